This design comes from an exercise in tuning for small area on the open sky130 flow, not from production work.
RTL that was checked went through simulation tests only; none was proved equivalent to the original.
The runs stand in the order in which they began. Some may have run side by side, so a run need not build on the results above it, and the first need not be the original design.
Not every run is shown, and edits may drop behaviour that the tests do not exercise.
Only the layout flow was run in runs 2 and 7; the RTL was not checked for function there.
Power and IR drop assume default switching activity.

## run.sh

```bash
#!/bin/bash
# synth_recipe.tcl (not shown) runs the flow's synth.tcl, then flattens the netlist and writes it again
# the make line also repeats each setting of config.mk as NAME=value (left out here)
make -C /OpenROAD-flow-scripts/flow DESIGN_CONFIG=/design/flow/config.mk WORK_HOME=/design/flow/orfs CLKGATE_MAP_FILE= SYNTH_SCRIPT=/design/flow/synth_recipe.tcl finish
```

## config.mk

```make
export PLATFORM = sky130hd
export DESIGN_NAME = lane_pid
export DESIGN_NICKNAME = lane_pid
export VERILOG_FILES = /design/flow/design.v
export SDC_FILE = /design/flow/constraint.sdc
export NUM_CORES = 4
export LEC_CHECK = 0
export CAP_MARGIN = 20
export CORE_MARGIN = 2
export CORE_UTILIZATION = 40
export SLEW_MARGIN = 20
```

## constraint.sdc

```tcl
create_clock -name core_clock -period 150.0 [get_ports {clk}]
set_input_delay 30.0000 -clock core_clock [delete_from_list [all_inputs] [get_ports {clk}]]
set_output_delay 30.0000 -clock core_clock [all_outputs]
set_load 0.01 [all_outputs]
```

## design.v

```verilog
module lane_pid (
    input  wire               clk,
    input  wire               rst,
    input  wire               start,
    input  wire               load,
    output wire               ready,
    output reg                done,
    input  wire        [1:0]  op,
    input  wire               pv_prev,
    input  wire               dmeas,
    input  wire               inhib_up,
    input  wire               inhib_dn,
    input  wire signed [31:0] sp_in,
    input  wire signed [31:0] pv,
    input  wire signed [31:0] g_sp,
    input  wire signed [31:0] g_out,
    input  wire signed [31:0] u_ref,
    input  wire signed [31:0] kp,
    input  wire signed [31:0] ki,
    input  wire signed [31:0] kd,
    input  wire signed [31:0] kf,
    input  wire        [4:0]  sh_p,
    input  wire        [4:0]  sh_i,
    input  wire        [4:0]  sh_d,
    input  wire        [4:0]  sh_f,
    input  wire signed [31:0] ilim_lo,
    input  wire signed [31:0] ilim_hi,
    input  wire signed [31:0] out_lo,
    input  wire signed [31:0] out_hi,
    input  wire signed [31:0] ld_f,
    input  wire        [31:0] ld_fres,
    input  wire signed [31:0] ld_i,
    input  wire        [31:0] ld_ires,
    output reg  signed [31:0] u,
    output reg  signed [31:0] p_out,
    output reg  signed [31:0] d_out,
    output wire signed [31:0] f_out,
    output wire        [31:0] fres_out,
    output wire signed [31:0] i_out,
    output wire        [31:0] ires_out,
    output reg         [4:0]  sat,
    output reg                frozen
);
    localparam [5:0]
        S_IDLE = 6'd0,
        S_E1   = 6'd1,  S_E2  = 6'd2,  S_E3  = 6'd3,
        S_OFF  = 6'd4,  S_MUL = 6'd5,  S_POST = 6'd6, S_PW = 6'd7,
        S_DX1  = 6'd8,  S_D2  = 6'd9,  S_D3  = 6'd10, S_D4 = 6'd11,
        S_F1   = 6'd12, S_F2  = 6'd13, S_F3  = 6'd14, S_F4 = 6'd15,
        S_DW   = 6'd16,
        S_I0   = 6'd17, S_I1  = 6'd18, S_I2  = 6'd19, S_I3 = 6'd20,
        S_C1   = 6'd21, S_C2  = 6'd22, S_C3  = 6'd23,
        S_Z1   = 6'd24, S_Z2  = 6'd25, S_Z3  = 6'd26, S_Z4 = 6'd27, S_Z5 = 6'd28, S_Z6 = 6'd29,
        S_S1   = 6'd30, S_S2  = 6'd31, S_S3  = 6'd32, S_S4 = 6'd33,
        S_S5   = 6'd34, S_S6  = 6'd35, S_S7  = 6'd36,
        S_T1   = 6'd37, S_T2  = 6'd38, S_T3  = 6'd39,
        S_B1   = 6'd40, S_B2  = 6'd41, S_B3  = 6'd42, S_B4 = 6'd43;
    localparam [1:0] PH_P = 2'd0, PH_F = 2'd1, PH_D = 2'd2, PH_I = 2'd3;
    localparam [2:0] X_Z = 3'd0, X_A = 3'd1, X_A1 = 3'd2, X_A4 = 3'd3, X_M1 = 3'd4, X_AZ = 3'd5;
    localparam [4:0]
        Y_0 = 5'd0, Y_SPIN = 5'd1, Y_GSP = 5'd2, Y_PV = 5'd3, Y_OH = 5'd4, Y_COEF = 5'd5,
        Y_FRES = 5'd6, Y_IRES = 5'd7, Y_F = 5'd8, Y_Q = 5'd9, Y_QX = 5'd10, Y_P = 5'd11,
        Y_D = 5'd12, Y_I = 5'd13, Y_U = 5'd14, Y_ILIM = 5'd15, Y_OLIM = 5'd16, Y_GOUT = 5'd17,
        Y_UREF = 5'd18;
    reg  [5:0]  st;
    reg  [1:0]  ph;
    reg  [5:0]  cnt;
    reg  signed [33:0] a;
    reg  [31:0] q;
    reg  signed [31:0] f_q, i_q;
    reg  [30:0] fres_q, ires_q;
    reg         below, above, gt, di_pos, di_neg;
    assign f_out    = f_q;
    assign i_out    = i_q;
    assign fres_out = {1'b0, fres_q};
    assign ires_out = {1'b0, ires_q};
    assign ready    = (st == S_IDLE);
    wire restart = (op == 2'd1) && !pv_prev;
    wire flag_en = (op != 2'd3);
    reg signed [31:0] coef;
    reg        [4:0]  shs;
    always @(*) begin
        case (ph)
            PH_P:    begin coef = kp; shs = sh_p; end
            PH_F:    begin coef = kf; shs = sh_f; end
            PH_D:    begin coef = kd; shs = sh_d; end
            default: begin coef = ki; shs = sh_i; end
        endcase
    end
    wire [31:0] onehot = (shs == 5'd0) ? 32'd0 : (32'd1 << (shs - 5'd1));
    wire        off_neg = (coef[31] ^ q[31]) && (shs != 5'd0);
    reg  [2:0] xsel;
    reg  [4:0] ysel;
    reg        yinv, cin;
    reg        sat_en, prod;
    reg        a_we, q_we, q_sh;
    reg        p_we, d_we, u_we, f_we, i_we, ires_we;
    reg        fl_p, fl_i, fl_d, fl_s, fl_o, fl_lim_i, fl_lim_o;
    reg  [5:0] st_n;
    wire lim_out = (st == S_S5) || (st == S_S6) || (st == S_S7) ||
                   (st == S_B2) || (st == S_B3) || (st == S_B4) ||
                   (st == S_Z4) || (st == S_Z5);
    always @(*) begin
        xsel = X_Z; ysel = Y_0; yinv = 1'b0; cin = 1'b0; sat_en = 1'b0; prod = 1'b0;
        a_we = 1'b0; q_we = 1'b0; q_sh = 1'b0;
        p_we = 1'b0; d_we = 1'b0; u_we = 1'b0; f_we = 1'b0; i_we = 1'b0; ires_we = 1'b0;
        fl_p = 1'b0; fl_i = 1'b0; fl_d = 1'b0; fl_s = 1'b0; fl_o = 1'b0;
        fl_lim_i = 1'b0; fl_lim_o = 1'b0;
        st_n = st;
        case (st)
            S_IDLE: if (start) st_n = S_E1;
            S_E1: begin ysel = Y_SPIN; a_we = 1'b1; st_n = S_E2; end
            S_E2: begin xsel = X_A; ysel = Y_GSP; sat_en = 1'b1; a_we = 1'b1; fl_p = 1'b1; st_n = S_E3; end
            S_E3: begin
                xsel = X_A; ysel = Y_PV; yinv = 1'b1; cin = 1'b1; sat_en = 1'b1; fl_p = 1'b1;
                if (ph == PH_F) begin a_we = 1'b1; st_n = S_D2; end
                else begin q_we = 1'b1; st_n = (ph == PH_P) ? S_OFF : S_I0; end
            end
            S_OFF: begin
                xsel = off_neg ? X_M1 : X_Z; ysel = Y_OH; a_we = 1'b1; st_n = S_MUL;
            end
            S_MUL: begin
                xsel = (cnt[4:0] == 5'd0) ? X_A : X_A1;
                ysel = q[0] ? Y_COEF : Y_0;
                yinv = q[0] && (cnt[4:0] == 5'd31);
                cin  = q[0] && (cnt[4:0] == 5'd31);
                a_we = 1'b1; q_sh = 1'b1;
                if (cnt[4:0] == 5'd31) st_n = S_POST;
            end
            S_POST: begin
                xsel = (cnt >= 6'd4) ? X_A4 : X_A1; a_we = 1'b1; q_sh = 1'b1;
                if (cnt == 6'd4 || cnt == 6'd1)
                    case (ph)
                        PH_P:    st_n = S_PW;
                        PH_F:    st_n = S_F1;
                        PH_D:    st_n = S_DW;
                        default: st_n = S_I1;
                    endcase
            end
            S_PW: begin
                ysel = Y_Q; prod = 1'b1; sat_en = 1'b1; p_we = 1'b1; fl_p = 1'b1;
                st_n = dmeas ? S_DX1 : S_E1;
            end
            S_DX1: begin ysel = Y_PV; yinv = 1'b1; cin = 1'b1; a_we = 1'b1; st_n = S_D2; end
            S_D2:  begin xsel = X_A; f_we = restart; st_n = S_D3; end
            S_D3:  begin
                xsel = X_A; ysel = Y_F; yinv = 1'b1; cin = 1'b1; sat_en = 1'b1; q_we = 1'b1;
                fl_d = 1'b1; st_n = S_D4;
            end
            S_D4:  begin ysel = restart ? Y_0 : Y_FRES; a_we = 1'b1; st_n = S_MUL; end
            S_F1:  begin ysel = Y_QX; a_we = 1'b1; st_n = S_F2; end
            S_F2:  begin xsel = X_A; ysel = Y_F; sat_en = 1'b1; a_we = 1'b1; fl_d = 1'b1; st_n = S_F3; end
            S_F3:  begin
                xsel = X_A; ysel = Y_F; yinv = 1'b1; cin = 1'b1; sat_en = 1'b1; q_we = 1'b1;
                fl_d = 1'b1; st_n = S_F4;
            end
            S_F4:  begin xsel = X_A; f_we = 1'b1; st_n = S_OFF; end
            S_DW:  begin
                ysel = Y_Q; prod = 1'b1; sat_en = 1'b1; d_we = 1'b1; fl_d = 1'b1;
                case (op)
                    2'd0:    st_n = S_E1;
                    2'd1:    st_n = S_T1;
                    default: st_n = S_B1;
                endcase
            end
            S_I0:  begin ysel = Y_IRES; a_we = 1'b1; u_we = 1'b1; st_n = S_MUL; end
            S_I1:  begin ysel = Y_Q; prod = 1'b1; sat_en = 1'b1; q_we = 1'b1; fl_i = 1'b1; st_n = S_I2; end
            S_I2:  begin xsel = X_M1; ysel = Y_Q; a_we = 1'b1; st_n = S_I3; end
            S_I3:  begin xsel = X_A; ysel = Y_I; cin = 1'b1; a_we = 1'b1; st_n = S_C1; end
            S_C1:  begin xsel = X_A; ysel = Y_ILIM; yinv = 1'b1; cin = 1'b1; st_n = S_C2; end
            S_C2:  begin xsel = X_A; ysel = Y_ILIM; yinv = 1'b1; st_n = S_C3; end
            S_C3:  begin
                xsel = X_AZ; ysel = Y_ILIM; fl_lim_i = 1'b1;
                if (op == 2'd0) begin q_we = 1'b1; st_n = S_Z1; end
                else begin i_we = 1'b1; st_n = (op == 2'd1) ? S_S1 : S_IDLE; end
            end
            S_Z1:  begin ysel = Y_P; a_we = 1'b1; st_n = S_Z2; end
            S_Z2:  begin xsel = X_A; ysel = Y_D; a_we = 1'b1; st_n = S_Z3; end
            S_Z3:  begin xsel = X_A; ysel = Y_Q; a_we = 1'b1; st_n = S_Z4; end
            S_Z4:  begin xsel = X_A; ysel = Y_OLIM; yinv = 1'b1; st_n = S_Z5; end
            S_Z5:  begin xsel = X_A; ysel = Y_OLIM; yinv = 1'b1; cin = 1'b1; st_n = S_Z6; end
            S_Z6:  begin
                xsel = X_Z; ysel = frozen ? Y_U : Y_Q;
                i_we = !frozen; ires_we = frozen; st_n = S_S1;
            end
            S_S1:  begin ysel = Y_P; a_we = 1'b1; st_n = S_S2; end
            S_S2:  begin xsel = X_A; ysel = Y_D; a_we = 1'b1; st_n = S_S3; end
            S_S3:  begin xsel = X_A; ysel = Y_I; sat_en = 1'b1; a_we = 1'b1; fl_s = 1'b1; st_n = S_S4; end
            S_S4:  begin xsel = X_A; ysel = Y_GOUT; sat_en = 1'b1; a_we = 1'b1; fl_o = 1'b1; st_n = S_S5; end
            S_S5:  begin xsel = X_A; ysel = Y_OLIM; yinv = 1'b1; cin = 1'b1; st_n = S_S6; end
            S_S6:  begin xsel = X_A; ysel = Y_OLIM; yinv = 1'b1; st_n = S_S7; end
            S_S7:  begin xsel = X_AZ; ysel = Y_OLIM; u_we = 1'b1; fl_lim_o = 1'b1; st_n = S_IDLE; end
            S_T1:  begin ysel = Y_UREF; a_we = 1'b1; st_n = S_T2; end
            S_T2:  begin xsel = X_A; ysel = Y_P; yinv = 1'b1; cin = 1'b1; a_we = 1'b1; st_n = S_T3; end
            S_T3:  begin xsel = X_A; ysel = Y_D; yinv = 1'b1; cin = 1'b1; a_we = 1'b1; st_n = S_C1; end
            S_B1:  begin
                ysel = Y_UREF; a_we = 1'b1; u_we = 1'b1;
                st_n = (op == 2'd3) ? S_T2 : S_B2;
            end
            S_B2:  begin xsel = X_A; ysel = Y_OLIM; yinv = 1'b1; cin = 1'b1; st_n = S_B3; end
            S_B3:  begin xsel = X_A; ysel = Y_OLIM; yinv = 1'b1; st_n = S_B4; end
            S_B4:  begin xsel = X_AZ; ysel = Y_OLIM; a_we = 1'b1; u_we = 1'b1; st_n = S_T2; end
            default: st_n = S_IDLE;
        endcase
    end
    wire cmp_lo = (st == S_C1) || (st == S_S5) || (st == S_B2) || (st == S_Z5);
    wire [31:0] lim_lo = lim_out ? out_lo : ilim_lo;
    wire [31:0] lim_hi = lim_out ? out_hi : ilim_hi;
    wire pick = (st == S_C3) || (st == S_S7) || (st == S_B4);
    reg signed [34:0] xv;
    always @(*) begin
        case (xsel)
            X_A:     xv = {a[33], a};
            X_A1:    xv = {{2{a[33]}}, a[33:1]};
            X_A4:    xv = {{5{a[33]}}, a[33:4]};
            X_M1:    xv = -35'sd1;
            X_AZ:    xv = (below | above) ? 35'sd0 : {a[33], a};
            default: xv = 35'sd0;
        endcase
    end
    reg [31:0] yv;
    reg        yext;
    always @(*) begin
        yext = 1'b0;
        case (ysel)
            Y_SPIN: yv = sp_in;
            Y_GSP:  yv = g_sp;
            Y_PV:   yv = pv;
            Y_OH:   yv = onehot;
            Y_COEF: yv = coef;
            Y_FRES: yv = {1'b0, fres_q};
            Y_IRES: yv = {1'b0, ires_q};
            Y_F:    yv = f_q;
            Y_Q:    yv = q;
            Y_QX:   begin yv = q; yext = a[0]; end
            Y_P:    yv = p_out;
            Y_D:    yv = d_out;
            Y_I:    yv = i_q;
            Y_U:    yv = u;
            Y_ILIM, Y_OLIM:
                    yv = pick ? (below ? lim_lo : above ? lim_hi : 32'd0)
                              : (cmp_lo ? lim_lo : lim_hi);
            Y_GOUT: yv = g_out;
            Y_UREF: yv = u_ref;
            default: yv = 32'd0;
        endcase
        if (ysel != Y_QX) yext = yv[31];
    end
    wire [34:0] yw  = {{3{yext}}, yv};
    wire [34:0] bus = xv + (yinv ? ~yw : yw) + {34'd0, cin};
    wire hi_ok = prod ? ((a == {34{q[31]}})) : (bus[34:31] == 4'b0000 || bus[34:31] == 4'b1111);
    wire neg   = prod ? a[33] : bus[34];
    wire is_min = bus[31] && (bus[30:0] == 31'd0);
    wire clip_hi = !hi_ok && !neg;
    wire clip_lo = (!hi_ok && neg) || (hi_ok && is_min);
    wire clip  = clip_hi || clip_lo;
    wire [31:0] sv = clip_hi ? 32'h7fffffff : clip_lo ? 32'h80000001 : bus[31:0];
    wire [33:0] rb = sat_en ? {{2{sv[31]}}, sv} : bus[33:0];
    wire cap    = (st == S_MUL) && (cnt[4:0] != 5'd0);
    wire capbit = a[0] && ({1'b0, cnt[4:0]} <= {1'b0, shs});
    wire lim_i = below | above;
    always @(posedge clk) begin
        if (rst) begin
            st     <= S_IDLE;
            done   <= 1'b0;
            f_q    <= 32'sd0;
            fres_q <= 31'd0;
            i_q    <= 32'sd0;
            ires_q <= 31'd0;
        end else begin
            st   <= st_n;
            done <= (st != S_IDLE) && (st_n == S_IDLE);
            if (st == S_IDLE) begin
                if (start) begin
                    sat    <= 5'd0;
                    frozen <= 1'b0;
                    ph     <= PH_P;
                end else if (load) begin
                    f_q    <= ld_f;
                    fres_q <= ld_fres[30:0];
                    i_q    <= ld_i;
                    ires_q <= ld_ires[30:0];
                end
            end
            if (f_we) f_q <= rb[31:0];
            if (i_we) i_q <= rb[31:0];
            if (ires_we) ires_q <= rb[30:0];
            if (cap && ph == PH_F) fres_q <= {capbit, fres_q[30:1]};
            if (cap && ph == PH_I) ires_q <= {capbit, ires_q[30:1]};
            if (st == S_C3 && op != 2'd0) ires_q <= 31'd0;
        end
        if (a_we) a <= rb;
        if (q_we) q <= rb[31:0];
        else if (q_sh) q <= (xsel == X_A4) ? {a[3:0], q[31:4]} : {a[0], q[31:1]};
        if (p_we) p_out <= rb[31:0];
        if (d_we) d_out <= rb[31:0];
        if (u_we) u <= rb[31:0];
        if (st == S_OFF || st == S_D4 || st == S_I0) cnt <= 6'd0;
        else if (st == S_MUL) cnt <= (cnt[4:0] == 5'd31) ? ({1'b0, shs} + 6'd1) : cnt + 6'd1;
        else if (st == S_POST) cnt <= (cnt >= 6'd4) ? cnt - 6'd4 : cnt - 6'd1;
        if (st == S_PW) ph <= PH_F;
        if (st == S_F4) ph <= PH_D;
        if (st == S_DW) ph <= PH_I;
        if (cmp_lo) below <= bus[34];
        if (st == S_C2 || st == S_S6 || st == S_B3 || st == S_Z4) above <= !bus[34];
        if (st == S_Z4) gt <= !bus[34];
        if (st == S_I2) begin di_pos <= !bus[34]; di_neg <= q[31]; end
        if (st == S_Z5)
            frozen <= (gt && di_pos) || (bus[34] && di_neg) || (inhib_up && di_pos) || (inhib_dn && di_neg);
        if (flag_en && st != S_IDLE) begin
            if (fl_p && clip) sat[0] <= 1'b1;
            if ((fl_i && clip) || (fl_lim_i && lim_i)) sat[1] <= 1'b1;
            if (fl_d && clip) sat[2] <= 1'b1;
            if (fl_s && clip) sat[3] <= 1'b1;
            if ((fl_o && clip) || (fl_lim_o && lim_i)) sat[4] <= 1'b1;
        end
    end
endmodule
```

==> key figures, run 1 <==
Final layout
  – FILL cells: 4885
  – Area of the multi-input gates: 13600 sq um
  – Fraction of layout cells with a size suffix above 1: 6.02%
  – Register area: 7970 sq um
  – Area growth syn-to-layout: 44.5%
  – Util after Layout: 58.7%
  – Nets: 3990

Timing
  – Min Tclk post-route: 38.91 ns
  – Setup_tns: 0 ns
  – Fin. max-slew vios: 0
  – Relative slew slack: 7.76%
  – Max Freq: 25.7 MHz
  – Clk_skew: 0.0426 ns
  – Setup violations, final: 0
  – Final Hold Fails: 0
  – PnR worst setup slack: 111.09 ns
  – Period utilization: 25.9%
  – RSZ-0062 raised after global routing: no
  – Actual slew at the worst max-slew pin: 1.38 ns
  – WHS: 0.495 ns

Detailed routing
  – Post-DRT Antenna Nets: 0
  – Drt drc: 0
  – Vias post-DR: 30200
  – DR pass1 iterations: 10
  – Final WL: 169000 microns
  – Drt via density: 7.28
  – Wire length per cell: 40.7 microns
  – Initial DRC Count: 6005

CTS
  – CTS tree: built
  – # hold bufs at CTS: 0
  – Root Buffer: clkbuf_16
  – Total CTS buffers: 37
  – Skew-Pair Late Insertion Delay: 0.61 ns
  – Post-CTS setup buffers: 0
  – Post-CTS sizing: 0
  – Max clock buf depth: 3
  – H-tree depth: 2
  – Clock transition at the registers of the reported paths: 0.07 ns
  – Clock sink total: 314

Pwr
  – Tot Pwr: 0.761 mW
  – Pint: 0.328 mW
  – Clock share of power: 12.5%
  – Sw Ratio: 57.0%
  – Worst vdd ir: 0.0172 mV
  – Gate power share: 65.9%
  – P_sw: 0.434 mW
  – Sequential share of power: 21.6%
  – Leak: 11.6 nW
  – Pwr dens: 23.5 nW/um^2

Run
  – Max Cap Viol: 0

Placement
  – Buffers on Ports: 801
  – Final HPWL from detailed placement: 130000 microns
  – Routability cong.: 1.17
  – Setup WS pre-CTS: 111.03 ns

Die
  – Die area: 58100 sq um
  – IO Count: 806
  – # rows: 86
  – Die width: 241 microns
  – Initial Utilization: 40.6%
  – Die height: 241 microns
  – Core Area: 55300 sq um

Synth
  – Synth top cells by count: nor2_1, nand2_1, a22oi_1
  – Post-synth ARST share: 0%
  – Avg Synthesized Cell Area: 8.38 sq um
  – Mapped Cells: 2679
  – Yosys reg bits: 314
  – Synth top area cells: edfxtp_1, dfxtp_1, a22oi_1
  – Netlist cell types: 96
  – Post-synth top area share: 22.5%
  – Post-synthesis sequential area ratio: 35.5%
  – Mapped Area: 22500 sq um
  – Most frequent cell after synthesis: nor2_1
  – Top_reg_cell synth: edfxtp_1
  – Yosys Warn Count: 1
  – Post-synth EDFFs: 168
  – Area leader, netlist: edfxtp_1

GRT
  – Number of global-route vias before repair: 27600
  – First-pass GRT wire length: 222000 microns
  – Largest net degree at the start of global routing: 70
  – Overflow after GRT: 0
  – Overall fraction of global-route tracks in use: 55.8%
  – Initial antenna violation count: 30

Critical path
  – Worst Setup End Kind: register
  – CP Depth: 26
  – Critical path required time: 150.29 ns
  – Critical Path Start: sh_p[1]
  – CP Buf/Inv Count: 4
  – Reg2reg path depth: 25
  – Startpoint Class: primary input
  – Critical path arrival: 39.20 ns
  – Reg2reg setup slack: 139.37 ns
  – Worst R2R Start: st[1]
  – Crit path kind: primary input to register
  – Worst path max stage delay: 0.95 ns
  – Reg2reg end: q[21]
  – CP max FO: 35
  – Slowest CP cell: a41oi_2
  – Setup crit end: q[21]
  – Cell family with most CP delay: compound AO/OA/AOI/OAI gates

Outcome
  – Outcome: finished clean

Hold path
  – Hold WC Path Type: register to register
[power groups by stage]
stage	clock (mW)	combinational (mW)	sequential (mW)
floorplan	0	0.245	0.154
global placement	0	0.451	0.163
detailed placement	0	0.455	0.163
CTS	0.0935	0.457	0.162
global route	0.0966	0.497	0.163
finish	0.0952	0.502	0.164
[registers in the layout, indices dropped and copies added, names as in the netlist, 2 cells and up]
| signal | cells |
|---|---|
| fres_q | 31 |
| d_out | 32 |
| u | 32 |
| ph | 2 |
| st | 6 |
| sat | 5 |
| f_q | 32 |
| p_out | 32 |
| q | 32 |
| a | 34 |
| i_q | 32 |
| ires_q | 31 |
| cnt | 6 |
[placed cells by master, fill, tap and decap left out, types with 13 or more instances in the layout]
cell and count:
a222oi_1 69, o22ai_1 61, nor4_1 39, ha_1 49, o21ai_0 109, o221ai_1 26, o21ai_1 35, a2bb2oi_1 22
buf_4 72, a221o_1 36, or3_1 14, inv_1 40, nand2_1 268, mux2i_1 100, a211oi_1 22, nand4_1 52
diode_2 15, a31oi_1 22, a22oi_1 195, clkdlybuf4s50_1 800, nand2b_1 13, nor2b_1 16, edfxtp_1 168, nand3_1 65
a21oi_1 164, dfxtp_1 146, and2_1 18, xor2_1 47, xnor2_1 20, clkbuf_16 37, a221oi_1 66, o21a_1 13
nor3_1 49, nor2_1 295
[layer usage]
layer / wire length, microns / GRT usage, % / vias to the layer above / share of wire (%)
met3: 26400 / 24.8 / 898 / 16
met5: 222 / 0.589 / - / 0.13
li1: - / - / 11800 / -
met2: 68500 / 80.1 / 3281 / 41
met1: 52100 / 59.7 / 14200 / 31
met4: 21800 / 56.7 / 24 / 13
[worst min path at each step]
stage | startpoint | endpoint | slack [ns] | cells past startpoint
floorplan | q[31] | di_neg | 0.47 | 0
global placement | sat[0] | sat[0] | 0.47 | 1
detailed placement | sat[0] | sat[0] | 0.47 | 1
CTS | sat[0] | sat[0] | 0.49 | 1
global route | sat[2] | sat[2] | 0.50 | 1
finish | sat[3] | sat[3] | 0.49 | 1
[area by class of cell]
type	count	area share, %
diodes	15	0.116
clock buffers	42	2.91
clock inverters	25	0.817
inverters	45	0.520
multi-input cells	2087	41.8
flip-flops and latches	314	24.5
well taps	748	2.88
repair buffers	876	26.4
[worst register-to-register path, stage by stage, from the launching register on]
cell	delay, ns
dfxtp_1	0.31
buf_4	0.34
inv_1	0.37
nand2_1	0.59
nor2_2	0.34
buf_4	0.35
a22oi_1	0.40
nand2_1	0.20
a221oi_1	0.83
nand4_1	0.61
a221o_1	0.45
a21oi_1	0.16
xor2_1	0.11
ha_1	0.50
nand4_1	0.25
nor3_2	0.36
o211ai_2	0.35
a311oi_1	0.45
o211ai_1	0.16
a311oi_1	0.47
nand4_1	0.22
a41oi_2	0.95
or2_1	0.21
buf_4	0.33
nand2_1	0.68
a2bb2oi_1	0.34
[cell families after synthesis]
| kind of cell | Yosys count | share of synthesized area (%) |
|---|---|---|
| AOI/OAI and AO/OA | 970 | 31.3 |
| and+or+nand+nor | 892 | 18.1 |
| DFF | 314 | 35.5 |
| buffers and inverters | 279 | 4.89 |
| muxes | 101 | 4.51 |
| xor gates and xnor gates | 67 | 2.61 |
| adders and majority gates | 55 | 3.13 |
| other | 1 | 0.0167 |
[metrics by stage]
step           std cells  cell area (sq um)
2_1_floorplan       2680              22500
3_3_place_gp        4065              31200
3_5_place_dp        4066              31200
4_1_cts             4133              32400
5_1_grt             4141              32400
6_report            4152              32500
==> run 2, diff against run 1 <==
--- a/design.v
+++ b/design.v
@@ -69,7 +69,7 @@
     reg  [31:0] q;
     reg  signed [31:0] f_q, i_q;
     reg  [30:0] fres_q, ires_q;
-    reg         below, above, gt, di_pos, di_neg;
+    reg         below, above, gt, di_pos, di_neg, pass2;
     assign f_out    = f_q;
     assign i_out    = i_q;
     assign fres_out = {1'b0, fres_q};
@@ -87,14 +87,16 @@
             default: begin coef = ki; shs = sh_i; end
         endcase
     end
-    wire [31:0] onehot = (shs == 5'd0) ? 32'd0 : (32'd1 << (shs - 5'd1));
-    wire        off_neg = (coef[31] ^ q[31]) && (shs != 5'd0);
+    wire        rnd_mode = (ph == PH_P) || (ph == PH_D);
+    wire        off_neg  = (coef[31] ^ q[31]) && (shs != 5'd0);
+    wire        rnd_bit  = ({1'b0, cnt[4:0]} + 6'd1) == {1'b0, shs};
+    wire        res_bit  = (ph == PH_F) ? (fres_q[0] && !restart) : ires_q[0];
     reg  [2:0] xsel;
     reg  [4:0] ysel;
     reg        yinv, cin;
     reg        sat_en, prod;
     reg        a_we, q_we, q_sh;
-    reg        p_we, d_we, u_we, f_we, i_we, ires_we;
+    reg        p_we, d_we, u_we, f_we, i_we;
     reg        fl_p, fl_i, fl_d, fl_s, fl_o, fl_lim_i, fl_lim_o;
     reg  [5:0] st_n;
     wire lim_out = (st == S_S5) || (st == S_S6) || (st == S_S7) ||
@@ -103,7 +105,7 @@
     always @(*) begin
         xsel = X_Z; ysel = Y_0; yinv = 1'b0; cin = 1'b0; sat_en = 1'b0; prod = 1'b0;
         a_we = 1'b0; q_we = 1'b0; q_sh = 1'b0;
-        p_we = 1'b0; d_we = 1'b0; u_we = 1'b0; f_we = 1'b0; i_we = 1'b0; ires_we = 1'b0;
+        p_we = 1'b0; d_we = 1'b0; u_we = 1'b0; f_we = 1'b0; i_we = 1'b0;
         fl_p = 1'b0; fl_i = 1'b0; fl_d = 1'b0; fl_s = 1'b0; fl_o = 1'b0;
         fl_lim_i = 1'b0; fl_lim_o = 1'b0;
         st_n = st;
@@ -114,18 +116,16 @@
             S_E3: begin
                 xsel = X_A; ysel = Y_PV; yinv = 1'b1; cin = 1'b1; sat_en = 1'b1; fl_p = 1'b1;
                 if (ph == PH_F) begin a_we = 1'b1; st_n = S_D2; end
-                else begin q_we = 1'b1; st_n = (ph == PH_P) ? S_OFF : S_I0; end
-            end
-            S_OFF: begin
-                xsel = off_neg ? X_M1 : X_Z; ysel = Y_OH; a_we = 1'b1; st_n = S_MUL;
+                else begin q_we = 1'b1; st_n = S_MUL; end
             end
             S_MUL: begin
-                xsel = (cnt[4:0] == 5'd0) ? X_A : X_A1;
+                xsel = (cnt[4:0] != 5'd0) ? X_A1 : (rnd_mode && off_neg) ? X_M1 : X_Z;
                 ysel = q[0] ? Y_COEF : Y_0;
                 yinv = q[0] && (cnt[4:0] == 5'd31);
-                cin  = q[0] && (cnt[4:0] == 5'd31);
+                cin  = (cnt[4:0] == 5'd31) ? q[0] : rnd_mode ? rnd_bit : res_bit;
                 a_we = 1'b1; q_sh = 1'b1;
                 if (cnt[4:0] == 5'd31) st_n = S_POST;
+                if (cnt[4:0] == 5'd30 && pass2) st_n = S_S1;
             end
             S_POST: begin
                 xsel = (cnt >= 6'd4) ? X_A4 : X_A1; a_we = 1'b1; q_sh = 1'b1;
@@ -145,16 +145,15 @@
             S_D2:  begin xsel = X_A; f_we = restart; st_n = S_D3; end
             S_D3:  begin
                 xsel = X_A; ysel = Y_F; yinv = 1'b1; cin = 1'b1; sat_en = 1'b1; q_we = 1'b1;
-                fl_d = 1'b1; st_n = S_D4;
+                fl_d = 1'b1; st_n = S_MUL;
             end
-            S_D4:  begin ysel = restart ? Y_0 : Y_FRES; a_we = 1'b1; st_n = S_MUL; end
             S_F1:  begin ysel = Y_QX; a_we = 1'b1; st_n = S_F2; end
             S_F2:  begin xsel = X_A; ysel = Y_F; sat_en = 1'b1; a_we = 1'b1; fl_d = 1'b1; st_n = S_F3; end
             S_F3:  begin
                 xsel = X_A; ysel = Y_F; yinv = 1'b1; cin = 1'b1; sat_en = 1'b1; q_we = 1'b1;
                 fl_d = 1'b1; st_n = S_F4;
             end
-            S_F4:  begin xsel = X_A; f_we = 1'b1; st_n = S_OFF; end
+            S_F4:  begin xsel = X_A; f_we = 1'b1; st_n = S_MUL; end
             S_DW:  begin
                 ysel = Y_Q; prod = 1'b1; sat_en = 1'b1; d_we = 1'b1; fl_d = 1'b1;
                 case (op)
@@ -163,7 +162,6 @@
                     default: st_n = S_B1;
                 endcase
             end
-            S_I0:  begin ysel = Y_IRES; a_we = 1'b1; u_we = 1'b1; st_n = S_MUL; end
             S_I1:  begin ysel = Y_Q; prod = 1'b1; sat_en = 1'b1; q_we = 1'b1; fl_i = 1'b1; st_n = S_I2; end
             S_I2:  begin xsel = X_M1; ysel = Y_Q; a_we = 1'b1; st_n = S_I3; end
             S_I3:  begin xsel = X_A; ysel = Y_I; cin = 1'b1; a_we = 1'b1; st_n = S_C1; end
@@ -180,8 +178,7 @@
             S_Z4:  begin xsel = X_A; ysel = Y_OLIM; yinv = 1'b1; st_n = S_Z5; end
             S_Z5:  begin xsel = X_A; ysel = Y_OLIM; yinv = 1'b1; cin = 1'b1; st_n = S_Z6; end
             S_Z6:  begin
-                xsel = X_Z; ysel = frozen ? Y_U : Y_Q;
-                i_we = !frozen; ires_we = frozen; st_n = S_S1;
+                ysel = Y_Q; i_we = !frozen; st_n = frozen ? S_S1 : S_E1;
             end
             S_S1:  begin ysel = Y_P; a_we = 1'b1; st_n = S_S2; end
             S_S2:  begin xsel = X_A; ysel = Y_D; a_we = 1'b1; st_n = S_S3; end
@@ -226,17 +223,13 @@
             Y_SPIN: yv = sp_in;
             Y_GSP:  yv = g_sp;
             Y_PV:   yv = pv;
-            Y_OH:   yv = onehot;
             Y_COEF: yv = coef;
-            Y_FRES: yv = {1'b0, fres_q};
-            Y_IRES: yv = {1'b0, ires_q};
             Y_F:    yv = f_q;
             Y_Q:    yv = q;
             Y_QX:   begin yv = q; yext = a[0]; end
             Y_P:    yv = p_out;
             Y_D:    yv = d_out;
             Y_I:    yv = i_q;
-            Y_U:    yv = u;
             Y_ILIM, Y_OLIM:
                     yv = pick ? (below ? lim_lo : above ? lim_hi : 32'd0)
                               : (cmp_lo ? lim_lo : lim_hi);
@@ -247,7 +240,17 @@
         if (ysel != Y_QX) yext = yv[31];
     end
     wire [34:0] yw  = {{3{yext}}, yv};
-    wire [34:0] bus = xv + (yinv ? ~yw : yw) + {34'd0, cin};
+    wire [34:0] yo = yinv ? ~yw : yw;
+    wire [35:0] cy;
+    wire [34:0] bus;
+    assign cy[0] = cin;
+    genvar gi;
+    generate
+        for (gi = 0; gi < 35; gi = gi + 1) begin : g_add
+            assign bus[gi]    = xv[gi] ^ yo[gi] ^ cy[gi];
+            assign cy[gi + 1] = (xv[gi] & yo[gi]) | (cy[gi] & (xv[gi] ^ yo[gi]));
+        end
+    endgenerate
     wire hi_ok = prod ? ((a == {34{q[31]}})) : (bus[34:31] == 4'b0000 || bus[34:31] == 4'b1111);
     wire neg   = prod ? a[33] : bus[34];
     wire is_min = bus[31] && (bus[30:0] == 31'd0);
@@ -256,8 +259,8 @@
     wire clip  = clip_hi || clip_lo;
     wire [31:0] sv = clip_hi ? 32'h7fffffff : clip_lo ? 32'h80000001 : bus[31:0];
     wire [33:0] rb = sat_en ? {{2{sv[31]}}, sv} : bus[33:0];
-    wire cap    = (st == S_MUL) && (cnt[4:0] != 5'd0);
-    wire capbit = a[0] && ({1'b0, cnt[4:0]} <= {1'b0, shs});
+    wire rsh    = (st == S_MUL) && (cnt[4:0] != 5'd31);
+    wire capbit = bus[0] && (cnt[4:0] < shs);
     wire lim_i = below | above;
     always @(posedge clk) begin
         if (rst) begin
@@ -275,6 +278,7 @@
                     sat    <= 5'd0;
                     frozen <= 1'b0;
                     ph     <= PH_P;
+                    pass2  <= 1'b0;
                 end else if (load) begin
                     f_q    <= ld_f;
                     fres_q <= ld_fres[30:0];
@@ -284,9 +288,8 @@
             end
             if (f_we) f_q <= rb[31:0];
             if (i_we) i_q <= rb[31:0];
-            if (ires_we) ires_q <= rb[30:0];
-            if (cap && ph == PH_F) fres_q <= {capbit, fres_q[30:1]};
-            if (cap && ph == PH_I) ires_q <= {capbit, ires_q[30:1]};
+            if (rsh && ph == PH_F) fres_q <= {capbit, fres_q[30:1]};
+            if (rsh && ph == PH_I) ires_q <= {pass2 ? capbit : ires_q[0], ires_q[30:1]};
             if (st == S_C3 && op != 2'd0) ires_q <= 31'd0;
         end
         if (a_we) a <= rb;
@@ -295,12 +298,13 @@
         if (p_we) p_out <= rb[31:0];
         if (d_we) d_out <= rb[31:0];
         if (u_we) u <= rb[31:0];
-        if (st == S_OFF || st == S_D4 || st == S_I0) cnt <= 6'd0;
+        if (st == S_E3 || st == S_D3 || st == S_F4) cnt <= 6'd0;
         else if (st == S_MUL) cnt <= (cnt[4:0] == 5'd31) ? ({1'b0, shs} + 6'd1) : cnt + 6'd1;
         else if (st == S_POST) cnt <= (cnt >= 6'd4) ? cnt - 6'd4 : cnt - 6'd1;
         if (st == S_PW) ph <= PH_F;
         if (st == S_F4) ph <= PH_D;
         if (st == S_DW) ph <= PH_I;
+        if (st == S_Z6) pass2 <= 1'b1;
         if (cmp_lo) below <= bus[34];
         if (st == S_C2 || st == S_S6 || st == S_B3 || st == S_Z4) above <= !bus[34];
         if (st == S_Z4) gt <= !bus[34];
==> flow/run.sh (new file) <==
#!/bin/bash
# Own layout flow: the standard ORFS flow (standard.sh) with
#  - synthesis mapped by ABC for area (flow/synth.tcl, flow/abc_area.script),
#  - one sky130_fd_sc_hd__buf_1 on every input and output port,
#  - a clock tree of smaller buffers without dummy loads.
# make's full output goes to flow_make.log here; ORFS's per-step logs stay under orfs/logs.
set -euo pipefail
W=$(pwd)
export OWN_ABC_SCRIPT="$W/flow/abc_area.script"
bash "$W/standard.sh" \
  "SYNTH_SCRIPT=$W/flow/synth.tcl" \
  "BUFFER_PORTS_ARGS=-buffer_cell sky130_fd_sc_hd__buf_1" \
  "CTS_ARGS=-sink_clustering_enable -repair_clock_nets -dont_use_dummy_load -buf_list sky130_fd_sc_hd__clkbuf_8 -sink_clustering_size 30 -sink_clustering_max_diameter 100" \
  finish > "$W/flow_make.log" 2>&1
==> flow/abc_area.script (new file) <==
strash
ifraig
scorr
dc2
strash
&get -n
&dch -f
&nf -R 1000
&put
==> flow/synth.tcl (new file) <==
# The standard synthesis (synth_recipe.tcl) with one change: ABC maps the logic
# with an area-oriented script instead of ORFS's delay-oriented one. Everything
# before ABC, and so every register's name and cell, is the standard's.
proc synth {args} { yosys synth -nofsm -noshare {*}$args }
proc abc {args} {
  set i [lsearch -exact $args -script]
  if {$i >= 0} { set args [lreplace $args $i [expr {$i + 1}] -script $::env(OWN_ABC_SCRIPT)] }
  set i [lsearch -exact $args -D]
  if {$i >= 0} { set args [lreplace $args $i [expr {$i + 1}]] }
  yosys abc {*}$args
}
source $::env(SCRIPTS_DIR)/synth.tcl
# left out here: clear keep_hierarchy, flatten, clean up, hide names made inside functions, write 1_2_yosys.v
==> standard.sh (new file) <==
#!/bin/bash
# synth_recipe.tcl (not shown) runs the flow's synth.tcl, then flattens the netlist and writes it again
# the make line also repeats each setting of config.mk as NAME=value (left out here)
make -C /OpenROAD-flow-scripts/flow DESIGN_CONFIG=/design/flow/config.mk WORK_HOME=/design/flow/orfs CLKGATE_MAP_FILE= SYNTH_SCRIPT=/design/flow/synth_recipe.tcl "${@:-finish}"
removed: run.sh
==> key figures, run 2 <==
Synth
  – Synth top area cells: edfxtp_1, dfxtp_1, a22oi_1
  – Post-synth EDFFs: 168
  – Yosys reg bits: 315
  – Mapped Cells: 1820
  – Mapped Area: 17700 sq um
  – Post-synth top area share: 28.6%
  – Yosys Warn Count: 1
  – Avg Synthesized Cell Area: 9.70 sq um
  – Most frequent cell after synthesis: nand2_1
  – Netlist cell types: 53
  – Post-synthesis sequential area ratio: 45.2%
  – Post-synth ARST share: 0%
  – Top_reg_cell synth: edfxtp_1
  – Area leader, netlist: edfxtp_1
  – Synth top cells by count: nand2_1, a21oi_1, nor2_1

Outcome
  – Failing step: I/O pin placement (3_2_place_iop)
  – Outcome: aborted with a tool error
  – First Error: [ERROR PPL-0024] Number of IO pins (806) exceeds maximum number of available positions (770). Increase the die perimeter from 856.52um to 1096.16um.

Die
  – # rows: 76
  – Initial Utilization: 40.7%
  – Die width: 214 microns
  – Die height: 214 microns
==> run 2: cell count changes after synthesis, moves of 41 or more <==
cell      change
clkbuf_1    -183
nand2_1      -68
mux2i_1      -72
nor3_1       +41
nor2_1      -134
a22oi_1      -51
a221oi_1     -51
inv_1        -41
==> run 2: cell families after synthesis <==
family          Yosys count  synth area share [%]
compound gates          724                  29.1
simple gates            625                  16.1
flops                   315                  45.2
fa+ha+maj                53                  5.20
xor+xnor                 42                  2.08
buf+inv                  32                 0.723
mux                      28                  1.59
other cells               1                0.0212
==> run 3, diff against run 2 <==
--- a/design.v
+++ b/design.v
@@ -31,7 +31,7 @@
     input  wire        [31:0] ld_fres,
     input  wire signed [31:0] ld_i,
     input  wire        [31:0] ld_ires,
-    output reg  signed [31:0] u,
+    output wire signed [31:0] u,
     output reg  signed [31:0] p_out,
     output reg  signed [31:0] d_out,
     output wire signed [31:0] f_out,
@@ -69,7 +69,8 @@
     reg  [31:0] q;
     reg  signed [31:0] f_q, i_q;
     reg  [30:0] fres_q, ires_q;
-    reg         below, above, gt, di_pos, di_neg, pass2;
+    reg         below, above, di_pos, di_neg, pass2;
+    assign u        = q;
     assign f_out    = f_q;
     assign i_out    = i_q;
     assign fres_out = {1'b0, fres_q};
@@ -96,7 +97,7 @@
     reg        yinv, cin;
     reg        sat_en, prod;
     reg        a_we, q_we, q_sh;
-    reg        p_we, d_we, u_we, f_we, i_we;
+    reg        p_we, d_we, f_we, i_we;
     reg        fl_p, fl_i, fl_d, fl_s, fl_o, fl_lim_i, fl_lim_o;
     reg  [5:0] st_n;
     wire lim_out = (st == S_S5) || (st == S_S6) || (st == S_S7) ||
@@ -105,7 +106,7 @@
     always @(*) begin
         xsel = X_Z; ysel = Y_0; yinv = 1'b0; cin = 1'b0; sat_en = 1'b0; prod = 1'b0;
         a_we = 1'b0; q_we = 1'b0; q_sh = 1'b0;
-        p_we = 1'b0; d_we = 1'b0; u_we = 1'b0; f_we = 1'b0; i_we = 1'b0;
+        p_we = 1'b0; d_we = 1'b0; f_we = 1'b0; i_we = 1'b0;
         fl_p = 1'b0; fl_i = 1'b0; fl_d = 1'b0; fl_s = 1'b0; fl_o = 1'b0;
         fl_lim_i = 1'b0; fl_lim_o = 1'b0;
         st_n = st;
@@ -186,17 +187,17 @@
             S_S4:  begin xsel = X_A; ysel = Y_GOUT; sat_en = 1'b1; a_we = 1'b1; fl_o = 1'b1; st_n = S_S5; end
             S_S5:  begin xsel = X_A; ysel = Y_OLIM; yinv = 1'b1; cin = 1'b1; st_n = S_S6; end
             S_S6:  begin xsel = X_A; ysel = Y_OLIM; yinv = 1'b1; st_n = S_S7; end
-            S_S7:  begin xsel = X_AZ; ysel = Y_OLIM; u_we = 1'b1; fl_lim_o = 1'b1; st_n = S_IDLE; end
+            S_S7:  begin xsel = X_AZ; ysel = Y_OLIM; q_we = 1'b1; fl_lim_o = 1'b1; st_n = S_IDLE; end
             S_T1:  begin ysel = Y_UREF; a_we = 1'b1; st_n = S_T2; end
             S_T2:  begin xsel = X_A; ysel = Y_P; yinv = 1'b1; cin = 1'b1; a_we = 1'b1; st_n = S_T3; end
             S_T3:  begin xsel = X_A; ysel = Y_D; yinv = 1'b1; cin = 1'b1; a_we = 1'b1; st_n = S_C1; end
             S_B1:  begin
-                ysel = Y_UREF; a_we = 1'b1; u_we = 1'b1;
+                ysel = Y_UREF; a_we = 1'b1; q_we = 1'b1;
                 st_n = (op == 2'd3) ? S_T2 : S_B2;
             end
             S_B2:  begin xsel = X_A; ysel = Y_OLIM; yinv = 1'b1; cin = 1'b1; st_n = S_B3; end
             S_B3:  begin xsel = X_A; ysel = Y_OLIM; yinv = 1'b1; st_n = S_B4; end
-            S_B4:  begin xsel = X_AZ; ysel = Y_OLIM; a_we = 1'b1; u_we = 1'b1; st_n = S_T2; end
+            S_B4:  begin xsel = X_AZ; ysel = Y_OLIM; a_we = 1'b1; q_we = 1'b1; st_n = S_T2; end
             default: st_n = S_IDLE;
         endcase
     end
@@ -251,7 +252,7 @@
             assign cy[gi + 1] = (xv[gi] & yo[gi]) | (cy[gi] & (xv[gi] ^ yo[gi]));
         end
     endgenerate
-    wire hi_ok = prod ? ((a == {34{q[31]}})) : (bus[34:31] == 4'b0000 || bus[34:31] == 4'b1111);
+    wire hi_ok = prod ? (q[31] ? (&a) : !(|a)) : (bus[34:31] == 4'b0000 || bus[34:31] == 4'b1111);
     wire neg   = prod ? a[33] : bus[34];
     wire is_min = bus[31] && (bus[30:0] == 31'd0);
     wire clip_hi = !hi_ok && !neg;
@@ -297,7 +298,6 @@
         else if (q_sh) q <= (xsel == X_A4) ? {a[3:0], q[31:4]} : {a[0], q[31:1]};
         if (p_we) p_out <= rb[31:0];
         if (d_we) d_out <= rb[31:0];
-        if (u_we) u <= rb[31:0];
         if (st == S_E3 || st == S_D3 || st == S_F4) cnt <= 6'd0;
         else if (st == S_MUL) cnt <= (cnt[4:0] == 5'd31) ? ({1'b0, shs} + 6'd1) : cnt + 6'd1;
         else if (st == S_POST) cnt <= (cnt >= 6'd4) ? cnt - 6'd4 : cnt - 6'd1;
@@ -307,10 +307,9 @@
         if (st == S_Z6) pass2 <= 1'b1;
         if (cmp_lo) below <= bus[34];
         if (st == S_C2 || st == S_S6 || st == S_B3 || st == S_Z4) above <= !bus[34];
-        if (st == S_Z4) gt <= !bus[34];
         if (st == S_I2) begin di_pos <= !bus[34]; di_neg <= q[31]; end
         if (st == S_Z5)
-            frozen <= (gt && di_pos) || (bus[34] && di_neg) || (inhib_up && di_pos) || (inhib_dn && di_neg);
+            frozen <= (above && di_pos) || (bus[34] && di_neg) || (inhib_up && di_pos) || (inhib_dn && di_neg);
         if (flag_en && st != S_IDLE) begin
             if (fl_p && clip) sat[0] <= 1'b1;
             if ((fl_i && clip) || (fl_lim_i && lim_i)) sat[1] <= 1'b1;
--- a/flow/run.sh
+++ b/flow/run.sh
@@ -10,5 +10,5 @@
 bash "$W/standard.sh" \
   "SYNTH_SCRIPT=$W/flow/synth.tcl" \
   "BUFFER_PORTS_ARGS=-buffer_cell sky130_fd_sc_hd__buf_1" \
-  "CTS_ARGS=-sink_clustering_enable -repair_clock_nets -dont_use_dummy_load -buf_list sky130_fd_sc_hd__clkbuf_8 -sink_clustering_size 30 -sink_clustering_max_diameter 100" \
+  "CTS_ARGS=-sink_clustering_enable -repair_clock_nets -dont_use_dummy_load -buf_list sky130_fd_sc_hd__clkbuf_16 -sink_clustering_size 24 -sink_clustering_max_diameter 80" \
   finish > "$W/flow_make.log" 2>&1
==> config.mk (replaced) <==
export PLATFORM = sky130hd
export DESIGN_NAME = lane_pid
export DESIGN_NICKNAME = lane_pid
export VERILOG_FILES = /design/flow/design.v
export SDC_FILE = /design/flow/constraint.sdc
export NUM_CORES = 4
export LEC_CHECK = 0
export CAP_MARGIN = 0
export CORE_AREA = 4 4 276 276
export DIE_AREA = 0 0 280 280
export SLEW_MARGIN = 0
==> key figures, run 3 <==
Outcome
  – Outcome: finished clean

Synth
  – Post-synthesis sequential area ratio: 41.8%
  – Yosys Warn Count: 1
  – Post-synth ARST share: 0%
  – Top_reg_cell synth: dfxtp_1
  – Adder-cell share of the synthesized area: 5.49%
  – Area leader, netlist: edfxtp_1
  – Netlist cell types: 49
  – Yosys reg bits: 282
  – Mapped Area: 16700 sq um
  – Post-synth top area share: 24.2%
  – Synth top area cells: edfxtp_1, dfxtp_1, a22oi_1
  – Avg Synthesized Cell Area: 9.29 sq um
  – Simple-Gate Fraction of Synth Area: 15.3%
  – Synth top cells by count: nand2_1, o21ai_0, a21oi_1
  – Post-synthesis mux area share: 2.09%
  – Xor/xnor share of the synthesized area: 2.20%
  – Post-synthesis compound-gate area fraction: 32.5%
  – Mapped Cells: 1801
  – Largest family of logic cells by synthesized area: compound AO/OA/AOI/OAI gates
  – Post-synth EDFFs: 135
  – Most frequent cell after synthesis: nand2_1

Critical path
  – Reg2reg end: f_q[23]
  – Reg2reg setup slack: 127.83 ns
  – Worst path max stage delay: 0.91 ns
  – Critical path required time: 150.49 ns
  – Worst Setup End Kind: register
  – Worst R2R Start: st[1]
  – Reg2reg path depth: 56
  – CP max FO: 30
  – Slowest CP cell: nand3_1
  – Crit path kind: primary input to register
  – Critical path arrival: 50.34 ns
  – CP most frequent cell: fa_1
  – Startpoint Class: primary input

GRT
  – Largest net degree at the start of global routing: 65
  – Overflow after GRT: 0
  – Overall fraction of global-route tracks in use: 26.6%
  – First-pass GRT wire length: 152000 microns
  – Met1 Usage GRT: 36.6%
  – Initial antenna violation count: 26
  – Met2 usage: 41.4%
  – Number of global-route vias before repair: 20200
  – M3 GR Usage: 6.47%
  – Busiest grt layer: met2

Timing
  – Relative slew slack: 16.0%
  – Fin. max-slew vios: 0
  – Period utilization: 33.2%
  – RSZ-0062 raised after global routing: no
  – PnR worst setup slack: 100.15 ns
  – Min Tclk post-route: 49.86 ns
  – Setup violations, final: 0
  – Max Freq: 20.1 MHz
  – Clk_skew: 0.0849 ns
  – Setup_tns: 0 ns
  – Final Hold Fails: 0
  – Actual slew at the worst max-slew pin: 1.25 ns

Die
  – Die width: 280 microns
  – # rows: 99
  – Die height: 280 microns
  – Die area: 78400 sq um
  – Initial Utilization: 22.9%
  – Core Area: 73200 sq um
  – IO Count: 806

Final layout
  – Largest register FFs: 34
  – Area growth syn-to-layout: 33.0%
  – Most common cell after layout, fill and taps aside: buf_1
  – Register bank with the most flops: a
  – Util after Layout: 30.4%
  – Nets: 3319
  – Fraction of layout cells with a size suffix above 1: 4.72%
  – Most frequent cells in the layout: buf_1, nand2_1, o21ai_0
  – Cell Count, Final, Fillers Out: 3658

CTS
  – H-tree depth: 1
  – Clock sink total: 282
  – Post-CTS sizing: 0
  – CTS tree: built
  – Skew-Pair Late Insertion Delay: 0.62 ns
  – Max clock buf depth: 3
  – Total CTS buffers: 26
  – Post-CTS setup buffers: 0
  – Root Buffer: clkbuf_16
  – # hold bufs at CTS: 0
  – Clock transition at the registers of the reported paths: 0.11 ns

Hold path
  – Endpoint, Worst Hold: fres_q[9]
  – Hold Path Depth: 2
  – Worst hold start: fres_q[10]
  – Hold WC Path Type: register to register

Placement
  – Setup WS pre-CTS: 99.56 ns
  – Final HPWL from detailed placement: 82100 microns
  – Buffers on Ports: 801
  – Routability cong.: 0.981
  – Cells after DPL: 3623

Run
  – Max Cap Viol: 0

Detailed routing
  – DR pass1 iterations: 8
  – Vias post-DR: 21500
  – Drt via density: 5.86
  – Drt drc: 0
  – Post-DRT Antenna Nets: 0
  – Initial DRC Count: 3080
  – Final WL: 112000 microns
  – Wire length per cell: 30.5 microns

Pwr
  – Pwr dens: 13.5 nW/um^2
  – Leak: 6.97 nW
  – Worst vdd ir: 0.00954 mV
  – Tot Pwr: 0.300 mW
==> run 3: critical path: cells and delay by family <==
kind	cells	cell delay [ns]
compound gates	11	3.34
fa+ha+maj	35	15.32
simple gates	1	0.91
buf+inv	7	0.70
==> run 3: final cells by class <==
| cell class | count | area (sq um) |
|---|---|---|
| Fill cell | 7945 | 51000 |
| Multi-Input combinational cell | 1493 | 9810 |
| Sequential cell | 282 | 7000 |
| Timing Repair Buffer | 864 | 3480 |
| Tap cell | 959 | 1200 |
| Clock buffer | 26 | 651 |
| Inverter | 25 | 93.8 |
| Antenna cell | 9 | 22.5 |
==> run 3: per-stage QoR <==
| step | hold slack [ns] | area, sq um |
|---|---|---|
| 2_1_floorplan | 0.442 | 16700 |
| 3_3_place_gp | 0.437 | 21600 |
| 3_5_place_dp | 0.457 | 21600 |
| 4_1_cts | 0.429 | 22200 |
| 5_1_grt | 0.462 | 22200 |
| 6_report | 0.424 | 22300 |
==> run 3: worst max path at each step <==
stage	startpoint	to	depth (start not counted)	slack, ns
after floorplan	kd[31]	q[11]	54	100.35
after CTS	sh_d[0]	f_q[23]	54	100.09
after global routing	sh_d[0]	q[7]	54	99.14
after global placement	sh_d[0]	f_q[23]	54	99.58
final	sh_f[0]	f_q[23]	54	100.15
after detailed placement	sh_d[0]	f_q[3]	54	99.56
==> run 3: logic make-up after synthesis <==
group / after synthesis
simple gates: 562
buf+inv: 27
compound gates: 799
mux: 35
xor+xnor: 42
fa+ha+maj: 53
other cells: 1
flops: 282
==> run 3: where the power goes <==
part / switching (mW) / internal [mW]
Clock: 0.0305 / 0.0303
Sequential: 0.0149 / 0.102
Combinational: 0.0853 / 0.0371
Total: 0.131 / 0.170
==> run 3: per-layer routing <==
layer,share of wire (%),vias to the layer above
li1,-,9203
met5,0.090,-
met4,3.5,14
met1,42,10500
met3,10,236
met2,44,1481
==> run 4, diff against run 3 <==
--- a/flow/run.sh
+++ b/flow/run.sh
@@ -10,5 +10,5 @@
 bash "$W/standard.sh" \
   "SYNTH_SCRIPT=$W/flow/synth.tcl" \
   "BUFFER_PORTS_ARGS=-buffer_cell sky130_fd_sc_hd__buf_1" \
-  "CTS_ARGS=-sink_clustering_enable -repair_clock_nets -dont_use_dummy_load -buf_list sky130_fd_sc_hd__clkbuf_16 -sink_clustering_size 24 -sink_clustering_max_diameter 80" \
+  "CTS_ARGS=-sink_clustering_enable -repair_clock_nets -dont_use_dummy_load -buf_list sky130_fd_sc_hd__clkbuf_8 -sink_clustering_size 16 -sink_clustering_max_diameter 60" \
   finish > "$W/flow_make.log" 2>&1
==> key figures, run 4 <==
Die
  – Die area: 78400 sq um
  – IO Count: 806
  – Core Area: 73200 sq um
  – # rows: 99
  – Die height: 280 microns
  – Initial Utilization: 22.9%
  – Die width: 280 microns

Placement
  – Routability cong.: 0.981
  – Final HPWL from detailed placement: 82100 microns
  – Buffers on Ports: 801
  – Placed Area: 21600 sq um
  – Cells after DPL: 3623

Critical path
  – CP Depth: 54
  – Worst Setup End Kind: register
  – Cell family with most CP delay: adder cells
  – Setup crit end: f_q[23]
  – Critical path required time: 150.49 ns
  – Reg2reg setup slack: 127.67 ns
  – Worst R2R Start: st[1]
  – Worst path max stage delay: 0.96 ns
  – CP most frequent cell: fa_1
  – Startpoint Class: primary input
  – CP max FO: 30
  – Crit path kind: primary input to register
  – Slowest CP cell: o21ai_0
  – CP Buf/Inv Count: 7
  – Critical Path Start: sh_f[0]
  – Critical path arrival: 50.37 ns
  – Reg2reg end: f_q[23]
  – Reg2reg path depth: 56

Final layout
  – Nets: 3328
  – Register bank with the most flops: a
  – Largest register FFs: 34
  – Area growth syn-to-layout: 32.0%
  – Cell Count, Final, Fillers Out: 3668
  – Fraction of layout cells with a size suffix above 1: 5.04%
  – Most common cell after layout, fill and taps aside: buf_1
  – Most frequent cells in the layout: buf_1, nand2_1, o21ai_0
  – Design area: 22100 sq um

GRT
  – Overall fraction of global-route tracks in use: 26.9%
  – Met1 Usage GRT: 36.6%
  – Overflow after GRT: 0
  – First-pass GRT wire length: 152000 microns
  – Number of global-route vias before repair: 20300
  – Initial antenna violation count: 25
  – Met2 usage: 41.4%
  – Largest net degree at the start of global routing: 65
  – M3 GR Usage: 6.57%
  – Busiest grt layer: met2

Pwr
  – Tot Pwr: 0.290 mW
  – Clock share of power: 17.5%
  – Worst vdd ir: 0.00651 mV
  – P_sw: 0.130 mW
  – Leak: 6.90 nW
  – Gate power share: 42.1%
  – Sw Ratio: 44.8%
  – Sequential share of power: 40.4%
  – Pint: 0.160 mW
  – Pwr dens: 13.1 nW/um^2

CTS
  – Post-CTS setup buffers: 0
  – Total CTS buffers: 35
  – H-tree depth: 2
  – Root Buffer: clkbuf_8
  – Skew-Pair Late Insertion Delay: 0.65 ns
  – CTS tree: built
  – # hold bufs at CTS: 0
  – Clock sink total: 282
  – Max clock buf depth: 3
  – Post-CTS sizing: 0
  – Clock transition at the registers of the reported paths: 0.10 ns

Timing
  – Period utilization: 33.3%
  – Max Freq: 20.0 MHz
  – Actual slew at the worst max-slew pin: 1.36 ns
  – WHS: 0.401 ns
  – Relative slew slack: 8.66%
  – RSZ-0062 raised after global routing: no
  – Min Tclk post-route: 49.88 ns
  – Final Hold Fails: 0
  – Setup_tns: 0 ns
  – Setup violations, final: 0
  – Clk_skew: 0.110 ns
  – Fin. max-slew vios: 0

Synth
  – Largest family of logic cells by synthesized area: compound AO/OA/AOI/OAI gates
  – Post-synth top area share: 24.2%
  – Area leader, netlist: edfxtp_1
  – Simple-Gate Fraction of Synth Area: 15.3%
  – Adder-cell share of the synthesized area: 5.49%
  – Mapped Cells: 1801
  – Post-synth EDFFs: 135
  – Xor/xnor share of the synthesized area: 2.20%
  – Netlist cell types: 49
  – Post-synthesis mux area share: 2.09%
  – Synth top area cells: edfxtp_1, dfxtp_1, a22oi_1
  – Post-synth ARST share: 0%
  – Synth top cells by count: nand2_1, o21ai_0, a21oi_1
  – Post-synthesis sequential area ratio: 41.8%
  – Yosys reg bits: 282
  – Mapped Area: 16700 sq um
  – Most frequent cell after synthesis: nand2_1
  – Post-synthesis compound-gate area fraction: 32.5%
  – Top_reg_cell synth: dfxtp_1
  – Avg Synthesized Cell Area: 9.29 sq um
  – Yosys Warn Count: 1

Outcome
  – Outcome: finished clean

Detailed routing
  – Post-DRT Antenna Nets: 0
  – Initial DRC Count: 2917
  – Drt drc: 0
  – DR pass1 iterations: 9
  – Drt via density: 5.86
  – Final WL: 112000 microns
  – Wire length per cell: 30.5 microns
  – Vias post-DR: 21500

Hold path
  – Hold Path Depth: 2
  – Hold WC Path Type: register to register

Run
  – Max Cap Viol: 0
==> run 4: cell type report <==
cell class                      instances  area (sq um)
Sequential cell                       282          7000
Multi-Input combinational cell       1493          9810
Timing Repair Buffer                  864          3480
Inverter                               25          93.8
Antenna cell                           10          25.0
Fill cell                            7975         51100
Tap cell                              959          1200
Clock buffer                           35           482
==> run 4: worst min path at each step <==
stage / start / to / slack [ns]
floorplan: pass2 / pass2 / 0.44
global placement: sat[4] / sat[4] / 0.44
detailed placement: ires_q[26] / ires_q[25] / 0.46
CTS: ires_q[26] / ires_q[25] / 0.41
global route: ires_q[26] / ires_q[25] / 0.43
finish: ires_q[26] / ires_q[25] / 0.40
==> run 4: layer usage <==
layer,vias up,routed length (microns)
li1,9202,-
met1,10500,46200
met2,1545,49600
met3,263,11700
met4,18,4180
met5,-,134
==> run 4: power by group through the flow <==
stage | logic, mW | clock network [mW] | registers (mW)
finish | 0.122 | 0.0507 | 0.117
detailed placement | 0.121 | 0 | 0.118
global route | 0.133 | 0.0553 | 0.119
global placement | 0.120 | 0 | 0.118
floorplan | 0.0618 | 0 | 0.115
CTS | 0.122 | 0.0526 | 0.117
==> run 4: logic make-up (layout without fill, tap and decap cells) <==
| family | after synthesis | in the layout |
|---|---|---|
| flops | 282 | 282 |
| xor+xnor | 42 | 42 |
| other cells | 1 | 12 |
| fa+ha+maj | 53 | 53 |
| buf+inv | 27 | 924 |
| compound gates | 799 | 799 |
| mux | 35 | 35 |
| simple gates | 562 | 562 |
==> run 4: per-stage QoR <==
stage | utilization (%) | setup WS (ns)
2_1_floorplan | - | 100.35
3_3_place_gp | 29.5 | 99.58
3_5_place_dp | 29.5 | 99.56
4_1_cts | 30.1 | 100.12
5_1_grt | 30.2 | 99.17
6_report | 30.2 | 100.12
==> run 4: tightest hold or removal path, cell delays in order (launching register included) <==
cell     delay [ns]
dfxtp_1        0.31
nand2_1        0.06
a21oi_1        0.05
==> run 5, diff against run 4 <==
--- a/flow/run.sh
+++ b/flow/run.sh
@@ -10,5 +10,5 @@
 bash "$W/standard.sh" \
   "SYNTH_SCRIPT=$W/flow/synth.tcl" \
   "BUFFER_PORTS_ARGS=-buffer_cell sky130_fd_sc_hd__buf_1" \
-  "CTS_ARGS=-sink_clustering_enable -repair_clock_nets -dont_use_dummy_load -buf_list sky130_fd_sc_hd__clkbuf_8 -sink_clustering_size 16 -sink_clustering_max_diameter 60" \
+  "CTS_ARGS=-sink_clustering_enable -repair_clock_nets -dont_use_dummy_load -buf_list sky130_fd_sc_hd__clkbuf_8 -sink_clustering_size 14 -sink_clustering_max_diameter 80" \
   finish > "$W/flow_make.log" 2>&1
==> flow/abc_area.script (replaced) <==
strash
ifraig
scorr
dc2
strash
&get -n
&deepsyn -T 60
&dch -f
&nf -R 1000
&put
==> key figures, run 5 <==
Run
  – Max Cap Viol: 0

Critical path
  – Worst path max stage delay: 0.95 ns
  – CP Buf/Inv Count: 10
  – Slowest CP cell: a21oi_4
  – Reg2reg setup slack: 127.38 ns
  – Crit path kind: primary input to register
  – Critical path arrival: 50.08 ns
  – Startpoint Class: primary input
  – Reg2reg end: a[30]
  – Critical path required time: 150.28 ns
  – Worst R2R Start: st[2]
  – Critical Path Start: sh_d[4]
  – Reg2reg path depth: 57
  – Cell family with most CP delay: adder cells
  – CP Depth: 55
  – CP max FO: 30
  – Setup crit end: a[30]
  – Worst Setup End Kind: register
  – CP most frequent cell: fa_1

Die
  – Die height: 280 microns
  – Initial Utilization: 21.9%
  – IO Count: 806
  – Die area: 78400 sq um
  – # rows: 99
  – Core Area: 73200 sq um
  – Die width: 280 microns

CTS
  – CTS tree: built
  – Total CTS buffers: 28
  – Max clock buf depth: 3
  – Post-CTS sizing: 0
  – Root Buffer: clkbuf_8
  – Clock transition at the registers of the reported paths: 0.08 ns
  – H-tree depth: 1
  – Clock sink total: 282
  – Post-CTS setup buffers: 0
  – Skew-Pair Late Insertion Delay: 0.67 ns
  – # hold bufs at CTS: 0

Synth
  – Mapped Area: 16000 sq um
  – Post-synth top area share: 25.3%
  – Mapped Cells: 1685
  – Netlist cell types: 54
  – Synth top area cells: edfxtp_1, dfxtp_1, a222oi_1
  – Yosys Warn Count: 1
  – Most frequent cell after synthesis: nand2_1
  – Yosys reg bits: 282
  – Area leader, netlist: edfxtp_1
  – Post-synth EDFFs: 135
  – Avg Synthesized Cell Area: 9.51 sq um
  – Top_reg_cell synth: dfxtp_1
  – Synth top cells by count: nand2_1, nor2_1, dfxtp_1
  – Post-synthesis sequential area ratio: 43.6%
  – Post-synth ARST share: 0%

Pwr
  – Tot Pwr: 0.428 mW
  – Gate power share: 55.1%
  – Worst vdd ir: 0.00876 mV
  – Leak: 6.93 nW
  – Sequential share of power: 34.3%
  – Pint: 0.208 mW
  – Clock share of power: 10.6%
  – Sw Ratio: 51.4%
  – Pwr dens: 20.2 nW/um^2
  – P_sw: 0.220 mW

Timing
  – Relative slew slack: 23.8%
  – Final Hold Fails: 0
  – Clk_skew: 0.0477 ns
  – Setup violations, final: 0
  – Period utilization: 33.2%
  – Max Freq: 20.1 MHz
  – Setup_tns: 0 ns
  – RSZ-0062 raised after global routing: no
  – Actual slew at the worst max-slew pin: 1.14 ns
  – Min Tclk post-route: 49.79 ns
  – Fin. max-slew vios: 0

Final layout
  – FILL cells: 7984
  – Most common cell after layout, fill and taps aside: buf_1
  – Nets: 3187
  – Most frequent cells in the layout: buf_1, nand2_1, nor2_1
  – Area growth syn-to-layout: 32.3%
  – Cell Count, Final, Fillers Out: 3541
  – Fraction of layout cells with a size suffix above 1: 4.26%
  – Register bank with the most flops: a
  – Largest register FFs: 34

Detailed routing
  – Wire length per cell: 30.8 microns
  – Vias post-DR: 20200
  – Final WL: 109000 microns
  – Initial DRC Count: 2760
  – Drt drc: 0
  – Drt via density: 5.70
  – Post-DRT Antenna Nets: 0
  – DR pass1 iterations: 9

GRT
  – Overall fraction of global-route tracks in use: 26.1%
  – First-pass GRT wire length: 147000 microns
  – Overflow after GRT: 0
  – Largest net degree at the start of global routing: 59
  – Initial antenna violation count: 38
  – Number of global-route vias before repair: 19300

Placement
  – Cells after DPL: 3489
  – Buffers on Ports: 801
  – Final HPWL from detailed placement: 81300 microns
  – Routability cong.: 0.896

Outcome
  – Outcome: finished clean

Hold path
  – Hold WC Path Type: register to register
==> run 5: how the worst min path moves through the flow <==
stage / from / endpoint / slack (ns) / cells after the start
6_report: sat[2] / sat[2] / 0.45 / 2
5_1_grt: sat[2] / sat[2] / 0.47 / 2
4_1_cts: sat[2] / sat[2] / 0.46 / 2
3_5_place_dp: sat[2] / sat[2] / 0.44 / 2
3_3_place_gp: sat[0] / sat[0] / 0.43 / 2
2_1_floorplan: sat[0] / sat[0] / 0.46 / 2
==> run 5: cell families after synthesis <==
kind of cell	Yosys count	share of synthesized area (%)
AOI/OAI and AO/OA	657	30.3
xor gates and xnor gates	39	2.13
adders and majority gates	53	5.73
buffers and inverters	59	1.43
DFF	282	43.6
muxes	1	0.0624
other	1	0.0234
and+or+nand+nor	593	16.7
==> run 5: per-stage QoR <==
step	instance area (sq um)	hold slack (ns)	setup WS, ns	util, %
CTS	21100	0.455	100.10	28.9
global route	21200	0.474	99.25	28.9
finish	21200	0.451	100.21	29.0
global placement	20800	0.434	99.45	28.4
detailed placement	20800	0.438	99.47	28.4
floorplan	16000	0.463	100.46	-
==> run 5: routing by layer <==
metal	vias up	track usage, %	share of wire (%)	routed length, microns
met3	294	7.55	9.9	10800
met2	1413	41.4	46	49600
met5	-	0	0.069	75
li1	8659	-	-	-
met1	9804	32.9	40	43300
met4	12	11.8	4.8	5220
==> run 5: layout make-up <==
cell class	count	area [sq um]	share of cell area [%]
multi-input combinational	1345	9000	42.5
sequential	282	7000	33.0
timing repair buffer	846	3340	15.8
tap	959	1200	5.66
clock buffer	28	385	1.82
inverter	57	214	1.01
antenna	24	60.1	0.283
==> run 5: tightest hold or removal path, stage by stage, from the launching register on <==
cell     delay, ns
dfxtp_1       0.32
nand2_1       0.05
nand2_1       0.04
==> run 5: power by group through the flow <==
stage / clock network, mW / logic, mW / registers [mW]
global placement: 0 / 0.235 / 0.148
global route: 0.0493 / 0.259 / 0.148
CTS: 0.0474 / 0.238 / 0.146
finish: 0.0456 / 0.236 / 0.147
floorplan: 0 / 0.126 / 0.140
detailed placement: 0 / 0.236 / 0.148
==> run 6, diff against run 5 <==
--- a/config.mk
+++ b/config.mk
@@ -8,4 +8,5 @@
 export CAP_MARGIN = 0
 export CORE_AREA = 4 4 276 276
 export DIE_AREA = 0 0 280 280
+export GPL_TIMING_DRIVEN = 0
 export SLEW_MARGIN = 0
==> key figures, run 6 <==
Synth
  – Yosys Warn Count: 1
  – Post-synth ARST share: 0%
  – Post-synthesis compound-gate area fraction: 30.3%
  – Synth top cells by count: nand2_1, nor2_1, dfxtp_1
  – Adder-cell share of the synthesized area: 5.73%
  – Post-synthesis sequential area ratio: 43.6%
  – Netlist cell types: 54
  – Xor/xnor share of the synthesized area: 2.13%
  – Area leader, netlist: edfxtp_1
  – Post-synth top area share: 25.3%
  – Top_reg_cell synth: dfxtp_1
  – Simple-Gate Fraction of Synth Area: 16.7%
  – Mapped Area: 16000 sq um
  – Largest family of logic cells by synthesized area: compound AO/OA/AOI/OAI gates
  – Mapped Cells: 1685
  – Yosys reg bits: 282
  – Avg Synthesized Cell Area: 9.51 sq um
  – Post-synth EDFFs: 135
  – Post-synthesis mux area share: 0.0624%
  – Synth top area cells: edfxtp_1, dfxtp_1, a222oi_1
  – Most frequent cell after synthesis: nand2_1

CTS
  – Post-CTS sizing: 0
  – Max clock buf depth: 3
  – Skew-Pair Late Insertion Delay: 0.68 ns
  – Clock transition at the registers of the reported paths: 0.09 ns
  – Clock sink total: 282
  – H-tree depth: 1
  – Root Buffer: clkbuf_8
  – Total CTS buffers: 28
  – # hold bufs at CTS: 0
  – CTS tree: built
  – Post-CTS setup buffers: 0

Timing
  – Clk_skew: 0.0575 ns
  – Final Hold Fails: 0
  – Setup violations, final: 0
  – Period utilization: 33.4%
  – Min Tclk post-route: 50.03 ns
  – RSZ-0062 raised after global routing: no
  – Fin. max-slew vios: 0
  – Setup_tns: 0 ns
  – Actual slew at the worst max-slew pin: 1.14 ns
  – Relative slew slack: 23.1%
  – Max Freq: 20.0 MHz

Die
  – # rows: 99
  – Die width: 280 microns
  – IO Count: 806
  – Die height: 280 microns
  – Initial Utilization: 21.9%
  – Die area: 78400 sq um
  – Core Area: 73200 sq um

Critical path
  – Reg2reg setup slack: 127.26 ns
  – Crit path kind: primary input to register
  – CP Buf/Inv Count: 10
  – CP most frequent cell: fa_1
  – Worst Setup End Kind: register
  – Startpoint Class: primary input
  – Critical path required time: 150.31 ns
  – Critical path arrival: 50.34 ns
  – Reg2reg end: a[29]
  – CP max FO: 17
  – Worst path max stage delay: 0.90 ns
  – Cell family with most CP delay: adder cells
  – Reg2reg path depth: 58
  – Worst R2R Start: st[1]
  – Slowest CP cell: a21boi_0

Placement
  – Routability cong.: 0.894
  – Buffers on Ports: 801
  – Final HPWL from detailed placement: 85900 microns

Final layout
  – Most frequent cells in the layout: buf_1, nand2_1, nor2_1
  – Largest register FFs: 34
  – Nets: 3195
  – Area growth syn-to-layout: 35.6%
  – Fraction of layout cells with a size suffix above 1: 4.64%
  – Register bank with the most flops: a
  – Most common cell after layout, fill and taps aside: buf_1

Run
  – Max Cap Viol: 0

Detailed routing
  – Wire length per cell: 30.8 microns
  – Initial DRC Count: 2655
  – DR pass1 iterations: 9
  – Post-DRT Antenna Nets: 0
  – Drt via density: 5.73
  – Final WL: 109000 microns
  – Vias post-DR: 20300
  – Drt drc: 0

Pwr
  – Pwr dens: 20.1 nW/um^2
  – Tot Pwr: 0.438 mW
  – Leak: 7.11 nW
  – Worst vdd ir: 0.00818 mV

GRT
  – First-pass GRT wire length: 147000 microns
  – Overflow after GRT: 0
  – Overall fraction of global-route tracks in use: 26.1%
  – Largest net degree at the start of global routing: 42
  – Number of global-route vias before repair: 19500
  – Initial antenna violation count: 32

Hold path
  – Worst hold start: sat[0]
  – Endpoint, Worst Hold: sat[0]
  – Hold Path Depth: 2
  – Hold WC Path Type: register to register

Outcome
  – Outcome: finished clean
run 6: cell count changes in the layout (fill, tap and decap cells not counted), sizes merged:
| cell | delta |
|---|---|
| inv | -1 |
| buf | +8 |
| diode | -2 |
| clkinv | +1 |
run 6: tightest hold or removal path: stages, from the launching register on:
cell     delay (ns)
dfxtp_1        0.31
nand2_1        0.05
nand2_1        0.04
run 6: how the worst max path moves through the flow:
| stage | from | endpoint | slack (ns) | cells past startpoint |
|---|---|---|---|---|
| finish | sh_d[4] | a[29] | 99.97 | 55 |
| global route | sh_d[4] | d_out[29] | 98.99 | 55 |
| CTS | sh_d[4] | a[29] | 99.78 | 55 |
| detailed placement | sh_d[4] | d_out[29] | 99.06 | 55 |
| global placement | sh_d[4] | d_out[29] | 94.99 | 54 |
| floorplan | sh_d[4] | a[30] | 100.46 | 52 |
run 6: final cells by class:
| cell class | count | area [sq um] |
|---|---|---|
| diodes | 22 | 55.1 |
| flip-flops and latches | 282 | 7000 |
| multi-input cells | 1345 | 9000 |
| well taps | 959 | 1200 |
| fillers | 7906 | 51500 |
| repair buffers | 852 | 3870 |
| inverters | 57 | 215 |
| plain buffers | 2 | 15.0 |
| clock buffers | 28 | 385 |
run 6: where the power goes:
part	switching, mW	leakage, nW	total, mW	internal [mW]
logic	0.168	4.45	0.244	0.0764
registers	0.0279	2.45	0.148	0.120
clock network	0.0294	0.201	0.0459	0.0165
run 6: logic make-up (layout without fill, tap and decap cells):
group / after synthesis / after routing
AOI/OAI and AO/OA: 657 / 657
and+or+nand+nor: 593 / 593
xor gates and xnor gates: 39 / 39
other: 1 / 24
DFF: 282 / 282
buffers and inverters: 59 / 939
muxes: 1 / 1
adders and majority gates: 53 / 53
run 6: metal layers:
metal / global-route usage [%] / vias up / part of all wire (%)
li1: - / 8667 / -
met1: 32.7 / 9844 / 39
met2: 41.5 / 1504 / 45
met3: 7.14 / 281 / 10
met4: 12.6 / 14 / 5.2
met5: 0.794 / - / 0.092
run 6: through the flow:
stage | instances | hold slack, ns | util [%] | instance area (sq um) | worst slack (ns)
finish | 3547 | 0.449 | 29.7 | 21700 | 99.97
global route | 3542 | 0.478 | 29.7 | 21700 | 98.99
CTS | 3525 | 0.439 | 29.6 | 21700 | 99.78
detailed placement | 3497 | 0.440 | 29.1 | 21300 | 99.06
global placement | 3446 | 0.430 | 27.6 | 20200 | 94.99
floorplan | 1686 | 0.463 | - | 16000 | 100.46
==> run 7, diff against run 6 <==
--- a/design.v
+++ b/design.v
@@ -50,11 +50,11 @@
         S_DW   = 6'd16,
         S_I0   = 6'd17, S_I1  = 6'd18, S_I2  = 6'd19, S_I3 = 6'd20,
         S_C1   = 6'd21, S_C2  = 6'd22, S_C3  = 6'd23,
-        S_Z1   = 6'd24, S_Z2  = 6'd25, S_Z3  = 6'd26, S_Z4 = 6'd27, S_Z5 = 6'd28, S_Z6 = 6'd29,
+        S_Z3   = 6'd26, S_Z4 = 6'd27, S_Z5 = 6'd28, S_Z6 = 6'd29,
         S_S1   = 6'd30, S_S2  = 6'd31, S_S3  = 6'd32, S_S4 = 6'd33,
         S_S5   = 6'd34, S_S6  = 6'd35, S_S7  = 6'd36,
         S_T1   = 6'd37, S_T2  = 6'd38, S_T3  = 6'd39,
-        S_B1   = 6'd40, S_B2  = 6'd41, S_B3  = 6'd42, S_B4 = 6'd43;
+        S_B1   = 6'd40;
     localparam [1:0] PH_P = 2'd0, PH_F = 2'd1, PH_D = 2'd2, PH_I = 2'd3;
     localparam [2:0] X_Z = 3'd0, X_A = 3'd1, X_A1 = 3'd2, X_A4 = 3'd3, X_M1 = 3'd4, X_AZ = 3'd5;
     localparam [4:0]
@@ -101,7 +101,6 @@
     reg        fl_p, fl_i, fl_d, fl_s, fl_o, fl_lim_i, fl_lim_o;
     reg  [5:0] st_n;
     wire lim_out = (st == S_S5) || (st == S_S6) || (st == S_S7) ||
-                   (st == S_B2) || (st == S_B3) || (st == S_B4) ||
                    (st == S_Z4) || (st == S_Z5);
     always @(*) begin
         xsel = X_Z; ysel = Y_0; yinv = 1'b0; cin = 1'b0; sat_en = 1'b0; prod = 1'b0;
@@ -170,11 +169,9 @@
             S_C2:  begin xsel = X_A; ysel = Y_ILIM; yinv = 1'b1; st_n = S_C3; end
             S_C3:  begin
                 xsel = X_AZ; ysel = Y_ILIM; fl_lim_i = 1'b1;
-                if (op == 2'd0) begin q_we = 1'b1; st_n = S_Z1; end
+                if (op == 2'd0) begin q_we = 1'b1; st_n = S_S1; end
                 else begin i_we = 1'b1; st_n = (op == 2'd1) ? S_S1 : S_IDLE; end
             end
-            S_Z1:  begin ysel = Y_P; a_we = 1'b1; st_n = S_Z2; end
-            S_Z2:  begin xsel = X_A; ysel = Y_D; a_we = 1'b1; st_n = S_Z3; end
             S_Z3:  begin xsel = X_A; ysel = Y_Q; a_we = 1'b1; st_n = S_Z4; end
             S_Z4:  begin xsel = X_A; ysel = Y_OLIM; yinv = 1'b1; st_n = S_Z5; end
             S_Z5:  begin xsel = X_A; ysel = Y_OLIM; yinv = 1'b1; cin = 1'b1; st_n = S_Z6; end
@@ -182,29 +179,32 @@
                 ysel = Y_Q; i_we = !frozen; st_n = frozen ? S_S1 : S_E1;
             end
             S_S1:  begin ysel = Y_P; a_we = 1'b1; st_n = S_S2; end
-            S_S2:  begin xsel = X_A; ysel = Y_D; a_we = 1'b1; st_n = S_S3; end
+            S_S2:  begin
+                xsel = X_A; ysel = Y_D; a_we = 1'b1;
+                st_n = (op == 2'd0 && !pass2) ? S_Z3 : S_S3;
+            end
             S_S3:  begin xsel = X_A; ysel = Y_I; sat_en = 1'b1; a_we = 1'b1; fl_s = 1'b1; st_n = S_S4; end
             S_S4:  begin xsel = X_A; ysel = Y_GOUT; sat_en = 1'b1; a_we = 1'b1; fl_o = 1'b1; st_n = S_S5; end
             S_S5:  begin xsel = X_A; ysel = Y_OLIM; yinv = 1'b1; cin = 1'b1; st_n = S_S6; end
             S_S6:  begin xsel = X_A; ysel = Y_OLIM; yinv = 1'b1; st_n = S_S7; end
-            S_S7:  begin xsel = X_AZ; ysel = Y_OLIM; q_we = 1'b1; fl_lim_o = 1'b1; st_n = S_IDLE; end
+            S_S7:  begin
+                xsel = X_AZ; ysel = Y_OLIM; a_we = 1'b1; q_we = 1'b1;
+                fl_lim_o = (op != 2'd2); st_n = (op == 2'd2) ? S_T2 : S_IDLE;
+            end
             S_T1:  begin ysel = Y_UREF; a_we = 1'b1; st_n = S_T2; end
             S_T2:  begin xsel = X_A; ysel = Y_P; yinv = 1'b1; cin = 1'b1; a_we = 1'b1; st_n = S_T3; end
             S_T3:  begin xsel = X_A; ysel = Y_D; yinv = 1'b1; cin = 1'b1; a_we = 1'b1; st_n = S_C1; end
             S_B1:  begin
                 ysel = Y_UREF; a_we = 1'b1; q_we = 1'b1;
-                st_n = (op == 2'd3) ? S_T2 : S_B2;
+                st_n = (op == 2'd3) ? S_T2 : S_S5;
             end
-            S_B2:  begin xsel = X_A; ysel = Y_OLIM; yinv = 1'b1; cin = 1'b1; st_n = S_B3; end
-            S_B3:  begin xsel = X_A; ysel = Y_OLIM; yinv = 1'b1; st_n = S_B4; end
-            S_B4:  begin xsel = X_AZ; ysel = Y_OLIM; a_we = 1'b1; q_we = 1'b1; st_n = S_T2; end
             default: st_n = S_IDLE;
         endcase
     end
-    wire cmp_lo = (st == S_C1) || (st == S_S5) || (st == S_B2) || (st == S_Z5);
+    wire cmp_lo = (st == S_C1) || (st == S_S5) || (st == S_Z5);
     wire [31:0] lim_lo = lim_out ? out_lo : ilim_lo;
     wire [31:0] lim_hi = lim_out ? out_hi : ilim_hi;
-    wire pick = (st == S_C3) || (st == S_S7) || (st == S_B4);
+    wire pick = (st == S_C3) || (st == S_S7);
     reg signed [34:0] xv;
     always @(*) begin
         case (xsel)
@@ -306,7 +306,7 @@
         if (st == S_DW) ph <= PH_I;
         if (st == S_Z6) pass2 <= 1'b1;
         if (cmp_lo) below <= bus[34];
-        if (st == S_C2 || st == S_S6 || st == S_B3 || st == S_Z4) above <= !bus[34];
+        if (st == S_C2 || st == S_S6 || st == S_Z4) above <= !bus[34];
         if (st == S_I2) begin di_pos <= !bus[34]; di_neg <= q[31]; end
         if (st == S_Z5)
             frozen <= (above && di_pos) || (bus[34] && di_neg) || (inhib_up && di_pos) || (inhib_dn && di_neg);
--- a/config.mk
+++ b/config.mk
@@ -8,5 +8,4 @@
 export CAP_MARGIN = 0
 export CORE_AREA = 4 4 276 276
 export DIE_AREA = 0 0 280 280
-export GPL_TIMING_DRIVEN = 0
 export SLEW_MARGIN = 0
==> key figures, run 7 <==
Outcome
  – Outcome: finished clean

Pwr
  – Pint: 0.178 mW
  – Worst vdd ir: 0.00789 mV
  – Sw Ratio: 47.6%
  – Pwr dens: 16.0 nW/um^2
  – Gate power share: 48.8%
  – Clock share of power: 13.9%
  – Sequential share of power: 37.3%
  – Leak: 6.87 nW
  – Tot Pwr: 0.340 mW
  – P_sw: 0.162 mW

Synth
  – Yosys reg bits: 282
  – Netlist cell types: 50
  – Avg Synthesized Cell Area: 9.63 sq um
  – Mapped Area: 16000 sq um
  – Post-synthesis sequential area ratio: 43.8%
  – Top_reg_cell synth: dfxtp_1
  – Post-synth top area share: 25.4%
  – Post-synth EDFFs: 135
  – Synth top area cells: edfxtp_1, dfxtp_1, a222oi_1
  – Post-synth ARST share: 0%
  – Most frequent cell after synthesis: nor2_1
  – Yosys Warn Count: 1
  – Mapped Cells: 1660
  – Synth top cells by count: nor2_1, nand2_1, a222oi_1
  – Area leader, netlist: edfxtp_1

Detailed routing
  – Wire length per cell: 32.2 microns
  – Final WL: 114000 microns
  – Drt via density: 5.69
  – Post-DRT Antenna Nets: 0
  – Initial DRC Count: 3056
  – Drt drc: 0
  – DR pass1 iterations: 8
  – Vias post-DR: 20100

Final layout
  – Area of the multi-input gates: 8890 sq um
  – Most common cell after layout, fill and taps aside: buf_1
  – Most frequent cells in the layout: buf_1, nor2_1, nand2_1
  – Register bank with the most flops: a
  – Largest register FFs: 34
  – Register area: 7000 sq um
  – Area growth syn-to-layout: 33.3%
  – Nets: 3178
  – Fraction of layout cells with a size suffix above 1: 4.75%
  – FILL cells: 8038

Critical path
  – Worst Setup End Kind: register
  – Slowest CP cell: a21oi_1
  – CP max FO: 28
  – Worst path max stage delay: 0.69 ns
  – Crit path kind: primary input to register
  – Critical path required time: 150.51 ns
  – Critical path arrival: 50.09 ns
  – CP most frequent cell: fa_1
  – Startpoint Class: primary input

Placement
  – Routability cong.: 0.919
  – Final HPWL from detailed placement: 87700 microns
  – Buffers on Ports: 801

GRT
  – Met1 Usage GRT: 33.4%
  – Initial antenna violation count: 41
  – Number of global-route vias before repair: 19000
  – Busiest grt layer: met2
  – Overall fraction of global-route tracks in use: 27.1%
  – M3 GR Usage: 8.77%
  – Overflow after GRT: 0
  – First-pass GRT wire length: 152000 microns
  – Met2 usage: 44.4%
  – Largest net degree at the start of global routing: 67

Timing
  – Relative slew slack: 12.1%
  – Max Freq: 20.2 MHz
  – Period utilization: 33.1%
  – Final Hold Fails: 0
  – Actual slew at the worst max-slew pin: 1.31 ns
  – Fin. max-slew vios: 0
  – Setup violations, final: 0
  – Min Tclk post-route: 49.58 ns
  – Clk_skew: 0.103 ns
  – Setup_tns: 0 ns
  – RSZ-0062 raised after global routing: no

CTS
  – Clock sink total: 282
  – # hold bufs at CTS: 0
  – CTS tree: built
  – Root Buffer: clkbuf_8
  – Max clock buf depth: 3
  – Post-CTS sizing: 0
  – Total CTS buffers: 31
  – Skew-Pair Late Insertion Delay: 0.69 ns
  – H-tree depth: 1
  – Clock transition at the registers of the reported paths: 0.10 ns
  – Post-CTS setup buffers: 0

Die
  – Initial Utilization: 21.8%
  – Die width: 280 microns
  – IO Count: 806
  – Die area: 78400 sq um
  – Die height: 280 microns
  – Core Area: 73200 sq um
  – # rows: 99

Hold path
  – Hold WC Path Type: register to register

Run
  – Max Cap Viol: 0
==> run 7: kinds of logic after synthesis <==
family                     share of synthesized area [%]
AOI/OAI and AO/OA                                   27.9
muxes                                             0.0626
DFF                                                 43.8
buffers and inverters                               1.83
xor gates and xnor gates                            2.30
and+or+nand+nor                                     18.4
adders and majority gates                           5.75
other                                             0.0235
==> run 7: layer usage <==
metal / wire (microns) / part of all wire [%] / vias to the layer above
met5: 96 / 0.084 / -
met4: 4730 / 4.1 / 14
met3: 13100 / 11 / 251
met2: 52700 / 46 / 1359
met1: 43300 / 38 / 9856
li1: - / - / 8646
==> run 7: metrics by stage <==
step / cell area [sq um] / hold slack [ns] / setup WS (ns) / utilization, % / instances
after floorplan: 16000 / 0.485 / 101.33 / - / 1661
after global placement: 20800 / 0.459 / 99.73 / 28.4 / 3477
after detailed placement: 20800 / 0.454 / 99.71 / 28.4 / 3477
after CTS: 21200 / 0.488 / 100.30 / 29.0 / 3508
after global routing: 21300 / 0.496 / 99.66 / 29.1 / 3524
final: 21300 / 0.487 / 100.42 / 29.1 / 3536
==> run 7: final timing paths <==
path	from	end	slack, ns	cells past startpoint
worst min-delay path	sat[1]	sat[1]	0.49	2
worst min register to register	sat[1]	sat[1]	0.49	2
worst max register to register	st[1]	i_q[12]	128.33	59
worst max-delay path	sh_f[3]	i_q[12]	100.42	56
==> run 7: final cells by class <==
type                            instances  share of cell area (%)
Inverter                               74                    1.30
Multi-Input combinational cell       1303                    41.7
Timing Repair Buffer                  859                    16.2
Tap cell                              959                    5.63
Sequential cell                       282                    32.8
Clock buffer                           31                    2.00
Antenna cell                           28                   0.329
==> run 7: power groups by stage <==
stage | Clock [mW] | Combinational, mW | Sequential [mW]
floorplan | 0 | 0.0883 | 0.123
global placement | 0 | 0.164 | 0.128
detailed placement | 0 | 0.165 | 0.128
CTS | 0.0495 | 0.166 | 0.126
global route | 0.0520 | 0.179 | 0.128
finish | 0.0472 | 0.166 | 0.127
==> run 7: worst max-delay path: cells and delay by family <==
kind | cells | cell delay (ns)
AOI/OAI and AO/OA | 10 | 3.11
and+or+nand+nor | 4 | 0.53
adders and majority gates | 34 | 15.22
buffers and inverters | 8 | 1.17

port drivers added, routing unchanged:
In the flow no input, the clock included, has a driving cell. The finished layouts below were timed again as built, in two steps. Step 1 sets driving cells, clkbuf_16 on the clock port and buf_2 on the other inputs (assumed; they add their load-dependent delay and slew). Step 2 adds t to the input delays and takes it off the output delays; t is the mean of the earliest and latest rising clock arrival at the registers after step 1. Input paths then give back, and output paths get back, about the clock's delay inside the block. Three values: ideal ports, drivers, drivers and shift; two values: the first two.
run | shift t [ns] | setup slack, ns | hold WS [ns] | clock arrival spread, ns | slew at the worst register clock pin (ns)
run 1 | 0.657 | 111.094 / 111.135 / 110.478 | 0.495 / 0.495 / 0.495 | 0.043 / 0.042 | 0.07 / 0.07
run 3 | 0.643 | 100.145 / 100.179 / 99.537 | 0.424 / 0.424 / 0.424 | 0.085 / 0.085 | 0.11 / 0.11
run 4 | 0.662 | 100.120 / 100.154 / 99.492 | 0.401 / 0.401 / 0.401 | 0.110 / 0.110 | 0.12 / 0.12
run 5 | 0.703 | 100.208 / 100.239 / 99.536 | 0.451 / 0.451 / 0.451 | 0.047 / 0.048 | 0.10 / 0.10
run 6 | 0.713 | 99.975 / 100.007 / 99.294 | 0.449 / 0.449 / 0.449 | 0.057 / 0.058 | 0.11 / 0.11
run 7 | 0.684 | 100.421 / 100.437 / 99.753 | 0.487 / 0.487 / 0.487 | 0.103 / 0.102 | 0.11 / 0.11
After both steps every run listed still meets setup and hold. The setup slack of run 6, which loses most, moves by +0.032 ns with the drivers and by -0.681 ns with both steps.
